This is an optimization exercise on Yosys and OpenROAD, whose aim is small area, a short achievable clock period and few clock cycles per item, not a production implementation. Where RTL was checked, it was by simulation tests only, not by an equivalence proof against the original. The runs stand in the order in which they began. Some may have run side by side, so a run need not build on the results above it, and the first need not be the original design. The series may have gaps, and a smaller design here may also do less where the tests do not look. The RTL of runs 2 and 3 was laid out without a check of its function.

<file path="flow/run.sh">
#!/bin/bash
# synth_recipe.tcl (not shown) runs the flow's synth.tcl, then flattens the netlist and writes it again
# the make line also repeats each setting of config.mk as NAME=value (left out here)
make -C /OpenROAD-flow-scripts/flow DESIGN_CONFIG=/design/flow/config.mk WORK_HOME=/design/flow/orfs CLKGATE_MAP_FILE= SYNTH_SCRIPT=/design/flow/synth_recipe.tcl finish
</file>
<file path="flow/config.mk">
export PLATFORM = sky130hd
export DESIGN_NAME = sha2_engine
export DESIGN_NICKNAME = sha2_engine
export VERILOG_FILES = /design/flow/design.v
export SDC_FILE = /design/flow/constraint.sdc
export NUM_CORES = 4
export LEC_CHECK = 0
export CAP_MARGIN = 30
export CORE_MARGIN = 2
export CORE_UTILIZATION = 30
export PLACE_DENSITY = 0.4
export SLEW_MARGIN = 40
export SYNTH_MEMORY_MAX_BITS = 16384
</file>
<file path="flow/constraint.sdc">
create_clock -name core_clock -period 14.0 [get_ports {clk}]
set_input_delay 2.8000 -clock core_clock [delete_from_list [all_inputs] [get_ports {clk}]]
set_output_delay 2.8000 -clock core_clock [all_outputs]
set_load 0.01 [all_outputs]
</file>
<file path="flow/design.v">
module sha2_k (
    input  wire [6:0]  t,
    input  wire        sha384,
    output wire [63:0] k
);
    reg [63:0] k512;
    reg [31:0] k256;
    always @* begin
        case (t)
            7'd0: k512 = 64'h428a2f98d728ae22;
            7'd1: k512 = 64'h7137449123ef65cd;
            7'd2: k512 = 64'hb5c0fbcfec4d3b2f;
            7'd3: k512 = 64'he9b5dba58189dbbc;
            7'd4: k512 = 64'h3956c25bf348b538;
            7'd5: k512 = 64'h59f111f1b605d019;
            7'd6: k512 = 64'h923f82a4af194f9b;
            7'd7: k512 = 64'hab1c5ed5da6d8118;
            7'd8: k512 = 64'hd807aa98a3030242;
            7'd9: k512 = 64'h12835b0145706fbe;
            7'd10: k512 = 64'h243185be4ee4b28c;
            7'd11: k512 = 64'h550c7dc3d5ffb4e2;
            7'd12: k512 = 64'h72be5d74f27b896f;
            7'd13: k512 = 64'h80deb1fe3b1696b1;
            7'd14: k512 = 64'h9bdc06a725c71235;
            7'd15: k512 = 64'hc19bf174cf692694;
            7'd16: k512 = 64'he49b69c19ef14ad2;
            7'd17: k512 = 64'hefbe4786384f25e3;
            7'd18: k512 = 64'h0fc19dc68b8cd5b5;
            7'd19: k512 = 64'h240ca1cc77ac9c65;
            7'd20: k512 = 64'h2de92c6f592b0275;
            7'd21: k512 = 64'h4a7484aa6ea6e483;
            7'd22: k512 = 64'h5cb0a9dcbd41fbd4;
            7'd23: k512 = 64'h76f988da831153b5;
            7'd24: k512 = 64'h983e5152ee66dfab;
            7'd25: k512 = 64'ha831c66d2db43210;
            7'd26: k512 = 64'hb00327c898fb213f;
            7'd27: k512 = 64'hbf597fc7beef0ee4;
            7'd28: k512 = 64'hc6e00bf33da88fc2;
            7'd29: k512 = 64'hd5a79147930aa725;
            7'd30: k512 = 64'h06ca6351e003826f;
            7'd31: k512 = 64'h142929670a0e6e70;
            7'd32: k512 = 64'h27b70a8546d22ffc;
            7'd33: k512 = 64'h2e1b21385c26c926;
            7'd34: k512 = 64'h4d2c6dfc5ac42aed;
            7'd35: k512 = 64'h53380d139d95b3df;
            7'd36: k512 = 64'h650a73548baf63de;
            7'd37: k512 = 64'h766a0abb3c77b2a8;
            7'd38: k512 = 64'h81c2c92e47edaee6;
            7'd39: k512 = 64'h92722c851482353b;
            7'd40: k512 = 64'ha2bfe8a14cf10364;
            7'd41: k512 = 64'ha81a664bbc423001;
            7'd42: k512 = 64'hc24b8b70d0f89791;
            7'd43: k512 = 64'hc76c51a30654be30;
            7'd44: k512 = 64'hd192e819d6ef5218;
            7'd45: k512 = 64'hd69906245565a910;
            7'd46: k512 = 64'hf40e35855771202a;
            7'd47: k512 = 64'h106aa07032bbd1b8;
            7'd48: k512 = 64'h19a4c116b8d2d0c8;
            7'd49: k512 = 64'h1e376c085141ab53;
            7'd50: k512 = 64'h2748774cdf8eeb99;
            7'd51: k512 = 64'h34b0bcb5e19b48a8;
            7'd52: k512 = 64'h391c0cb3c5c95a63;
            7'd53: k512 = 64'h4ed8aa4ae3418acb;
            7'd54: k512 = 64'h5b9cca4f7763e373;
            7'd55: k512 = 64'h682e6ff3d6b2b8a3;
            7'd56: k512 = 64'h748f82ee5defb2fc;
            7'd57: k512 = 64'h78a5636f43172f60;
            7'd58: k512 = 64'h84c87814a1f0ab72;
            7'd59: k512 = 64'h8cc702081a6439ec;
            7'd60: k512 = 64'h90befffa23631e28;
            7'd61: k512 = 64'ha4506cebde82bde9;
            7'd62: k512 = 64'hbef9a3f7b2c67915;
            7'd63: k512 = 64'hc67178f2e372532b;
            7'd64: k512 = 64'hca273eceea26619c;
            7'd65: k512 = 64'hd186b8c721c0c207;
            7'd66: k512 = 64'heada7dd6cde0eb1e;
            7'd67: k512 = 64'hf57d4f7fee6ed178;
            7'd68: k512 = 64'h06f067aa72176fba;
            7'd69: k512 = 64'h0a637dc5a2c898a6;
            7'd70: k512 = 64'h113f9804bef90dae;
            7'd71: k512 = 64'h1b710b35131c471b;
            7'd72: k512 = 64'h28db77f523047d84;
            7'd73: k512 = 64'h32caab7b40c72493;
            7'd74: k512 = 64'h3c9ebe0a15c9bebc;
            7'd75: k512 = 64'h431d67c49c100d4c;
            7'd76: k512 = 64'h4cc5d4becb3e42b6;
            7'd77: k512 = 64'h597f299cfc657e2a;
            7'd78: k512 = 64'h5fcb6fab3ad6faec;
            7'd79: k512 = 64'h6c44198c4a475817;
            default: k512 = 64'h0;
        endcase
    end
    always @* begin
        case (t[5:0])
            6'd0: k256 = 32'h428a2f98;
            6'd1: k256 = 32'h71374491;
            6'd2: k256 = 32'hb5c0fbcf;
            6'd3: k256 = 32'he9b5dba5;
            6'd4: k256 = 32'h3956c25b;
            6'd5: k256 = 32'h59f111f1;
            6'd6: k256 = 32'h923f82a4;
            6'd7: k256 = 32'hab1c5ed5;
            6'd8: k256 = 32'hd807aa98;
            6'd9: k256 = 32'h12835b01;
            6'd10: k256 = 32'h243185be;
            6'd11: k256 = 32'h550c7dc3;
            6'd12: k256 = 32'h72be5d74;
            6'd13: k256 = 32'h80deb1fe;
            6'd14: k256 = 32'h9bdc06a7;
            6'd15: k256 = 32'hc19bf174;
            6'd16: k256 = 32'he49b69c1;
            6'd17: k256 = 32'hefbe4786;
            6'd18: k256 = 32'h0fc19dc6;
            6'd19: k256 = 32'h240ca1cc;
            6'd20: k256 = 32'h2de92c6f;
            6'd21: k256 = 32'h4a7484aa;
            6'd22: k256 = 32'h5cb0a9dc;
            6'd23: k256 = 32'h76f988da;
            6'd24: k256 = 32'h983e5152;
            6'd25: k256 = 32'ha831c66d;
            6'd26: k256 = 32'hb00327c8;
            6'd27: k256 = 32'hbf597fc7;
            6'd28: k256 = 32'hc6e00bf3;
            6'd29: k256 = 32'hd5a79147;
            6'd30: k256 = 32'h06ca6351;
            6'd31: k256 = 32'h14292967;
            6'd32: k256 = 32'h27b70a85;
            6'd33: k256 = 32'h2e1b2138;
            6'd34: k256 = 32'h4d2c6dfc;
            6'd35: k256 = 32'h53380d13;
            6'd36: k256 = 32'h650a7354;
            6'd37: k256 = 32'h766a0abb;
            6'd38: k256 = 32'h81c2c92e;
            6'd39: k256 = 32'h92722c85;
            6'd40: k256 = 32'ha2bfe8a1;
            6'd41: k256 = 32'ha81a664b;
            6'd42: k256 = 32'hc24b8b70;
            6'd43: k256 = 32'hc76c51a3;
            6'd44: k256 = 32'hd192e819;
            6'd45: k256 = 32'hd6990624;
            6'd46: k256 = 32'hf40e3585;
            6'd47: k256 = 32'h106aa070;
            6'd48: k256 = 32'h19a4c116;
            6'd49: k256 = 32'h1e376c08;
            6'd50: k256 = 32'h2748774c;
            6'd51: k256 = 32'h34b0bcb5;
            6'd52: k256 = 32'h391c0cb3;
            6'd53: k256 = 32'h4ed8aa4a;
            6'd54: k256 = 32'h5b9cca4f;
            6'd55: k256 = 32'h682e6ff3;
            6'd56: k256 = 32'h748f82ee;
            6'd57: k256 = 32'h78a5636f;
            6'd58: k256 = 32'h84c87814;
            6'd59: k256 = 32'h8cc70208;
            6'd60: k256 = 32'h90befffa;
            6'd61: k256 = 32'ha4506ceb;
            6'd62: k256 = 32'hbef9a3f7;
            6'd63: k256 = 32'hc67178f2;
            default: k256 = 32'h0;
        endcase
    end
    assign k = sha384 ? k512 : {32'h0, k256};
endmodule
module sha2_engine (
    input  wire          clk,
    input  wire          rst,         
    input  wire          in_valid,
    output wire          in_ready,
    input  wire          in_sha384,   
    input  wire          in_first,    
    input  wire [1023:0] in_block,
    output wire          out_valid,
    input  wire          out_ready,
    output wire [383:0]  out_digest
);
    reg         busy;        
    reg         fin;         
    reg         done;        
    reg         mode;        
    reg  [6:0]  t;           
    reg  [511:0]  Hf;        
    reg  [511:0]  vf;        
    reg  [1023:0] Wf;        
    wire [63:0] H [0:7];
    wire [63:0] v [0:7];
    wire [63:0] W [0:15];
    genvar gi;
    generate
        for (gi = 0; gi < 8; gi = gi + 1) begin : g_hv
            assign H[gi] = Hf[64*gi +: 64];
            assign v[gi] = vf[64*gi +: 64];
        end
        for (gi = 0; gi < 16; gi = gi + 1) begin : g_w
            assign W[gi] = Wf[64*gi +: 64];
        end
    endgenerate
    assign in_ready  = !busy && !fin && !done;
    assign out_valid = done;
    assign out_digest = mode ? {H[0], H[1], H[2], H[3], H[4], H[5]}
                             : {H[0][31:0], H[1][31:0], H[2][31:0], H[3][31:0],
                                H[4][31:0], H[5][31:0], H[6][31:0], H[7][31:0], 128'h0};
    wire accept    = in_valid && in_ready;
    wire last_round = (t == (mode ? 7'd79 : 7'd63));
    wire [63:0] iv [0:7];
    assign iv[0] = in_sha384 ? 64'hcbbb9d5dc1059ed8 : 64'h000000006a09e667;
    assign iv[1] = in_sha384 ? 64'h629a292a367cd507 : 64'h00000000bb67ae85;
    assign iv[2] = in_sha384 ? 64'h9159015a3070dd17 : 64'h000000003c6ef372;
    assign iv[3] = in_sha384 ? 64'h152fecd8f70e5939 : 64'h00000000a54ff53a;
    assign iv[4] = in_sha384 ? 64'h67332667ffc00b31 : 64'h00000000510e527f;
    assign iv[5] = in_sha384 ? 64'h8eb44a8768581511 : 64'h000000009b05688c;
    assign iv[6] = in_sha384 ? 64'hdb0c2e0d64f98fa7 : 64'h000000001f83d9ab;
    assign iv[7] = in_sha384 ? 64'h47b5481dbefa4fa4 : 64'h000000005be0cd19;
    wire [63:0] mask = mode ? 64'hffffffffffffffff : 64'h00000000ffffffff;
    wire [63:0] a = v[0];
    wire [63:0] e = v[4];
    wire [31:0] a32 = a[31:0];
    wire [31:0] e32 = e[31:0];
    wire [63:0] bsig0_512 = {a[27:0], a[63:28]} ^ {a[33:0], a[63:34]} ^ {a[38:0], a[63:39]};
    wire [63:0] bsig1_512 = {e[13:0], e[63:14]} ^ {e[17:0], e[63:18]} ^ {e[40:0], e[63:41]};
    wire [31:0] bsig0_256 = {a32[1:0], a32[31:2]} ^ {a32[12:0], a32[31:13]} ^ {a32[21:0], a32[31:22]};
    wire [31:0] bsig1_256 = {e32[5:0], e32[31:6]} ^ {e32[10:0], e32[31:11]} ^ {e32[24:0], e32[31:25]};
    wire [63:0] bsig0 = mode ? bsig0_512 : {32'h0, bsig0_256};
    wire [63:0] bsig1 = mode ? bsig1_512 : {32'h0, bsig1_256};
    wire [63:0] ch    = (e & v[5]) ^ (~e & v[6] & mask);
    wire [63:0] maj   = (a & v[1]) ^ (a & v[2]) ^ (v[1] & v[2]);
    wire [63:0] kt;
    sha2_k u_k (.t(t), .sha384(mode), .k(kt));
    wire [63:0] t1 = (v[7] + bsig1 + ch + kt + W[0]) & mask;
    wire [63:0] t2 = (bsig0 + maj) & mask;
    wire [63:0] x1  = W[1];     
    wire [63:0] x14 = W[14];    
    wire [31:0] x1s  = x1[31:0];
    wire [31:0] x14s = x14[31:0];
    wire [63:0] ssig0_512 = {x1[0], x1[63:1]} ^ {x1[7:0], x1[63:8]} ^ (x1 >> 7);
    wire [63:0] ssig1_512 = {x14[18:0], x14[63:19]} ^ {x14[60:0], x14[63:61]} ^ (x14 >> 6);
    wire [31:0] ssig0_256 = {x1s[6:0], x1s[31:7]} ^ {x1s[17:0], x1s[31:18]} ^ (x1s >> 3);
    wire [31:0] ssig1_256 = {x14s[16:0], x14s[31:17]} ^ {x14s[18:0], x14s[31:19]} ^ (x14s >> 10);
    wire [63:0] ssig0 = mode ? ssig0_512 : {32'h0, ssig0_256};
    wire [63:0] ssig1 = mode ? ssig1_512 : {32'h0, ssig1_256};
    wire [63:0] w_new = (ssig1 + W[9] + ssig0 + W[0]) & mask;
    always @(posedge clk) begin
        if (rst) begin
            busy <= 1'b0;
            fin  <= 1'b0;
            done <= 1'b0;
        end else if (accept) begin
            busy <= 1'b1;
        end else if (busy) begin
            if (last_round) begin
                busy <= 1'b0;
                fin  <= 1'b1;
            end
        end else if (fin) begin
            fin  <= 1'b0;
            done <= 1'b1;
        end else if (done && out_ready) begin
            done <= 1'b0;
        end
    end
    integer i;
    always @(posedge clk) begin
        if (accept) begin
            mode <= in_sha384;
            t    <= 7'd0;
            for (i = 0; i < 8; i = i + 1) begin
                Hf[64*i +: 64] <= in_first ? iv[i] : H[i];
                vf[64*i +: 64] <= in_first ? iv[i] : H[i];
            end
            for (i = 0; i < 16; i = i + 1)
                Wf[64*i +: 64] <= in_sha384 ? in_block[1023 - 64*i -: 64]
                                  : {32'h0, in_block[1023 - 32*i -: 32]};
        end else if (busy) begin
            t    <= t + 7'd1;
            vf[64*0 +: 64] <= (t1 + t2) & mask;
            vf[64*1 +: 64] <= v[0];
            vf[64*2 +: 64] <= v[1];
            vf[64*3 +: 64] <= v[2];
            vf[64*4 +: 64] <= (v[3] + t1) & mask;
            vf[64*5 +: 64] <= v[4];
            vf[64*6 +: 64] <= v[5];
            vf[64*7 +: 64] <= v[6];
            for (i = 0; i < 15; i = i + 1)
                Wf[64*i +: 64] <= Wf[64*(i+1) +: 64];
            Wf[64*15 +: 64] <= w_new;
        end else if (fin) begin
            for (i = 0; i < 8; i = i + 1)
                Hf[64*i +: 64] <= (H[i] + v[i]) & mask;
        end
    end
endmodule
</file>
==> flow_summary.ini, run 1 <==
[detailed_routing]
route.detailed.drc = 0
drt-initial-drc-count = 20475
post_drt_wl_per_cell_um = 40.59
num_vias = 155019
avgViaCountPerCell = 5.831
drtPass1Iterations = 6
totalWireLength_um = 1079000
antenna_left = 0

[layout]
layout_commonest_cell = nand2_1
fin_nets = 21169
syn_to_final_growth_pct = 20.14
post-route-cell-area_mm2 = 0.1967
fillers = 56371
layout_common_cells = 2272 x nand2_1, 2049 x edfxtp_1, 1871 x a21oi_1
drive_gt1_share_pct = 6.621

[worst_setup_path]
start_kind = flip-flop
cp-end-kind = flip-flop
path_max_fanout = 7
critPathRequiredTime_ps = 14750
cp_top_family = compound AO/OA/AOI/OAI gates
crit_arrival_ps = 12930
regToRegSetupSlack_ps = 1820
crit_slowest_cell = edfxtp_1
crit_buf_inv = 2
worst-setup-path-type = flip-flop to flip-flop
max_stage_delay_ps = 880

[clocking]
clk_pin_slew_ps = 60
postCtsHoldBufs = 0
htree_levels = 5
cts.root.buffer_cell = clkbuf_16
clk_latency_ps = 1020
cts_setup_buffers = 0
clockBufferDepth = 4
ctsResizeCount = 0
cts.sinks = 2155
cts-buffers-inserted = 297
cts_tree = built

[die]
initial_core_util_pct = 30.09
row_count = 271
die_w_um = 742.8
die_h_um = 742.8
io_pins = 1416
fp.coreArea_mm2 = 0.5442
die_area_mm2 = 0.5517

[global_route]
grt_pass1_vias = 144210
grt_max_degree = 186
grt-ovfl-total = 0
grtUsageTotal_pct = 37.53
grt_pass1_wl_um = 1393000
antenna_found_initial = 301

[synth]
synthCells = 18065
synthesis.nets = 20247
synth_edf_count = 2049
synth_simple_gate_area_share_pct = 15.34
synth_mux_area_share_pct = 5.273
synth_top_area_cell = edfxtp_1
yosysWarnings = 2
ys_types = 119
ys_seq_area_share_pct = 38.87
avgSynthCellArea_um2 = 9.064
synth_top_area_share_pct = 37.58
ys_ff_latch = 2155
netlist_area_mm2 = 0.1637
synth_comb_area_leader = compound AO/OA/AOI/OAI gates
synth.area.top_cells = edfxtp_1 38%, ha_1 6.3%, a21oi_1 5.8%
synthArstFlopShare_pct = 0
synth-compound-area-share_pct = 17.75
synth_ff_type = edfxtp_1
synth_xor_area_share_pct = 7.680
synthAdderAreaFrac_pct = 10.73

[timing]
final_max_slew_viol_count = 0
worstMarginPinSlew_ps = 1077
finalSetupTns_ps = 0
period_needed_ps = 12180
relSlewSlack_pct = 28.22
rsz0062_at_grt = no
hold_viol = 0
finalCritPeriodShare_pct = 86.98
setup_viol = 0
finalClockSkew_ps = 84.11
max_clock_freq_mhz = 82.12

[flow_run]
max-cap-violations = 0

[placement]
placed_cell_area_mm2 = 0.1863
numPortBuffers = 1415
gp_congestion = 1.015
dp_hpwl_um = 880200

[worst_hold_path]
min-delay-path-class = flip-flop to flip-flop

[outcome]
status = no timing/DRC/antenna violations
==> per-stage QoR <==
stage	instances	setup WS, ps	utilization, %	hold slack [ps]
6_report	26585	1822	36.15	473.8
5_1_grt	26518	1446	36.12	505.5
4_1_cts	26447	1852	36.01	464.7
3_5_place_dp	25907	1945	34.23	490.9
3_3_place_gp	25875	2040	34.09	489.4
2_1_floorplan	18065	2801	-	480.0
==> logic make-up (layout without fill, tap and decap cells) <==
| family | after synthesis | count (layout) |
|---|---|---|
| AOI/OAI and AO/OA | 4852 | 4852 |
| xor gates and xnor gates | 1429 | 1429 |
| adders and majority gates | 1220 | 1220 |
| buffers and inverters | 1883 | 3046 |
| DFF | 2155 | 2155 |
| muxes | 825 | 825 |
| other | 0 | 123 |
| and+or+nand+nor | 5701 | 5701 |
==> state kept, by name (all words and copies together) (netlist names) <==
signal / cells
mode: 1
done: 1
vf: 512
u_k.k256: 32
t: 7
fin: 1
Hf: 512
busy: 1
Wf: 1024
u_k.k512: 64
==> worst paths after layout <==
| kind | cells past startpoint | end | startpoint |
|---|---|---|---|
| max | 41 | vf[319] | vf[298] |
| min | 2 | Wf[617] | Wf[681] |
| max reg2reg | 41 | vf[319] | vf[298] |
| min reg2reg | 2 | Wf[617] | Wf[681] |
==> layer usage <==
layer	global-route usage (%)	up-vias	share of wire (%)
met4	18.60	90	6.0
li1	-	66602	-
met3	6.086	1614	7.3
met5	0	-	0.055
met1	51.09	78920	43
met2	57.68	7793	44
==> area by class of cell <==
cell class / count / area (um^2) / share of cell area, %
Timing Repair Buffer: 1779 / 17690 / 8.995
Tap cell: 7234 / 9051 / 4.601
Antenna cell: 123 / 307.8 / 0.1565
Sequential cell: 2155 / 63660 / 32.36
Clock buffer: 361 / 7851 / 3.991
Multi-Input combinational cell: 14027 / 93550 / 47.56
Clock inverter: 179 / 1848 / 0.9394
Inverter: 727 / 2758 / 1.402
==> synthesized netlist by cell type, types with 213 or more instances <==
cell	count
a21o_1	547
a21oi_1	1883
clkbuf_1	1043
edfxtp_1	2049
fa_1	329
ha_1	823
inv_1	722
mux2_2	270
mux2i_1	551
nand2_1	2283
nand3_1	707
nor2_1	1570
nor3_1	213
o21ai_0	1175
xnor2_1	909
xor2_1	516
==> worst register-to-register path: cells and delay by family (launching register included) <==
family                     cells  cell delay, ps
AOI/OAI and AO/OA             17            4930
xor gates and xnor gates       3             780
adders and majority gates      8            3340
buffers and inverters          2             150
DFF                            1             880
muxes                          1             220
and+or+nand+nor               10            1590
Testbench counts, summed over its fixed seeds: cycles 95,968, blocks 1,280.
Power of run 1 is not shown: default switching activity piles up to over one toggle a cycle in this logic, so the estimate is an artifact.
==> run 2: changes to the inputs <==
==> flow/design.v (replaced) <==
module sha2_k (
    input  wire [6:0]  t,
    input  wire        sha384,
    output wire [63:0] k
);
    reg [63:0] k512;
    always @* begin
        case (t)
            7'd0: k512 = 64'h428a2f98d728ae22;
            7'd1: k512 = 64'h7137449123ef65cd;
            7'd2: k512 = 64'hb5c0fbcfec4d3b2f;
            7'd3: k512 = 64'he9b5dba58189dbbc;
            7'd4: k512 = 64'h3956c25bf348b538;
            7'd5: k512 = 64'h59f111f1b605d019;
            7'd6: k512 = 64'h923f82a4af194f9b;
            7'd7: k512 = 64'hab1c5ed5da6d8118;
            7'd8: k512 = 64'hd807aa98a3030242;
            7'd9: k512 = 64'h12835b0145706fbe;
            7'd10: k512 = 64'h243185be4ee4b28c;
            7'd11: k512 = 64'h550c7dc3d5ffb4e2;
            7'd12: k512 = 64'h72be5d74f27b896f;
            7'd13: k512 = 64'h80deb1fe3b1696b1;
            7'd14: k512 = 64'h9bdc06a725c71235;
            7'd15: k512 = 64'hc19bf174cf692694;
            7'd16: k512 = 64'he49b69c19ef14ad2;
            7'd17: k512 = 64'hefbe4786384f25e3;
            7'd18: k512 = 64'h0fc19dc68b8cd5b5;
            7'd19: k512 = 64'h240ca1cc77ac9c65;
            7'd20: k512 = 64'h2de92c6f592b0275;
            7'd21: k512 = 64'h4a7484aa6ea6e483;
            7'd22: k512 = 64'h5cb0a9dcbd41fbd4;
            7'd23: k512 = 64'h76f988da831153b5;
            7'd24: k512 = 64'h983e5152ee66dfab;
            7'd25: k512 = 64'ha831c66d2db43210;
            7'd26: k512 = 64'hb00327c898fb213f;
            7'd27: k512 = 64'hbf597fc7beef0ee4;
            7'd28: k512 = 64'hc6e00bf33da88fc2;
            7'd29: k512 = 64'hd5a79147930aa725;
            7'd30: k512 = 64'h06ca6351e003826f;
            7'd31: k512 = 64'h142929670a0e6e70;
            7'd32: k512 = 64'h27b70a8546d22ffc;
            7'd33: k512 = 64'h2e1b21385c26c926;
            7'd34: k512 = 64'h4d2c6dfc5ac42aed;
            7'd35: k512 = 64'h53380d139d95b3df;
            7'd36: k512 = 64'h650a73548baf63de;
            7'd37: k512 = 64'h766a0abb3c77b2a8;
            7'd38: k512 = 64'h81c2c92e47edaee6;
            7'd39: k512 = 64'h92722c851482353b;
            7'd40: k512 = 64'ha2bfe8a14cf10364;
            7'd41: k512 = 64'ha81a664bbc423001;
            7'd42: k512 = 64'hc24b8b70d0f89791;
            7'd43: k512 = 64'hc76c51a30654be30;
            7'd44: k512 = 64'hd192e819d6ef5218;
            7'd45: k512 = 64'hd69906245565a910;
            7'd46: k512 = 64'hf40e35855771202a;
            7'd47: k512 = 64'h106aa07032bbd1b8;
            7'd48: k512 = 64'h19a4c116b8d2d0c8;
            7'd49: k512 = 64'h1e376c085141ab53;
            7'd50: k512 = 64'h2748774cdf8eeb99;
            7'd51: k512 = 64'h34b0bcb5e19b48a8;
            7'd52: k512 = 64'h391c0cb3c5c95a63;
            7'd53: k512 = 64'h4ed8aa4ae3418acb;
            7'd54: k512 = 64'h5b9cca4f7763e373;
            7'd55: k512 = 64'h682e6ff3d6b2b8a3;
            7'd56: k512 = 64'h748f82ee5defb2fc;
            7'd57: k512 = 64'h78a5636f43172f60;
            7'd58: k512 = 64'h84c87814a1f0ab72;
            7'd59: k512 = 64'h8cc702081a6439ec;
            7'd60: k512 = 64'h90befffa23631e28;
            7'd61: k512 = 64'ha4506cebde82bde9;
            7'd62: k512 = 64'hbef9a3f7b2c67915;
            7'd63: k512 = 64'hc67178f2e372532b;
            7'd64: k512 = 64'hca273eceea26619c;
            7'd65: k512 = 64'hd186b8c721c0c207;
            7'd66: k512 = 64'heada7dd6cde0eb1e;
            7'd67: k512 = 64'hf57d4f7fee6ed178;
            7'd68: k512 = 64'h06f067aa72176fba;
            7'd69: k512 = 64'h0a637dc5a2c898a6;
            7'd70: k512 = 64'h113f9804bef90dae;
            7'd71: k512 = 64'h1b710b35131c471b;
            7'd72: k512 = 64'h28db77f523047d84;
            7'd73: k512 = 64'h32caab7b40c72493;
            7'd74: k512 = 64'h3c9ebe0a15c9bebc;
            7'd75: k512 = 64'h431d67c49c100d4c;
            7'd76: k512 = 64'h4cc5d4becb3e42b6;
            7'd77: k512 = 64'h597f299cfc657e2a;
            7'd78: k512 = 64'h5fcb6fab3ad6faec;
            7'd79: k512 = 64'h6c44198c4a475817;
            default: k512 = 64'h0;
        endcase
    end
    assign k = {k512[63:32], sha384 ? k512[31:0] : k512[63:32]};
endmodule
module sha2_engine (
    input  wire          clk,
    input  wire          rst,         
    input  wire          in_valid,
    output wire          in_ready,
    input  wire          in_sha384,   
    input  wire          in_first,    
    input  wire [1023:0] in_block,
    output wire          out_valid,
    input  wire          out_ready,
    output wire [383:0]  out_digest
);
    reg         busy;        
    reg         setup;       
    reg         fin;         
    reg         outv;        
    reg         late3;       
    reg         late2;       
    reg         last;        
    reg         mode;        
    reg         first;       
    reg         omode;       
    reg         ofirst;      
    reg  [6:0]  t;           
    reg  [63:0] kr;          
    reg  [63:0] p;           
    reg  [63:0] H [0:7];     
    reg  [63:0] v [0:7];     
    reg  [63:0] W [0:16];    
    wire stall  = late3 && outv;             
    wire rnd    = busy && !stall;            
    wire ready  = (!busy && !setup) || last;
    wire accept = in_valid && ready;
    wire ld_iv  = setup && first;            
    assign in_ready  = ready;
    assign out_valid = outv;
    function [63:0] iv_of(input [2:0] i, input m);
        case (i)
            3'd0: iv_of = {32'hcbbb9d5d, m ? 32'hc1059ed8 : 32'h6a09e667};
            3'd1: iv_of = {32'h629a292a, m ? 32'h367cd507 : 32'hbb67ae85};
            3'd2: iv_of = {32'h9159015a, m ? 32'h3070dd17 : 32'h3c6ef372};
            3'd3: iv_of = {32'h152fecd8, m ? 32'hf70e5939 : 32'ha54ff53a};
            3'd4: iv_of = {32'h67332667, m ? 32'hffc00b31 : 32'h510e527f};
            3'd5: iv_of = {32'h8eb44a87, m ? 32'h68581511 : 32'h9b05688c};
            3'd6: iv_of = {32'hdb0c2e0d, m ? 32'h64f98fa7 : 32'h1f83d9ab};
            default: iv_of = {32'h47b5481d, m ? 32'hbefa4fa4 : 32'h5be0cd19};
        endcase
    endfunction
    function [127:0] csa(input [63:0] x, input [63:0] y, input [63:0] z);
        reg [63:0] c;
        begin
            c = (x & y) | (x & z) | (y & z);
            csa = {c[62:0], 1'b0, x ^ y ^ z};
        end
    endfunction
    function [63:0] rotr64(input [63:0] x, input integer n);
        rotr64 = (x >> n) | (x << (64 - n));
    endfunction
    function [31:0] rotr32(input [31:0] x, input integer n);
        rotr32 = (x >> n) | (x << (32 - n));
    endfunction
    wire [63:0] a = v[0], b = v[1], c = v[2], d = v[3];
    wire [63:0] e = v[4], f = v[5], g = v[6], h = v[7];
    wire [63:0] bs0_512 = rotr64(a, 28) ^ rotr64(a, 34) ^ rotr64(a, 39);
    wire [63:0] bs1_512 = rotr64(e, 14) ^ rotr64(e, 18) ^ rotr64(e, 41);
    wire [31:0] bs0_256 = rotr32(a[31:0], 2) ^ rotr32(a[31:0], 13) ^ rotr32(a[31:0], 22);
    wire [31:0] bs1_256 = rotr32(e[31:0], 6) ^ rotr32(e[31:0], 11) ^ rotr32(e[31:0], 25);
    wire [63:0] bs0 = {bs0_512[63:32], mode ? bs0_512[31:0] : bs0_256};
    wire [63:0] bs1 = {bs1_512[63:32], mode ? bs1_512[31:0] : bs1_256};
    wire [63:0] ch  = (e & f) | (~e & g);
    wire [63:0] maj = (a & b) | (a & c) | (b & c);
    wire [127:0] a1 = csa(p, ch, maj);
    wire [127:0] a2 = csa(bs0, bs1, a1[63:0]);
    wire [127:0] a3 = csa(a2[63:0], a2[127:64], a1[127:64]);
    wire [63:0] a_sum = a3[63:0] + a3[127:64];
    wire [127:0] e1 = csa(p, d, ch);
    wire [127:0] e2 = csa(e1[63:0], e1[127:64], bs1);
    wire [63:0] e_sum = e2[63:0] + e2[127:64];
    wire [63:0] hb [0:7];
    genvar gi;
    generate
        for (gi = 0; gi < 8; gi = gi + 1) begin : g_hb
            assign hb[gi] = first ? iv_of(gi, mode) : H[gi];
        end
    endgenerate
    wire [63:0] hb0_o = ofirst ? iv_of(0, omode) : H[0];
    wire [63:0] hb4_o = ofirst ? iv_of(4, omode) : H[4];
    wire [63:0] hx = fin ? hb0_o : late3 ? hb[3] : late2 ? hb[2] : hb[1];
    wire [63:0] hy = fin ? hb4_o : late3 ? hb[7] : late2 ? hb[6] : hb[5];
    wire [63:0] sx = hx + a;
    wire [63:0] sy = hy + e;
    wire [63:0] x1 = W[1], x14 = W[14];
    wire [63:0] ss0_512 = rotr64(x1, 1) ^ rotr64(x1, 8) ^ (x1 >> 7);
    wire [63:0] ss1_512 = rotr64(x14, 19) ^ rotr64(x14, 61) ^ (x14 >> 6);
    wire [31:0] ss0_256 = rotr32(x1[31:0], 7) ^ rotr32(x1[31:0], 18) ^ (x1[31:0] >> 3);
    wire [31:0] ss1_256 = rotr32(x14[31:0], 17) ^ rotr32(x14[31:0], 19) ^ (x14[31:0] >> 10);
    wire [63:0] ss0 = {ss0_512[63:32], mode ? ss0_512[31:0] : ss0_256};
    wire [63:0] ss1 = {ss1_512[63:32], mode ? ss1_512[31:0] : ss1_256};
    wire [127:0] w1 = csa(ss1, W[9], ss0);
    wire [127:0] w2 = csa(w1[63:0], w1[127:64], W[0]);
    wire [63:0] w_new = w2[63:0] + w2[127:64];
    wire [63:0] hp = setup ? (first ? iv_of(7, mode) : h) : g;
    wire [63:0] kp = {kr[63:32], mode ? kr[31:0] : kr[63:32]};
    wire [127:0] p1 = csa(hp, W[1], kp);
    wire [63:0] p_new = p1[63:0] + p1[127:64];
    wire [6:0] u_next = setup ? 7'd1 : (busy && !last) ? (stall ? t + 7'd1 : t + 7'd2) : 7'd0;
    wire [63:0] k_next;
    sha2_k u_k (.t(u_next), .sha384(1'b1), .k(k_next));
    wire [6:0] rlast = mode ? 7'd79 : 7'd63;
    always @(posedge clk) begin
        if (rst) begin
            busy  <= 1'b0;
            setup <= 1'b0;
            fin   <= 1'b0;
            outv  <= 1'b0;
            late3 <= 1'b0;
            late2 <= 1'b0;
            last  <= 1'b0;
        end else begin
            setup <= accept;
            fin   <= last;
            if (setup)
                busy <= 1'b1;
            else if (last)
                busy <= 1'b0;
            late3 <= busy && ((t == rlast - 7'd3) || stall);
            late2 <= late3 && !stall;
            last  <= late2;
            if (fin)
                outv <= 1'b1;
            else if (outv && out_ready)
                outv <= 1'b0;
        end
    end
    always @(posedge clk) begin
        kr <= k_next;
        if (setup)
            t <= 7'd0;
        else if (rnd)
            t <= t + 7'd1;
        if (accept) begin
            mode  <= in_sha384;
            first <= in_first;
        end
        if (last) begin
            omode  <= mode;
            ofirst <= first;
        end
        if (setup || rnd)
            p <= p_new;
    end
    integer i;
    always @(posedge clk) begin
        if (late3 && !stall) begin
            H[3] <= sx;
            H[7] <= sy;
        end
        if (late2) begin
            H[2] <= sx;
            H[6] <= sy;
        end
        if (last) begin
            H[1] <= sx;
            H[5] <= sy;
        end
        if (fin) begin
            H[0] <= sx;
            H[4] <= sy;
        end
        if (ld_iv) begin
            for (i = 0; i < 8; i = i + 1)
                v[i] <= iv_of(i, mode);
        end else begin
            if (rnd) begin
                v[0] <= a_sum;
                v[1] <= last ? sx : a;
                v[2] <= last ? H[2] : b;
                v[3] <= last ? H[3] : c;
                v[4] <= e_sum;
                v[5] <= last ? sy : e;
                v[6] <= last ? H[6] : f;
                v[7] <= last ? H[7] : g;
            end
            if (fin) begin
                v[0] <= sx;
                v[4] <= sy;
            end
        end
        if (!stall)
            W[0] <= W[1];
        for (i = 1; i < 17; i = i + 1) begin
            if (ready || i == 16)
                W[i] <= in_sha384 ? in_block[1023 - 64*(i-1) -: 64]
                                  : {in_block[1023 - 64*(i-1) -: 32], in_block[1023 - 32*(i-1) -: 32]};
            else if (i == 15)
                W[i] <= setup ? W[16] : w_new;
            else if (i > 2 || !stall)
                W[i] <= W[i+1];
        end
    end
    assign out_digest = omode ? {H[0], H[1], H[2], H[3], H[4], H[5]}
                              : {H[0][31:0], H[1][31:0], H[2][31:0], H[3][31:0],
                                 H[4][31:0], H[5][31:0], H[6][31:0], H[7][31:0], 128'h0};
endmodule
==> flow/config.mk (replaced) <==
export PLATFORM = sky130hd
export DESIGN_NAME = sha2_engine
export DESIGN_NICKNAME = sha2_engine
export VERILOG_FILES = /design/flow/design.v
export SDC_FILE = /design/flow/constraint.sdc
export NUM_CORES = 4
export LEC_CHECK = 0
export CAP_MARGIN = 20
export CORE_MARGIN = 2
export CORE_UTILIZATION = 50
export PLACE_DENSITY = 0.6
export SLEW_MARGIN = 20
export SYNTH_MEMORY_MAX_BITS = 16384
==> run 2 against run 1 <==
Non-clock buffer count decreased by 20. Now fails the layout checks on capacitance limit, slew limit. Critical endpoint is now out_digest[228]. First-iteration DRC count increased by 34%. Die area decreased by 48%.
==> flow_summary.ini, run 2 <==
[synth]
synth_ff_type = dfxtp_1
ys_seq_area_share_pct = 39.40
ys_types = 96
synthesis.nets = 17451
synthAdderAreaFrac_pct = 10.80
synth_simple_gate_area_share_pct = 12.66
synth_edf_count = 1028
netlist_area_mm2 = 0.1409
synthCells = 15513
avgSynthCellArea_um2 = 9.080
synthTopCellsByCount = 2212 x nand2_1, 1546 x a21oi_1, 1230 x dfxtp_1, 1209 x nor2_1, 1028 x edfxtp_1
synth_mux_area_share_pct = 9.192
synth_top_area_share_pct = 21.91
yosysWarnings = 5
synth_most_common_cell = nand2_1
ys_ff_latch = 2258
synth-compound-area-share_pct = 15.96
synthArstFlopShare_pct = 0
synth_comb_area_leader = compound AO/OA/AOI/OAI gates
synth.area.top_cells = edfxtp_1 22%, dfxtp_1 17%, fa_1 7.3%
synth_xor_area_share_pct = 6.560
synth_top_area_cell = edfxtp_1

[die]
die_h_um = 534.8
row_count = 194
die_w_um = 534.8
die_area_mm2 = 0.2860
fp.coreArea_mm2 = 0.2799
io_pins = 1416
initial_core_util_pct = 50.33

[clocking]
cts_tree = built
clockBufferDepth = 4
htree_levels = 4
clk_latency_ps = 1010
cts_setup_buffers = 0
postCtsHoldBufs = 0
ctsResizeCount = 0
cts.sinks = 2258
clk_pin_slew_ps = 60
cts.root.buffer_cell = clkbuf_16
cts-buffers-inserted = 245

[global_route]
grt-ovfl-total = 0
antenna_found_initial = 241
grt_max_degree = 156
use_met3_pct = 29.52
use_met2_pct = 84.09
grt_pass1_vias = 130377
grt_pass1_wl_um = 1173000
top_usage_layer = met2
met1_usage_pct = 63.82
grtUsageTotal_pct = 59.76

[placement]
gp_congestion = 1.193
dp_hpwl_um = 672300
numPortBuffers = 1415
placed_cells = 19836

[outcome]
check-failures = capacitance limit, slew limit
status = failed layout checks

[worst_setup_path]
worst-setup-path-type = flip-flop to output port
cp-end-kind = output port
path_max_fanout = 109
critPathRequiredTime_ps = 11200
crit_arrival_ps = 5260
start_kind = flip-flop

[layout]
largest_reg_flops = 1088
top_regs = W (1088), H (512), v (512)
final_util_pct = 59.89
layout_commonest_cell = nand2_1
fillers = 24450
layout_common_cells = 2199 x nand2_1, 1543 x a21oi_1, 1400 x clkdlybuf4s50_1
syn_to_final_growth_pct = 18.99
fin_cells = 20530
fin_nets = 18315
drive_gt1_share_pct = 7.287
top_register = W

[timing]
worstMarginPinSlew_ps = 2341
finalCritPeriodShare_pct = 57.60
max_clock_freq_mhz = 124.0
setup_viol = 0
period_needed_ps = 8064
finalSetupTns_ps = 0
hold_viol = 0
final_max_slew_viol_count = 3
finalClockSkew_ps = 54.37
rsz0062_at_grt = no
relSlewSlack_pct = -56.06

[worst_hold_path]
min-delay-path-class = flip-flop to flip-flop

[detailed_routing]
drt-initial-drc-count = 27440
drtPass1Iterations = 15
antenna_left = 0
num_vias = 141658
post_drt_wl_per_cell_um = 42.31
avgViaCountPerCell = 6.900
route.detailed.drc = 0
totalWireLength_um = 868600

[flow_run]
max-cap-violations = 1
## run 2: changes by cell type in the layout (fill, tap and decap cells not counted), sizes merged, moves of 372 or more
cell and delta:
dfxtp +1124, edfxtp -1021, ha -426, mux2i +412, nand3 -547, o21ai -372
## run 2: worst paths after layout
kind | from | endpoint | slack (ps) | cells after the start
setup / recovery | omode | out_digest[228] | 5940 | 6
hold / removal | W[12][33] | W[11][33] | 420 | 2
setup reg to reg | mode | v[4][57] | 6040 | 19
hold reg to reg | W[12][33] | W[11][33] | 420 | 2
## run 2: final cells by class
type / instances / area (um^2) / share of cell area [%]
antenna: 215 / 538.0 / 0.3210
clock inverter: 139 / 1554 / 0.9272
inverter: 886 / 3337 / 1.991
multi-input combinational: 11227 / 78110 / 46.60
tap: 3724 / 4659 / 2.780
sequential: 2258 / 55520 / 33.12
timing repair buffer: 1759 / 17030 / 10.16
clock buffer: 322 / 6860 / 4.093
## run 2: stage by stage
stage / hold WS [ps] / setup slack (ps) / cell area [um^2]
CTS: 409.5 / 6133 / 166700
detailed placement: 398.1 / 6587 / 158300
global route: 423.7 / 5447 / 167300
global placement: 395.9 / 6607 / 158200
floorplan: 391.8 / 5451 / 140900
finish: 415.6 / 5936 / 167600
## run 2: metal layers
metal  vias up  wire, um
met3      4906    134400
met5         -      1256
met2     13876    354000
li1      55544         -
met4        70    113400
met1     67262    265600
## run 2: cell families (layout without fill, tap and decap cells)
kind of cell | count (synthesis) | count (layout)
buf+inv | 2028 | 3106
other cells | 0 | 215
mux | 1257 | 1257
simple gates | 4257 | 4257
fa+ha+maj | 909 | 909
flops | 2258 | 2258
compound gates | 3749 | 3749
xor+xnor | 1055 | 1055
## run 2: worst max-delay path: stages (launching register included)
cell and delay, ps:
edfxtp_1 320, buf_4 420, buf_12 370, buf_4 900, buf_4 950, mux2_2 480, clkdlybuf4s50_1 490
Power of run 2 is left out for the same reason.
==> run 3: changes to the inputs <==
--- a/flow/design.v
+++ b/flow/design.v
@@ -111,21 +111,28 @@
     reg         late2;       
     reg         last;        
     reg         mode;        
+    reg         mode_r;      
+    reg         mode_wn;     
     reg         first;       
     reg         omode;       
     reg         ofirst;      
     reg  [6:0]  t;           
     reg  [63:0] kr;          
     reg  [63:0] p;           
-    reg  [63:0] H [0:7];     
+    reg  [63:0] hq [0:3];    
+    reg  [63:0] hr [0:3];    
+    reg         hqm [0:3];   
+    reg         hrm [0:3];
     reg  [63:0] v [0:7];     
     reg  [63:0] W [0:16];    
+    reg  [63:0] w15c;        
+    reg         rdy;         
     wire stall  = late3 && outv;             
     wire rnd    = busy && !stall;            
     wire ready  = (!busy && !setup) || last;
     wire accept = in_valid && ready;
     wire ld_iv  = setup && first;            
-    assign in_ready  = ready;
+    assign in_ready  = rdy;
     assign out_valid = outv;
     function [63:0] iv_of(input [2:0] i, input m);
         case (i)
@@ -158,8 +165,8 @@
     wire [63:0] bs1_512 = rotr64(e, 14) ^ rotr64(e, 18) ^ rotr64(e, 41);
     wire [31:0] bs0_256 = rotr32(a[31:0], 2) ^ rotr32(a[31:0], 13) ^ rotr32(a[31:0], 22);
     wire [31:0] bs1_256 = rotr32(e[31:0], 6) ^ rotr32(e[31:0], 11) ^ rotr32(e[31:0], 25);
-    wire [63:0] bs0 = {bs0_512[63:32], mode ? bs0_512[31:0] : bs0_256};
-    wire [63:0] bs1 = {bs1_512[63:32], mode ? bs1_512[31:0] : bs1_256};
+    wire [63:0] bs0 = {bs0_512[63:32], mode_r ? bs0_512[31:0] : bs0_256};
+    wire [63:0] bs1 = {bs1_512[63:32], mode_r ? bs1_512[31:0] : bs1_256};
     wire [63:0] ch  = (e & f) | (~e & g);
     wire [63:0] maj = (a & b) | (a & c) | (b & c);
     wire [127:0] a1 = csa(p, ch, maj);
@@ -169,33 +176,31 @@
     wire [127:0] e1 = csa(p, d, ch);
     wire [127:0] e2 = csa(e1[63:0], e1[127:64], bs1);
     wire [63:0] e_sum = e2[63:0] + e2[127:64];
-    wire [63:0] hb [0:7];
-    genvar gi;
-    generate
-        for (gi = 0; gi < 8; gi = gi + 1) begin : g_hb
-            assign hb[gi] = first ? iv_of(gi, mode) : H[gi];
-        end
-    endgenerate
-    wire [63:0] hb0_o = ofirst ? iv_of(0, omode) : H[0];
-    wire [63:0] hb4_o = ofirst ? iv_of(4, omode) : H[4];
-    wire [63:0] hx = fin ? hb0_o : late3 ? hb[3] : late2 ? hb[2] : hb[1];
-    wire [63:0] hy = fin ? hb4_o : late3 ? hb[7] : late2 ? hb[6] : hb[5];
-    wire [63:0] sx = hx + a;
-    wire [63:0] sy = hy + e;
+    wire        rot    = (late3 && !stall) || late2 || last || fin;
+    wire        use_iv = fin ? ofirst : first;
+    wire        ivm    = fin ? omode : mode;
+    wire [2:0]  ivi    = late3 ? 3'd3 : late2 ? 3'd2 : last ? 3'd1 : 3'd0;
+    wire [63:0] hx = use_iv ? iv_of(ivi, ivm) : hq[0];
+    wire [63:0] hy = use_iv ? iv_of(ivi + 3'd4, ivm) : hr[0];
+    wire [63:0] sx, sy;
+    sha2_add64_bk u_sx (.x(hx), .y(a), .s(sx));
+    sha2_add64_bk u_sy (.x(hy), .y(e), .s(sy));
     wire [63:0] x1 = W[1], x14 = W[14];
     wire [63:0] ss0_512 = rotr64(x1, 1) ^ rotr64(x1, 8) ^ (x1 >> 7);
     wire [63:0] ss1_512 = rotr64(x14, 19) ^ rotr64(x14, 61) ^ (x14 >> 6);
     wire [31:0] ss0_256 = rotr32(x1[31:0], 7) ^ rotr32(x1[31:0], 18) ^ (x1[31:0] >> 3);
     wire [31:0] ss1_256 = rotr32(x14[31:0], 17) ^ rotr32(x14[31:0], 19) ^ (x14[31:0] >> 10);
-    wire [63:0] ss0 = {ss0_512[63:32], mode ? ss0_512[31:0] : ss0_256};
-    wire [63:0] ss1 = {ss1_512[63:32], mode ? ss1_512[31:0] : ss1_256};
+    wire [63:0] ss0 = {ss0_512[63:32], mode_wn ? ss0_256 : ss0_512[31:0]};
+    wire [63:0] ss1 = {ss1_512[63:32], mode_wn ? ss1_256 : ss1_512[31:0]};
     wire [127:0] w1 = csa(ss1, W[9], ss0);
     wire [127:0] w2 = csa(w1[63:0], w1[127:64], W[0]);
-    wire [63:0] w_new = w2[63:0] + w2[127:64];
+    wire [63:0] w15;
+    sha2_add64_bk u_w (.x(W[15]), .y(w15c), .s(w15));
     wire [63:0] hp = setup ? (first ? iv_of(7, mode) : h) : g;
     wire [63:0] kp = {kr[63:32], mode ? kr[31:0] : kr[63:32]};
     wire [127:0] p1 = csa(hp, W[1], kp);
-    wire [63:0] p_new = p1[63:0] + p1[127:64];
+    wire [63:0] p_new;
+    sha2_add64_bk u_p (.x(p1[63:0]), .y(p1[127:64]), .s(p_new));
     wire [6:0] u_next = setup ? 7'd1 : (busy && !last) ? (stall ? t + 7'd1 : t + 7'd2) : 7'd0;
     wire [63:0] k_next;
     sha2_k u_k (.t(u_next), .sha384(1'b1), .k(k_next));
@@ -204,6 +209,7 @@
         if (rst) begin
             busy  <= 1'b0;
             setup <= 1'b0;
+            rdy   <= 1'b1;
             fin   <= 1'b0;
             outv  <= 1'b0;
             late3 <= 1'b0;
@@ -211,6 +217,7 @@
             last  <= 1'b0;
         end else begin
             setup <= accept;
+            rdy   <= (!accept && !setup && (!busy || last)) || late2;
             fin   <= last;
             if (setup)
                 busy <= 1'b1;
@@ -235,6 +242,10 @@
             mode  <= in_sha384;
             first <= in_first;
         end
+        if (setup) begin
+            mode_r  <= mode;
+            mode_wn <= !mode;
+        end
         if (last) begin
             omode  <= mode;
             ofirst <= first;
@@ -244,21 +255,23 @@
     end
     integer i;
     always @(posedge clk) begin
-        if (late3 && !stall) begin
-            H[3] <= sx;
-            H[7] <= sy;
-        end
-        if (late2) begin
-            H[2] <= sx;
-            H[6] <= sy;
-        end
-        if (last) begin
-            H[1] <= sx;
-            H[5] <= sy;
-        end
-        if (fin) begin
-            H[0] <= sx;
-            H[4] <= sy;
+        if (rot) begin
+            hq[0] <= hq[1];
+            hq[1] <= hq[2];
+            hq[2] <= hq[3];
+            hq[3] <= sx;
+            hr[0] <= hr[1];
+            hr[1] <= hr[2];
+            hr[2] <= hr[3];
+            hr[3] <= sy;
+            hqm[0] <= hqm[1];
+            hqm[1] <= hqm[2];
+            hqm[2] <= hqm[3];
+            hqm[3] <= ivm;
+            hrm[0] <= hrm[1];
+            hrm[1] <= hrm[2];
+            hrm[2] <= hrm[3];
+            hrm[3] <= ivm;
         end
         if (ld_iv) begin
             for (i = 0; i < 8; i = i + 1)
@@ -267,12 +280,12 @@
             if (rnd) begin
                 v[0] <= a_sum;
                 v[1] <= last ? sx : a;
-                v[2] <= last ? H[2] : b;
-                v[3] <= last ? H[3] : c;
+                v[2] <= last ? hq[3] : b;      
+                v[3] <= last ? hq[2] : c;      
                 v[4] <= e_sum;
                 v[5] <= last ? sy : e;
-                v[6] <= last ? H[6] : f;
-                v[7] <= last ? H[7] : g;
+                v[6] <= last ? hr[3] : f;      
+                v[7] <= last ? hr[2] : g;      
             end
             if (fin) begin
                 v[0] <= sx;
@@ -281,17 +294,53 @@
         end
         if (!stall)
             W[0] <= W[1];
+        w15c <= (ready || setup) ? 64'h0 : w2[127:64];
         for (i = 1; i < 17; i = i + 1) begin
             if (ready || i == 16)
                 W[i] <= in_sha384 ? in_block[1023 - 64*(i-1) -: 64]
                                   : {in_block[1023 - 64*(i-1) -: 32], in_block[1023 - 32*(i-1) -: 32]};
             else if (i == 15)
-                W[i] <= setup ? W[16] : w_new;
+                W[i] <= setup ? W[16] : w2[63:0];
+            else if (i == 14)
+                W[i] <= w15;
             else if (i > 2 || !stall)
                 W[i] <= W[i+1];
         end
     end
-    assign out_digest = omode ? {H[0], H[1], H[2], H[3], H[4], H[5]}
-                              : {H[0][31:0], H[1][31:0], H[2][31:0], H[3][31:0],
-                                 H[4][31:0], H[5][31:0], H[6][31:0], H[7][31:0], 128'h0};
+    wire [63:0] H0 = hq[3], H1 = hq[2], H2 = hq[1], H3 = hq[0];
+    wire [63:0] H4 = hr[3], H5 = hr[2], H6 = hr[1], H7 = hr[0];
+    assign out_digest = {hqm[3] ? H0 : {H0[31:0], H1[31:0]},
+                         hqm[2] ? H1 : {H2[31:0], H3[31:0]},
+                         hqm[1] ? H2 : {H4[31:0], H5[31:0]},
+                         hqm[0] ? H3 : {H6[31:0], H7[31:0]},
+                         hrm[3] ? H4 : 64'h0,
+                         hrm[2] ? H5 : 64'h0};
+endmodule
+module sha2_add64_bk (
+    input  wire [63:0] x,
+    input  wire [63:0] y,
+    output wire [63:0] s
+);
+    wire [64*12-1:0] gg, pp;
+    assign gg[63:0] = x & y;
+    assign pp[63:0] = x ^ y;
+    genvar l, i;
+    generate
+        for (l = 1; l < 12; l = l + 1) begin : g_lvl
+            for (i = 0; i < 64; i = i + 1) begin : g_bit
+                localparam integer D  = (l <= 6) ? (1 << (l - 1)) : (1 << (11 - l));
+                localparam integer UP = (l <= 6);
+                localparam integer ON = UP ? ((i % (2 * D)) == (2 * D - 1))
+                                           : ((i >= 3 * D - 1) && ((i % (2 * D)) == (D - 1)));
+                if (ON) begin : g_op
+                    assign gg[64*l + i] = gg[64*(l-1) + i] | (pp[64*(l-1) + i] & gg[64*(l-1) + i - D]);
+                    assign pp[64*l + i] = pp[64*(l-1) + i] & pp[64*(l-1) + i - D];
+                end else begin : g_pass
+                    assign gg[64*l + i] = gg[64*(l-1) + i];
+                    assign pp[64*l + i] = pp[64*(l-1) + i];
+                end
+            end
+        end
+    endgenerate
+    assign s = pp[63:0] ^ {gg[64*11 + 62 -: 63], 1'b0};
 endmodule
==> flow/flow/run.sh (new file) <==
#!/bin/bash
# Layout flow: the standard synthesis and layout, with timing repair
# aiming for setup slack of SETUP_MARGIN ns at the design's clock period
# (the clock and every constraint stay as given; only the repair target moves).
# Ports get the smallest buffer, and the clock tree uses clkbuf_8 without
# dummy loads.
set -euo pipefail
W=$(pwd)
MARGIN=${SETUP_MARGIN:-8.5}
bash standard.sh synth > "$W/synth.log" 2>&1
make -C "$FLOW_HOME" DESIGN_CONFIG="$W/config.mk" WORK_HOME="$W/orfs" CLKGATE_MAP_FILE= \
    SYNTH_SCRIPT="$W/synth_recipe.tcl" SETUP_SLACK_MARGIN="$MARGIN" \
    BUFFER_PORTS_ARGS="-buffer_cell sky130_fd_sc_hd__buf_1" \
    CTS_ARGS="-sink_clustering_enable -repair_clock_nets -dont_use_dummy_load -buf_list sky130_fd_sc_hd__clkbuf_8" \
    finish > "$W/layout.log" 2>&1
R="$W/orfs/results/$FLOW_PLATFORM/sha2_engine/base"
: # left out here: write the final layout as DEF
==> flow/standard.sh (new file) <==
#!/bin/bash
# synth_recipe.tcl (not shown) runs the flow's synth.tcl, then flattens the netlist and writes it again
# the make line also repeats each setting of config.mk as NAME=value (left out here)
make -C /OpenROAD-flow-scripts/flow DESIGN_CONFIG=/design/flow/config.mk WORK_HOME=/design/flow/orfs CLKGATE_MAP_FILE= SYNTH_SCRIPT=/design/flow/synth_recipe.tcl "${@:-finish}"
--- a/flow/config.mk
+++ b/flow/config.mk
@@ -7,7 +7,7 @@
 export LEC_CHECK = 0
 export CAP_MARGIN = 20
 export CORE_MARGIN = 2
-export CORE_UTILIZATION = 50
-export PLACE_DENSITY = 0.6
+export CORE_UTILIZATION = 60
+export PLACE_DENSITY = 0.7
 export SLEW_MARGIN = 20
 export SYNTH_MEMORY_MAX_BITS = 16384
removed: flow/run.sh
==> run 3 against run 2 <==
Area after synthesis down 3.3%. The flow now stops in global routing (5_1_grt). Synthesized cell count down 8.5%.
==> flow_summary.ini, run 3 <==
[outcome]
status = aborted with a tool error
stop_stage = global routing (5_1_grt)
error = [ERROR GRT-0116] Global routing finished with congestion. Check the congestion regions in the DRC Viewer.

[synth]
ys_types = 94
synth_top_area_cell = edfxtp_1
synthArstFlopShare_pct = 0
synth_xor_area_share_pct = 6.013
ys_seq_area_share_pct = 41.83
synth-compound-area-share_pct = 12.89
synthAdderAreaFrac_pct = 12.98
synthTopCellsByCount = 2677 x nand2_1, 1294 x dfxtp_1, 1034 x edfxtp_1, 1030 x o21ai_0, 909 x mux2i_1
synth_most_common_cell = nand2_1
synth_edf_count = 1034
synthesis.nets = 16261
yosysWarnings = 14
avgSynthCellArea_um2 = 9.590
synth.area.top_cells = edfxtp_1 23%, dfxtp_1 19%, fa_1 9.3%
synth_comb_area_leader = adder cells
synth_simple_gate_area_share_pct = 12.00
netlist_area_mm2 = 0.1362
synth_top_area_share_pct = 22.80
synth_mux_area_share_pct = 9.080
ys_ff_latch = 2328
synth_ff_type = dfxtp_1
synthCells = 14199

[global_route]
grtUsageTotal_pct = 71.57
grt_pass1_vias = 130306
grt_max_degree = 264
grt_pass1_wl_um = 1126000
grt-ovfl-total = 64

[die]
die_w_um = 480.4
initial_core_util_pct = 60.49
io_pins = 1416
row_count = 174
die_h_um = 480.4

[clocking]
postCtsHoldBufs = 0
cts-buffers-inserted = 397
cts.root.buffer_cell = clkbuf_8
htree_levels = 5
clockBufferDepth = 4
cts.sinks = 2328

[placement]
gp_congestion = 1.271
numPortBuffers = 1415
dp_hpwl_um = 594400
-- run 3: how the worst max path moves through the flow --
stage / endpoint / start / cells past startpoint / slack (ps)
global placement: p[63] / mode / 22 / 6480
floorplan: v[5][63] / fin / 27 / 8510
detailed placement: p[63] / mode / 22 / 6130
CTS: p[63] / mode / 25 / 8150
-- run 3: through the flow --
stage,cell area (um^2),setup WS (ps),util (%),instances
2_1_floorplan,136200,8506,-,14199
3_3_place_gp,143400,6482,63.72,17823
3_5_place_dp,143500,6126,63.74,17826
4_1_cts,152100,8149,67.57,18431
-- run 3: cell families after synthesis --
family / Yosys count
compound gates: 2910
xor+xnor: 934
fa+ha+maj: 1033
buf+inv: 1875
flops: 2328
mux: 1199
simple gates: 3920
-- run 3: per-layer routing --
| layer | global-route usage [%] | overflow |
|---|---|---|
| met1 | 73.32 | 0 |
| met2 | 88.23 | 36 |
| met3 | 53.83 | 1 |
| met4 | 70.75 | 27 |
| met5 | 24.23 | 0 |
-- run 3: repair_timing --
action | 4_1_cts
gates resized for setup | 333
setup buffers | 192
endpoints found under the setup margin | 801
pin swaps | 77
hold endpoints to repair | 0
cloned | 16
==> run 4: changes to the inputs <==
--- a/flow/design.v
+++ b/flow/design.v
@@ -273,27 +273,23 @@
             hrm[2] <= hrm[3];
             hrm[3] <= ivm;
         end
-        if (ld_iv) begin
+        if (rnd) begin
+            v[0] <= a_sum;
+            v[1] <= last ? sx : a;
+            v[2] <= last ? hq[3] : b;      
+            v[3] <= last ? hq[2] : c;      
+            v[4] <= e_sum;
+            v[5] <= last ? sy : e;
+            v[6] <= last ? hr[3] : f;      
+            v[7] <= last ? hr[2] : g;      
+        end else if (ld_iv) begin
             for (i = 0; i < 8; i = i + 1)
                 v[i] <= iv_of(i, mode);
-        end else begin
-            if (rnd) begin
-                v[0] <= a_sum;
-                v[1] <= last ? sx : a;
-                v[2] <= last ? hq[3] : b;      
-                v[3] <= last ? hq[2] : c;      
-                v[4] <= e_sum;
-                v[5] <= last ? sy : e;
-                v[6] <= last ? hr[3] : f;      
-                v[7] <= last ? hr[2] : g;      
-            end
-            if (fin) begin
-                v[0] <= sx;
-                v[4] <= sy;
-            end
+        end else if (fin) begin
+            v[0] <= sx;
+            v[4] <= sy;
         end
-        if (!stall)
-            W[0] <= W[1];
+        W[0] <= W[1];
         w15c <= (ready || setup) ? 64'h0 : w2[127:64];
         for (i = 1; i < 17; i = i + 1) begin
             if (ready || i == 16)
==> flow/flow/run.sh (replaced) <==
#!/bin/bash
# Layout flow: the standard synthesis and layout, with timing repair
# aiming for setup slack of SETUP_MARGIN ns at the design's clock period
# (the clock and every constraint stay as given; only the repair target moves).
# Ports get the smallest buffer, and the clock tree uses clkbuf_16 on clusters of up to 30 sinks without
# dummy loads.
set -euo pipefail
W=$(pwd)
MARGIN=${SETUP_MARGIN:-8.5}
bash standard.sh synth > "$W/synth.log" 2>&1
make -C "$FLOW_HOME" DESIGN_CONFIG="$W/config.mk" WORK_HOME="$W/orfs" CLKGATE_MAP_FILE= \
    SYNTH_SCRIPT="$W/synth_recipe.tcl" SETUP_SLACK_MARGIN="$MARGIN" \
    BUFFER_PORTS_ARGS="-buffer_cell sky130_fd_sc_hd__buf_1" \
    CTS_ARGS="-sink_clustering_enable -repair_clock_nets -dont_use_dummy_load -buf_list sky130_fd_sc_hd__clkbuf_16 -sink_clustering_size 30 -sink_clustering_max_diameter 80" \
    finish > "$W/layout.log" 2>&1
R="$W/orfs/results/$FLOW_PLATFORM/sha2_engine/base"
: # left out here: write the final layout as DEF
==> flow/config.mk (replaced) <==
export PLATFORM = sky130hd
export DESIGN_NAME = sha2_engine
export DESIGN_NICKNAME = sha2_engine
export VERILOG_FILES = /design/flow/design.v
export SDC_FILE = /design/flow/constraint.sdc
export NUM_CORES = 4
export LEC_CHECK = 0
export CAP_MARGIN = 30
export CORE_MARGIN = 2
export CORE_UTILIZATION = 50
export PLACE_DENSITY = 0.6
export SLEW_MARGIN = 40
export SYNTH_MEMORY_MAX_BITS = 16384
==> run 4 against run 3 <==
Now clean on timing, DRC and antenna. Area after synthesis is 0.36% lower. Synthesized cell count shrank 3.2%.
==> flow_summary.ini, run 4 <==
[global_route]
grt-ovfl-total = 0
grt_max_degree = 161
grt_pass1_vias = 116855
met1_usage_pct = 61.41
top_usage_layer = met2
grt_pass1_wl_um = 1042000
use_met2_pct = 77.33
antenna_found_initial = 286
use_met3_pct = 26.30
grtUsageTotal_pct = 56.15

[flow_run]
max-cap-violations = 0

[layout]
layout_commonest_cell = nand2_1
top_register = W
largest_reg_flops = 1088
fillers = 23230
top_regs = W (1088), v (512)
fin_nets = 17161
syn_to_final_growth_pct = 16.46
drive_gt1_share_pct = 12.35
layout_common_cells = 2492 x nand2_1, 1397 x buf_1, 1226 x edfxtp_1

[worst_setup_path]
crit_slowest_cell = edfxtp_1
r2r_start = v[0][38]
cp-end-kind = flip-flop
critPathRequiredTime_ps = 14620
crit_buf_inv = 5
max_stage_delay_ps = 580
crit_arrival_ps = 6670
start_kind = flip-flop
r2r_end = v[0][63]
regToRegSetupSlack_ps = 7940
crit_cells = 24
cp_top_family = compound AO/OA/AOI/OAI gates
worst-setup-path-type = flip-flop to flip-flop
crit_chain = xor2_1 -> xnor2_1 -> nand2_1 -> o21ai_2 -> fa_1 -> fa_2 -> ha_4 -> o211ai_1 -> o21ai_2 -> a41oi_4 -> buf_12 -> o211ai_4 -> buf_4 -> buf_6 -> buf_6 -> a41oi_4 -> o31ai_4 -> nor2b_4 -> a31oi_4 -> o21ai_4 -> buf_12 -> a31oi_2 -> xnor2_1 -> a21oi_1
reg2reg_depth = 24
path_max_fanout = 4

[synth]
synthesis.nets = 15807
synth_top_area_cell = edfxtp_1
avgSynthCellArea_um2 = 9.871
synthCells = 13745
ys_types = 101
synthTopCellsByCount = 2524 x nand2_1, 1226 x edfxtp_1, 1102 x dfxtp_1, 1062 x o21ai_0, 897 x mux2i_1
synth_most_common_cell = nand2_1
ys_seq_area_share_pct = 43.39
synth.area.top_cells = edfxtp_1 27%, dfxtp_1 16%, fa_1 9.3%
ys_ff_latch = 2328
synth_top_area_share_pct = 27.13
synthArstFlopShare_pct = 0
synth_ff_type = edfxtp_1
netlist_area_mm2 = 0.1357
synth_edf_count = 1226
yosysWarnings = 14

[timing]
final_max_slew_viol_count = 0
worstMarginPinSlew_ps = 1134
finalClockSkew_ps = 135.4
finalCritPeriodShare_pct = 43.26
setup_viol = 0
max_clock_freq_mhz = 165.1
finalSetupTns_ps = 0
period_needed_ps = 6057
relSlewSlack_pct = 24.37
rsz0062_at_grt = yes
hold_viol = 0

[worst_hold_path]
holdPathStages = 2
worstHoldEndpoint = W[11][49]
min-delay-start = W[12][49]
min-delay-path-class = flip-flop to flip-flop

[clocking]
cts-buffers-inserted = 151
clk_pin_slew_ps = 100
htree_levels = 4
clockBufferDepth = 4
cts_tree = built
cts.sinks = 2328
postCtsHoldBufs = 0
clk_latency_ps = 960
cts.root.buffer_cell = clkbuf_16

[detailed_routing]
totalWireLength_um = 805700
avgViaCountPerCell = 6.708
post_drt_wl_per_cell_um = 42.53
num_vias = 127079
drt-initial-drc-count = 22522
drtPass1Iterations = 10
route.detailed.drc = 0
antenna_left = 0

[die]
die_area_mm2 = 0.2755
initial_core_util_pct = 50.20
io_pins = 1416
row_count = 191
die_w_um = 524.9
fp.coreArea_mm2 = 0.2703
die_h_um = 524.9

[placement]
dp_hpwl_um = 627600
gp_congestion = 1.227
numPortBuffers = 1415

[outcome]
status = no timing/DRC/antenna violations
==> run 4: per-stage QoR <==
stage | std cells | setup WS, ps | hold WS [ps] | area (um^2) | util, %
after floorplan | 13745 | 8505 | 346.2 | 135700 | -
final | 18944 | 7943 | 386.8 | 158000 | 58.46
after global routing | 18807 | 7984 | 395.9 | 157700 | 58.34
after global placement | 18053 | 5217 | 393.8 | 144200 | 53.36
after detailed placement | 18073 | 6143 | 400.2 | 145000 | 53.65
after CTS | 18511 | 8168 | 380.4 | 154100 | 57.00
==> run 4: repair_timing <==
action	CTS	global route
setup buffers	281	138
pin swaps	129	189
gates cloned	6	6
setup endpoints to repair	635	180
resized for setup	607	375
==> run 4: worst max path at each step <==
stage / startpoint / endpoint / slack (ps)
6_report: v[0][38] / v[0][63] / 7940
5_1_grt: v[0][4] / v[0][63] / 7980
4_1_cts: v[4][22] / v[0][49] / 8170
3_5_place_dp: late2 / v[5][63] / 6140
3_3_place_gp: last / v[1][49] / 5220
2_1_floorplan: late3 / v[1][63] / 8510
==> run 4: cells by family (layout without fill, tap and decap cells) <==
kind of cell    after synthesis  after routing  share of synthesized area [%]
compound gates             2687           2688                          11.89
xor+xnor                    945            945                          6.100
fa+ha+maj                  1033           1033                          13.03
buf+inv                    1826           3177                          5.062
flops                      2328           2328                          43.39
mux                        1186           1186                          9.016
other cells                   0            277                              0
simple gates               3740           3740                          11.51
==> run 4: worst reg2reg max path: stages, from the launching register on <==
cell	delay, ps
edfxtp_1	580
xor2_1	230
xnor2_1	280
nand2_1	130
o21ai_2	230
fa_1	520
fa_2	520
ha_4	310
o211ai_1	140
o21ai_2	240
a41oi_4	150
buf_12	160
o211ai_4	270
buf_4	180
buf_6	80
buf_6	90
a41oi_4	110
o31ai_4	420
nor2b_4	260
a31oi_4	120
o21ai_4	180
buf_12	160
a31oi_2	110
xnor2_1	240
a21oi_1	100
==> run 4: final cells by class <==
cell class                      count  area [um^2]  share of cell area (%)
Antenna cell                      277        693.2                  0.4387
Multi-Input combinational cell   9592        74190                   46.95
Tap cell                         3570         4467                   2.827
Inverter                          901         3451                   2.184
Timing Repair Buffer             2123        12520                   7.926
Sequential cell                  2328        58900                   37.27
Clock buffer                      151         3779                   2.391
Timing Repair inverter              2        15.01                0.009502
==> run 4: metal layers <==
layer / wire length [um] / part of all wire (%) / up-vias
met5: 597 / 0.074 / -
met4: 106300 / 13 / 78
met3: 127200 / 16 / 3726
met2: 319400 / 40 / 12581
met1: 252200 / 31 / 61192
li1: - / - / 49502
Testbench counts for the RTL of run 4, summed over its fixed seeds: cycles 93,432, blocks 1,280.
Power of run 4 is not shown: the default activity estimate is doubtful for this run.
==> run 5: changes to the inputs <==
==> flow/run.sh (new file) <==
#!/bin/bash
# synth_recipe.tcl (not shown) runs the flow's synth.tcl, then flattens the netlist and writes it again
# the make line also repeats each setting of config.mk as NAME=value (left out here)
make -C /OpenROAD-flow-scripts/flow DESIGN_CONFIG=/design/flow/config.mk WORK_HOME=/design/flow/orfs CLKGATE_MAP_FILE= SYNTH_SCRIPT=/design/flow/synth_recipe.tcl finish
--- a/flow/config.mk
+++ b/flow/config.mk
@@ -7,7 +7,7 @@
 export LEC_CHECK = 0
 export CAP_MARGIN = 30
 export CORE_MARGIN = 2
-export CORE_UTILIZATION = 50
-export PLACE_DENSITY = 0.6
+export CORE_UTILIZATION = 30
+export PLACE_DENSITY = 0.4
 export SLEW_MARGIN = 40
 export SYNTH_MEMORY_MAX_BITS = 16384
removed: flow/flow/run.sh
removed: flow/standard.sh
==> run 5 against run 4 <==
Still clean on timing, DRC and antenna. Utilization decreased by 21 points. Sequential share of layout area decreased by 2.2 points. Routed wire length increased by 4.9%. Area after synthesis unchanged. Count of clock-buffer cells in the layout increased by 240. Cell count increased by 12%. Critical path type unchanged.
==> flow_summary.ini, run 5 <==
[layout]
layout_commonest_cell = nand2_1
top_register = W
syn_to_final_growth_pct = 23.71
fin_cells = 21196
fin_nets = 16934
drive_gt1_share_pct = 8.204
final_util_pct = 37.33
fillers = 45621
multi_input_area_mm2 = 0.07051
layout_common_cells = 2516 x nand2_1, 1413 x clkdlybuf4s50_1, 1226 x edfxtp_1
top_regs = W (1088), v (512)
seq_area_mm2 = 0.05888
largest_reg_flops = 1088
post-route-cell-area_mm2 = 0.1679

[detailed_routing]
wl_met3_um = 58980
num_vias = 113641
wl_met1_um = 343100
drt-initial-drc-count = 13516
wl_met2_um = 384800
route.detailed.drc = 0
avgViaCountPerCell = 5.361
dr.max_layer_used = met5
antenna_left = 0
post_drt_wl_per_cell_um = 39.87
totalWireLength_um = 845000
drtPass1Iterations = 6

[timing]
rsz0062_at_grt = no
final_max_slew_viol_count = 0
finalCritPeriodShare_pct = 57.77
finalClockSkew_ps = 91.16
setup_viol = 0
worstMarginPinSlew_ps = 1039
hold_viol = 0
relSlewSlack_pct = 29.98
period_needed_ps = 8088
max_clock_freq_mhz = 123.6
finalSetupTns_ps = 0

[clocking]
clockBufferDepth = 4
cts_tree = built
clk_latency_ps = 990
ctsResizeCount = 0
cts.sinks = 2328
cts-buffers-inserted = 301
postCtsHoldBufs = 0
clk_pin_slew_ps = 60
htree_levels = 5
cts_setup_buffers = 0
cts.root.buffer_cell = clkbuf_16

[placement]
numPortBuffers = 1415
placed_cell_area_mm2 = 0.1573
dp_hpwl_um = 690700
placed_cells = 20513
gp_congestion = 1.014

[synth]
synthTopCellsByCount = 2524 x nand2_1, 1226 x edfxtp_1, 1102 x dfxtp_1, 1062 x o21ai_0, 897 x mux2i_1
avgSynthCellArea_um2 = 9.871
yosysWarnings = 14
synth.area.top_cells = edfxtp_1 27%, dfxtp_1 16%, fa_1 9.3%
synthesis.nets = 15807
synthArstFlopShare_pct = 0
ys_seq_area_share_pct = 43.39
synth_most_common_cell = nand2_1
netlist_area_mm2 = 0.1357
synth_top_area_cell = edfxtp_1
synthCells = 13745
ys_types = 101
synth_edf_count = 1226
ys_ff_latch = 2328
synth_top_area_share_pct = 27.13
synth_ff_type = edfxtp_1

[worst_hold_path]
holdPathStages = 2
min-delay-path-class = flip-flop to flip-flop

[worst_setup_path]
regToRegSetupSlack_ps = 5910
reg2reg_depth = 27
cp_top_family = compound AO/OA/AOI/OAI gates
r2r_start = late2
r2r_end = v[1][63]
critPathLaunch = late2
cp-end-kind = flip-flop
crit_slowest_cell = o21ai_1
cp_common_cell = nor2_1
max_stage_delay_ps = 670
worst-setup-path-type = flip-flop to flip-flop
crit_buf_inv = 3
endpoint = v[1][63]
start_kind = flip-flop
path_max_fanout = 14
critPathRequiredTime_ps = 14690
crit_arrival_ps = 8780
crit_cells = 27

[die]
die_area_mm2 = 0.4577
fp.coreArea_mm2 = 0.4497
die_h_um = 676.5
initial_core_util_pct = 30.17
row_count = 246
io_pins = 1416
die_w_um = 676.5

[global_route]
antenna_found_initial = 307
grt_max_degree = 209
grtUsageTotal_pct = 35.65
grt-ovfl-total = 0
grt_pass1_vias = 108712
grt_pass1_wl_um = 1088000

[flow_run]
max-cap-violations = 0

[outcome]
status = no timing/DRC/antenna violations
[run 5: cell count changes in the layout (fill, tap and decap cells not counted), moves of 44 or more]
cell,previous run,this run
a21oi_1,588,643
clkdlybuf4s50_1,0,1413
o21ai_0,913,988
ha_1,334,393
clkbuf_1,0,60
buf_6,86,27
o21ai_2,65,17
buf_1,1397,0
clkinv_2,1,53
buf_12,73,22
xnor2_1,591,635
buf_4,506,265
diode_2,277,130
clkbuf_16,157,308
[run 5: stage by stage]
| stage | setup slack (ps) | hold slack, ps |
|---|---|---|
| after floorplan | 906.8 | 346.2 |
| after global placement | 6178 | 396.1 |
| after detailed placement | 6076 | 398.0 |
| after CTS | 6051 | 357.3 |
| after global routing | 5632 | 380.7 |
| final | 5912 | 354.3 |
[run 5: how the worst min path moves through the flow]
stage	start	endpoint
final	W[10][32]	W[9][32]
after global routing	W[10][32]	W[9][32]
after CTS	W[10][32]	W[9][32]
after detailed placement	W[4][49]	W[3][49]
after global placement	W[11][41]	W[10][41]
after floorplan	W[1][0]	W[0][0]
[run 5: cell type report]
class	count	area share, %
Antenna cell	130	0.1938
Clock buffer	391	4.911
Clock inverter	154	1.056
Inverter	901	2.019
Multi-Input combinational cell	9591	42.01
Sequential cell	2328	35.08
Tap cell	5952	4.437
Timing Repair Buffer	1749	10.30
[run 5: routing by layer]
metal	track usage (%)	up-vias
met3	5.978	1408
met1	45.70	57341
met5	0	-
met4	19.63	102
met2	57.20	5661
li1	-	49129
[run 5: worst min-delay path, stage by stage (launching register included)]
cell     delay, ps
dfxtp_1        300
nand2_1         40
nand2_1         40
[run 5: kinds of logic after synthesis]
| group | count (synthesis) | share of synthesized area [%] |
|---|---|---|
| compound gates | 2687 | 11.89 |
| xor+xnor | 945 | 6.100 |
| fa+ha+maj | 1033 | 13.03 |
| buf+inv | 1826 | 5.062 |
| flops | 2328 | 43.39 |
| mux | 1186 | 9.016 |
| simple gates | 3740 | 11.51 |
Power of run 5 is not shown: the default activity estimate is doubtful for this run.
==> run 6: changes to the inputs <==
==> flow/flow/run.sh (new file) <==
#!/bin/bash
# Layout flow: the standard synthesis and layout, with timing repair
# aiming for setup slack of SETUP_MARGIN ns at the design's clock period
# (the clock and every constraint stay as given; only the repair target moves).
# Ports get the smallest buffer, and the clock tree uses clkbuf_16 on clusters of up to 30 sinks without
# dummy loads.
set -euo pipefail
W=$(pwd)
MARGIN=${SETUP_MARGIN:-8.5}
bash standard.sh synth > "$W/synth.log" 2>&1
make -C "$FLOW_HOME" DESIGN_CONFIG="$W/config.mk" WORK_HOME="$W/orfs" CLKGATE_MAP_FILE= \
    SYNTH_SCRIPT="$W/synth_recipe.tcl" SETUP_SLACK_MARGIN="$MARGIN" \
    BUFFER_PORTS_ARGS="-buffer_cell sky130_fd_sc_hd__buf_1" \
    CTS_ARGS="-sink_clustering_enable -repair_clock_nets -dont_use_dummy_load -buf_list sky130_fd_sc_hd__clkbuf_16 -sink_clustering_size 30 -sink_clustering_max_diameter 80" \
    finish > "$W/layout.log" 2>&1
R="$W/orfs/results/$FLOW_PLATFORM/sha2_engine/base"
: # left out here: write the final layout as DEF
==> flow/standard.sh (new file) <==
#!/bin/bash
# synth_recipe.tcl (not shown) runs the flow's synth.tcl, then flattens the netlist and writes it again
# the make line also repeats each setting of config.mk as NAME=value (left out here)
make -C /OpenROAD-flow-scripts/flow DESIGN_CONFIG=/design/flow/config.mk WORK_HOME=/design/flow/orfs CLKGATE_MAP_FILE= SYNTH_SCRIPT=/design/flow/synth_recipe.tcl "${@:-finish}"
--- a/flow/config.mk
+++ b/flow/config.mk
@@ -7,7 +7,7 @@
 export LEC_CHECK = 0
 export CAP_MARGIN = 30
 export CORE_MARGIN = 2
-export CORE_UTILIZATION = 30
-export PLACE_DENSITY = 0.4
+export CORE_UTILIZATION = 55
+export PLACE_DENSITY = 0.65
 export SLEW_MARGIN = 40
 export SYNTH_MEMORY_MAX_BITS = 16384
removed: flow/run.sh
==> run 6 against run 5 <==
Area after synthesis unchanged. Via count up 13%. Register-to-register slack better by 2000 ps. Highest routed layer unchanged. Synthesized cell count unchanged. Final area down 7.2%. Utilization up 26 points. Sequential cell count unchanged. Still clean on timing, DRC and antenna. Count of clock-buffer cells in the layout down 254. Clock skew up 54 ps. Global-route usage up 25 points. First-iteration DRC count up 83%. Critical path depth down 1.
==> flow_summary.ini, run 6 <==
[timing]
final_max_slew_viol_count = 0
relSlewSlack_pct = 27.08
worstMarginPinSlew_ps = 1094
finalClockSkew_ps = 145.3
max_clock_freq_mhz = 164.0
finalSetupTns_ps = 0
setup_viol = 0
hold_viol = 0
period_needed_ps = 6099
rsz0062_at_grt = yes
finalCritPeriodShare_pct = 43.56

[detailed_routing]
totalWireLength_um = 785600
num_vias = 128867
avgViaCountPerCell = 6.945
drt-initial-drc-count = 24710
post_drt_wl_per_cell_um = 42.34
route.detailed.drc = 0
drtPass1Iterations = 9
antenna_left = 0

[placement]
gp_congestion = 1.170
dp_hpwl_um = 600400
numPortBuffers = 1415

[clocking]
clk_pin_slew_ps = 110
htree_levels = 4
clk_latency_ps = 910
cts-buffers-inserted = 137
cts.root.buffer_cell = clkbuf_16
cts.sinks = 2328
cts_tree = built
clockBufferDepth = 3

[worst_setup_path]
max_stage_delay_ps = 590
crit_arrival_ps = 6680
cp-end-kind = flip-flop
crit_slowest_cell = nand2_1
start_kind = flip-flop
critPathRequiredTime_ps = 14580
path_max_fanout = 10
worst-setup-path-type = flip-flop to flip-flop

[global_route]
grt_pass1_wl_um = 1026000
grt_pass1_vias = 117788
grt-ovfl-total = 0
grt_max_degree = 256
antenna_found_initial = 262
grtUsageTotal_pct = 60.83

[synth]
synth_ff_type = edfxtp_1
synth_most_common_cell = nand2_1
synthCells = 13745
synth_top_area_cell = edfxtp_1
synthArstFlopShare_pct = 0
ys_types = 101
ys_ff_latch = 2328
synthTopCellsByCount = 2524 x nand2_1, 1226 x edfxtp_1, 1102 x dfxtp_1, 1062 x o21ai_0, 897 x mux2i_1
yosysWarnings = 14
netlist_area_mm2 = 0.1357
synth.area.top_cells = edfxtp_1 27%, dfxtp_1 16%, fa_1 9.3%
synthesis.nets = 15807
avgSynthCellArea_um2 = 9.871
ys_seq_area_share_pct = 43.39
synth_edf_count = 1226
synth_top_area_share_pct = 27.13

[layout]
top_register = W
layout_common_cells = 2495 x nand2_1, 1406 x buf_1, 1226 x edfxtp_1
layout_commonest_cell = nand2_1
top_regs = W (1088), v (512)
syn_to_final_growth_pct = 14.82
drive_gt1_share_pct = 11.37
fin_nets = 17113
largest_reg_flops = 1088

[worst_hold_path]
min-delay-path-class = flip-flop to flip-flop

[die]
io_pins = 1416
initial_core_util_pct = 55.22
die_w_um = 500.7
row_count = 182
die_h_um = 500.7
die_area_mm2 = 0.2507
fp.coreArea_mm2 = 0.2457

[flow_run]
max-cap-violations = 0

[outcome]
status = no timing/DRC/antenna violations
## run 6: cell counts after synthesis
No cell type changed its count.
## run 6: cell type report
type / count / area, um^2
antenna: 286 / 715.7
clock buffer: 137 / 3428
fill: 19836 / 89930
inverter: 901 / 3456
multi-input combinational: 9592 / 73300
sequential: 2328 / 58900
tap: 3220 / 4029
timing repair buffer: 2090 / 11940
timing repair inverter: 1 / 7.507
## run 6: path summary, 6_finish.rpt
kind,end,start,slack [ps],depth (start not counted)
hold reg to reg,hr[0][38],hr[1][38],300,0
setup / recovery,v[5][63],late3,7900,26
setup reg to reg,v[5][63],late3,7900,26
hold / removal,hr[0][38],hr[1][38],300,0
## run 6: what timing repair did
action                     CTS  global route
setup buffers              279           100
cloned                      12             1
pin swaps                  130           113
resized for setup          512           296
hold buffers                 0             0
setup endpoints to repair  566           134
## run 6: worst max-delay path: cells and delay by family (launching register included)
family | cells | cell delay [ps]
xor+xnor | 2 | 310
simple gates | 6 | 1460
buf+inv | 4 | 620
mux | 1 | 170
flops | 1 | 340
fa+ha+maj | 3 | 690
compound gates | 10 | 2200
## run 6: logic make-up after synthesis
family | after synthesis | share of synthesized area (%)
XOR/XNOR | 945 | 6.100
buffers and inverters | 1826 | 5.062
adder cells (fa/ha/maj) | 1033 | 13.03
AO/OA/AOI/OAI | 2687 | 11.89
AND/OR/NAND/NOR | 3740 | 11.51
multiplexers | 1186 | 9.016
flip-flops | 2328 | 43.39
## run 6: metal layers
metal  vias to the layer above  track usage [%]  share of wire [%]
li1                      49386                -                  -
met1                     61435            64.43                 30
met2                     13500            80.97                 39
met3                      4456            33.99                 17
met4                        90            64.73                 14
met5                         -            4.843               0.18
## run 6: metrics by stage
stage | utilization [%] | hold WS [ps] | instances | area, um^2 | worst slack [ps]
final | 63.40 | 304.4 | 18555 | 155800 | 7901
after global routing | 63.26 | 317.1 | 18417 | 155400 | 7971
after CTS | 62.01 | 331.2 | 18143 | 152400 | 8266
after detailed placement | 58.70 | 397.6 | 17715 | 144200 | 5894
after global placement | 58.49 | 397.0 | 17698 | 143700 | 6056
after floorplan | - | 346.2 | 13745 | 135700 | 8505
Power of run 6 is not shown: the default activity estimate is doubtful for this run.

[re-timing with driven ports]
The results above use ideal ports. As a check the final layouts listed here were re-extracted and re-timed, cells and wires unchanged.
Step 1 assumes that a clkbuf_16 drives the clock port and a buf_2 every other input.
Step 2 moves the port delays by t, midway between the first and last clock arrival at a register: inputs arrive t later, outputs are due t later. That takes back most of the time a late clock gives input paths.
a / b / c = ideal / step 1 / step 2; a / b = the first two.
| run | t (ns) | setup slack, ns | worst setup path at the end |
|---|---|---|---|
| run 1 | 1.126 | 1.822 / 1.822 / 1.822 | register to register |
| run 2 | 1.110 | 5.936 / 5.801 / 6.036 | register to register |
| run 4 | 1.023 | 7.943 / 7.943 / 7.706 | input to register |
| run 5 | 1.081 | 5.912 / 5.912 / 5.912 | register to register |
| run 6 | 0.956 | 7.901 / 7.901 / 7.500 | input to register |
The setup slack of run 6, which loses most, moves by 0.000 ns with the drivers and by -0.401 ns with both steps.
